Context: an optimization exercise on an open-source flow, tuned for small area and a short achievable clock period. The choices shown serve that exercise and are no tape-out recipe. In this exercise RTL edits were held to simulation tests only and were not proved equivalent to the original. Order is by start time. A run may have started before the one above it ended, and the first run may already hold edits. The series may have gaps, and a smaller design here may also do less where the tests do not look.

--- config.mk ---
export PLATFORM = sky130hd
export DESIGN_NAME = kbfly
export DESIGN_NICKNAME = kbfly
export VERILOG_FILES = /design/flow/design.v
export SDC_FILE = /design/flow/constraint.sdc
export NUM_CORES = 4
export LEC_CHECK = 0
export CAP_MARGIN = 20
export CORE_MARGIN = 2
export CORE_UTILIZATION = 40
export SLEW_MARGIN = 20
--- constraint.sdc ---
create_clock -name core_clock -period 170.0 [get_ports {clk}]
set_input_delay 34.0000 -clock core_clock [delete_from_list [all_inputs] [get_ports {clk}]]
set_output_delay 34.0000 -clock core_clock [all_outputs]
set_load 0.01 [all_outputs]
--- design.v ---
module kbfly_modsteps #(
    parameter N = 24
) (
    input  wire [22:0]  r_in,
    input  wire [N-1:0] bits,
    input  wire [22:0]  q,
    output reg  [22:0]  r_out
);
    integer i;
    reg [23:0] t;
    always @* begin
        r_out = r_in;
        for (i = N - 1; i >= 0; i = i - 1) begin
            t = {r_out, bits[i]};
            if (t >= {1'b0, q})
                t = t - {1'b0, q};
            r_out = t[22:0];
        end
    end
endmodule
module kbfly_mod24 (
    input  wire [23:0] x,
    input  wire [22:0] q,
    output wire [22:0] r
);
    wire        neg = x[23];
    wire [23:0] mag = neg ? (~x + 24'd1) : x;
    wire [22:0] rm;
    kbfly_modsteps #(.N(24)) u_red (.r_in(23'd0), .bits(mag), .q(q), .r_out(rm));
    assign r = (neg && rm != 23'd0) ? (q - rm) : rm;
endmodule
module kbfly_out (
    input  wire [22:0] v,
    input  wire [22:0] q,
    input  wire        centre,
    output wire [31:0] c
);
    wire [23:0] val = (centre && v > (q >> 1)) ? ({1'b0, v} - {1'b0, q}) : {1'b0, v};
    assign c = {{8{val[23]}}, val};
endmodule
module kbfly_lane (
    input  wire        clk,
    input  wire [22:0] q,
    input  wire        gs_in,      
    input  wire [23:0] a_in,
    input  wire [23:0] b_in,
    input  wire [23:0] w_in,
    input  wire        gs3,        
    input  wire        centre3,    
    output wire [31:0] a_res,
    output wire [31:0] b_res
);
    wire [22:0] am, bm, wm;
    kbfly_mod24 u_ma (.x(a_in), .q(q), .r(am));
    kbfly_mod24 u_mb (.x(b_in), .q(q), .r(bm));
    kbfly_mod24 u_mw (.x(w_in), .q(q), .r(wm));
    reg [22:0] s1_a, s1_b, s1_w;
    reg        s1_gs;
    always @(posedge clk) begin
        s1_a  <= am;
        s1_b  <= bm;
        s1_w  <= wm;
        s1_gs <= gs_in;
    end
    wire [23:0] sum  = {1'b0, s1_a} + {1'b0, s1_b};
    wire [22:0] summ = (sum >= {1'b0, q}) ? (sum - {1'b0, q}) : sum[22:0];
    wire [23:0] dif  = {1'b0, s1_a} - {1'b0, s1_b};
    wire [22:0] difm = dif[23] ? (dif[22:0] + q) : dif[22:0];
    wire [22:0] mop  = s1_gs ? difm : s1_b;
    wire [45:0] prod = s1_w * mop;
    wire [22:0] x1   = s1_gs ? summ : s1_a;
    reg [45:0] s2_p;
    reg [22:0] s2_x;
    always @(posedge clk) begin
        s2_p <= prod;
        s2_x <= x1;
    end
    wire [22:0] r_hi;
    kbfly_modsteps #(.N(23)) u_rhi (.r_in(23'd0), .bits(s2_p[45:23]), .q(q), .r_out(r_hi));
    reg [22:0] s3_r;
    reg [22:0] s3_lo;
    reg [22:0] s3_x;
    always @(posedge clk) begin
        s3_r  <= r_hi;
        s3_lo <= s2_p[22:0];
        s3_x  <= s2_x;
    end
    wire [22:0] t;
    kbfly_modsteps #(.N(23)) u_rlo (.r_in(s3_r), .bits(s3_lo), .q(q), .r_out(t));
    wire [23:0] apl  = {1'b0, s3_x} + {1'b0, t};
    wire [22:0] aplm = (apl >= {1'b0, q}) ? (apl - {1'b0, q}) : apl[22:0];
    wire [23:0] amn  = {1'b0, s3_x} - {1'b0, t};
    wire [22:0] amnm = amn[23] ? (amn[22:0] + q) : amn[22:0];
    wire [22:0] a_v = gs3 ? s3_x : aplm;
    wire [22:0] b_v = gs3 ? t    : amnm;
    kbfly_out u_oa (.v(a_v), .q(q), .centre(centre3), .c(a_res));
    kbfly_out u_ob (.v(b_v), .q(q), .centre(centre3), .c(b_res));
endmodule
module kbfly (
    input  wire        clk,
    input  wire        rst,         
    input  wire        mq_we,
    input  wire [22:0] mq_wdata,
    input  wire        trig,
    input  wire [1:0]  form,        
    input  wire        centre,
    input  wire        zen,
    input  wire [31:0] w,           
    input  wire [31:0] a,           
    input  wire [31:0] b,           
    output wire        err,         
    output reg         res_valid,   
    output reg         z_we,        
    output reg  [31:0] ra,
    output reg  [31:0] rb
);
    reg [22:0] mq;
    always @(posedge clk) begin
        if (rst)
            mq <= 23'd0;
        else if (mq_we)
            mq <= mq_wdata;
    end
    assign err = trig & (form[1] | ~mq[0] | (mq == 23'd1));
    wire   go  = trig & ~err;
    reg [2:0] v_p;
    reg [2:0] z_p;
    reg [2:0] gs_p;
    reg [2:0] c_p;
    always @(posedge clk) begin
        if (rst) begin
            v_p <= 3'd0;
            z_p <= 3'd0;
        end else begin
            v_p <= {v_p[1:0], go};
            z_p <= {z_p[1:0], go & zen};
        end
        gs_p <= {gs_p[1:0], form[0]};
        c_p  <= {c_p[1:0], centre};
    end
    wire [31:0] a0_res, b0_res;
    kbfly_lane u_l0 (
        .clk(clk), .q(mq), .gs_in(form[0]),
        .a_in(a[23:0]), .b_in(b[23:0]), .w_in(w[23:0]),
        .gs3(gs_p[2]), .centre3(c_p[2]),
        .a_res(a0_res), .b_res(b0_res)
    );
    always @(posedge clk) begin
        if (rst) begin
            res_valid <= 1'b0;
            z_we      <= 1'b0;
            ra        <= 32'd0;
            rb        <= 32'd0;
        end else begin
            res_valid <= v_p[2];
            z_we      <= z_p[2];
            if (v_p[2]) begin
                ra <= a0_res;
                rb <= b0_res;
            end
        end
    end
endmodule
--- run.sh ---
#!/bin/bash
# synth_recipe.tcl (not shown) runs the flow's synth.tcl, then flattens the netlist and writes it again
# the make line also repeats each setting of config.mk as NAME=value (left out here)
make -C /OpenROAD-flow-scripts/flow DESIGN_CONFIG=/design/flow/config.mk WORK_HOME=/design/flow/orfs CLKGATE_MAP_FILE= SYNTH_SCRIPT=/design/flow/synth_recipe.tcl finish
==> impl_results.md, run 1 <==
* Setup WS post-layout at 23.10 ns
* Setup_tns at 0 ns
* Yosys reg bits at 292
* Worst EP required at 170.59 ns
* Hold Startpoint: u_l0.s2_x[1]
* Drt total wl at 700000 µm
* Synth cell types at 136
* Initial drt markers at 15884
* EDFF count, synth at 0
* Worst path max stage delay at 0.88 ns
* Register area share after synthesis at 0.0305
* Die area at 484000 µm²
* Filler cells at 49097
* Root Driver: clkbuf_16
* Synth warn at 4
* Tmin final at 146.90 ns
* Largest net degree at the start of global routing at 74
* Worst hold path class: reg -> reg
* Reg-to-reg endpoint: ra[23]
* Slowest stage cell, crit path: nor3b_1
* Placed Cells at 32545
* Max-slew headroom at 0.151
* Max reg flops at 46
* Actual slew at the worst max-slew pin at 1.24 ns
* Top Registers: u_l0.s2_p x46, ra x24, rb x24
* Final Hold Fails at 0
* Mapped cell area at 192000 µm²
* Outcome: timing/DRC/antenna clean
* FFs w/ async S/R, synth at 0
* Total CTS buffers at 40
* Die H at 696 µm
* Row cnt at 254
* Count leader, synth: ha_1
* Area grow syn2layout at 6.64%
* Worst setup startpoint: w[7]
* Final Wtd Congestion at 0.960
* Commonest cells post-synth: 3143 x ha_1, 2468 x nor2_1, 2411 x nand2_1
* CP Class: in -> reg
* Number of setup violations in the final report at 0
* Worst Reg2Reg Path Length in Cells at 531
* Vias in the first global route at 180988
* H-tree depth at 2
* Tcrit/Tclk final at 0.864
* First-pass GRT wire length at 1060000 µm
* Clock skew at 0.0904 ns
* Initial Utilization at 0.401
* Synth area leaders: ha_1 21%, mux2_2 8.2%, fa_1 5.9%
* Arrival @ worst endpoint at 147.49 ns
* Crit path depth at 480
* Fin nets at 30022
* Clk Latency, worst-skew pair at 0.72 ns
* Ports at 194
* Buf/Inv on CP at 21
* Reg with most FFs: u_l0.s2_p
* Hpwl dp at 575000 µm
* Post-Place Setup Slack at 25.15 ns
* Resize count post-CTS at 0
* RSZ-0062 raised after global routing: false
* Hold_buf cts at 0
* Fin. max-slew vios at 0
* Layout cell share with drive strength beyond 1 at 0.0868
* Crit path max-delay family: compound AO/OA/AOI/OAI gates
* Crit. End Element: flip-flop
* Total grt overflow at 0
* Syn avg cell area at 7.33 µm²
* Max-cap viol count at 0
* Via Count at 193152
* Worst setup SP type: primary input
* CTS tree: done
* Syn Inst Count at 26132
* Clock slew at reported path FFs at 0.07 ns
* 1st-pass router iterations at 7
* Gr usage total at 0.277
* Post-CTS Setup Bufs at 0
* Fmax at 6.81 MHz
* Routed len/inst at 21.4 µm
* Worst-path fanout max at 35
* Crit path capture: u_l0.s1_w[21]
* Non-Filler Instances at 32654
* Core Box Area at 478000 µm²
* Clk buf depth at 3
* R2R Setup Slk at 46.39 ns
* Post-synth top area cell: ha_1
* R2r startpoint: mq[1]
* Crit-path most repeated cell: o21ai_0
* Remaining DRCs at 0
* Final ANT Viol Nets at 0
* Synthesized net count at 29967
* DR vias/cell at 5.92
* Post-synth top flop: dfxtp_1
* CTS sink count at 292
* Synth top area share at 0.205
* Die Span X at 696 µm
* # port buffers at 169
* Initial antenna violation count at 83
-- cells in the final DEF, fill, tap and decap left out, types with 179 or more instances in the layout --
master	n
o21bai_1	284
nor2_1	2461
buf_4	448
o21a_1	272
fa_1	565
ha_1	3143
nor3_1	379
a21o_1	1061
nor2b_1	403
nand4_1	494
xnor2_1	1123
and3_1	179
nand2b_1	344
and2_1	337
inv_1	2146
nand3_1	342
nand2_1	2411
dfxtp_1	287
o21ai_0	1866
a21oi_1	1707
mux2_2	1396
xor2_1	776
a21boi_0	668
mux2i_1	599
a211oi_1	233
-- layout make-up --
class                      instances  area (µm²)  share of cell area
antenna                           35        87.6            0.000429
clock buffer                      49        1090             0.00536
clock inverter                    25         412             0.00202
inverter                        2170        8310              0.0407
multi-input combinational      23060      175000               0.858
sequential                       292        5860              0.0287
tap                             6400        8010              0.0392
timing repair buffer             623        5170              0.0253
-- metrics by stage --
| step | instance area (µm²) | util | hold slack [ns] |
|---|---|---|---|
| 4_1_cts | 204000 | 0.427 | 0.315 |
| 6_report | 204000 | 0.428 | 0.315 |
| 3_3_place_gp | 203000 | 0.424 | 0.311 |
| 5_1_grt | 204000 | 0.427 | 0.319 |
| 2_1_floorplan | 192000 | - | 0.310 |
| 3_5_place_dp | 203000 | 0.424 | 0.312 |
-- cell families (layout without fill, tap and decap cells) --
kind of cell,count (synthesis),after routing,share of synthesized area
muxes,2019,2019,0.115
other,0,35,0
DFF,292,292,0.0305
AOI/OAI and AO/OA,7445,7445,0.251
adders and majority gates,3708,3708,0.264
xor gates and xnor gates,1901,1901,0.0869
buffers and inverters,2780,2867,0.0561
and+or+nand+nor,7987,7987,0.195
-- worst register-to-register path: cells and delay by family, from the launching register on --
family                     cells  cell delay [ns]
muxes                         17             5.72
and+or+nand+nor               84            17.59
DFF                            1             0.65
xor gates and xnor gates       1             0.19
AOI/OAI and AO/OA            380            85.21
adders and majority gates     26             8.76
buffers and inverters         23             5.38
-- per-layer routing --
| layer | track usage | routed length [µm] |
|---|---|---|
| met5 | 0 | 306 |
| met2 | 0.442 | 302000 |
| met3 | 0.0393 | 54400 |
| met1 | 0.375 | 312000 |
| met4 | 0.103 | 30400 |
-- worst min path at each step --
stage	endpoint	slack (ns)	cells after the start
3_3_place_gp	gs_p[2]	0.31	0
4_1_cts	u_l0.s3_x[1]	0.32	0
3_5_place_dp	u_l0.s3_lo[2]	0.31	0
2_1_floorplan	c_p[1]	0.31	0
6_report	u_l0.s3_x[1]	0.31	0
5_1_grt	u_l0.s3_x[1]	0.32	0
Power of run 1 is not shown: default switching activity piles up to over one toggle a cycle in this logic, so the estimate is an artifact.
==> run 2: changes to the inputs <==
==> design.v (replaced) <==
module kbfly_srt (
    input  wire [24:0] s_in,
    input  wire [24:0] c_in,     
    input  wire        bit_in,
    input  wire [22:0] d,
    output wire [24:0] s_out,
    output wire [24:0] c_out
);
    wire [3:0] ys = s_in[24:21];
    wire [3:0] yc = c_in[24:21];
    wire [3:0] ye = ys + yc;
    wire       minus1 = &(ys ^ yc);
    wire       pos = ~ye[3];
    wire       neg = ye[3] & ~minus1;
    wire [25:0] y_s = {s_in, bit_in};
    wire [25:0] y_c = {c_in[24:1], 1'b0, pos};    
    wire [25:0] dd  = {3'b000, d};
    wire [25:0] op;
    genvar i;
    generate
        for (i = 0; i < 26; i = i + 1) begin : g_op
            assign op[i] = dd[i] ? neg : pos;
        end
    endgenerate
    wire [25:0] sm = y_s ^ y_c ^ op;
    wire [25:0] cy = (y_s & y_c) | (y_s & op) | (y_c & op);
    assign s_out = sm[24:0];
    assign c_out = {cy[23:0], 1'b0};
endmodule
module kbfly_rca #(
    parameter N = 8
) (
    input  wire [N-1:0] a,
    input  wire [N-1:0] b,
    input  wire         ci,
    output wire [N-1:0] s
);
    wire [N:0] c;
    assign c[0] = ci;
    genvar i;
    generate
        for (i = 0; i < N; i = i + 1) begin : g
            assign s[i]   = a[i] ^ b[i] ^ c[i];
            assign c[i+1] = (a[i] & b[i]) | (a[i] & c[i]) | (b[i] & c[i]);
        end
    endgenerate
endmodule
module kbfly_mul (
    input  wire [23:0] w,
    input  wire [24:0] m,
    output wire [47:0] p
);
    wire [25:0] m1 = {m[24], m};
    wire [25:0] m2 = {m, 1'b0};
    reg  [47:0] rows [0:12];
    integer j;
    reg [2:0] g;
    reg one, two, neg;
    reg [25:0] sel;
    always @* begin
        for (j = 0; j < 12; j = j + 1) begin
            g   = {w[2*j+1], w[2*j], (j == 0) ? 1'b0 : w[2*j-1]};
            neg = g[2];
            one = g[1] ^ g[0];
            two = (g == 3'b100) | (g == 3'b011);
            sel = ({26{one}} & m1) | ({26{two}} & m2);
            sel = sel ^ {26{neg}};
            sel[25] = ~sel[25];
            rows[j] = {22'd0, sel} << (2 * j);
        end
        rows[12] = 48'd0;
        for (j = 0; j < 12; j = j + 1) begin
            g   = {w[2*j+1], w[2*j], (j == 0) ? 1'b0 : w[2*j-1]};
            neg = g[2];
            rows[12][2*j] = neg;
        end
    end
    localparam [47:0] K = 48'h0 - (48'd5592405 << 25);
    wire [47:0] cs_s [0:13];
    wire [47:0] cs_c [0:13];
    assign cs_s[0] = K;
    assign cs_c[0] = rows[12];
    genvar k;
    generate
        for (k = 0; k < 12; k = k + 1) begin : acc
            wire [47:0] x = cs_s[k], y = cs_c[k], z = rows[k];
            wire [47:0] cy = (x & y) | (x & z) | (y & z);
            assign cs_s[k+1] = x ^ y ^ z;
            assign cs_c[k+1] = {cy[46:0], 1'b0};
        end
    endgenerate
    kbfly_rca #(.N(48)) u_cpa (.a(cs_s[12]), .b(cs_c[12]), .ci(1'b0), .s(p));
endmodule
module kbfly (
    input  wire        clk,
    input  wire        rst,         
    input  wire        mq_we,
    input  wire [22:0] mq_wdata,
    input  wire        trig,
    input  wire [1:0]  form,        
    input  wire        centre,
    input  wire        zen,
    input  wire [31:0] w,           
    input  wire [31:0] a,           
    input  wire [31:0] b,           
    output wire        err,         
    output reg         res_valid,   
    output reg         z_we,        
    output wire [31:0] ra,
    output wire [31:0] rb
);
    reg        qok;
    reg [21:0] dlo;
    reg [4:0]  sh;
    reg [22:0] nq;
    reg [4:0]  ns;
    always @* begin
        nq = mq_wdata;
        ns = 5'd0;
        if (nq[22:7] == 16'd0) begin nq = nq << 16; ns[4] = 1'b1; end
        if (nq[22:15] == 8'd0) begin nq = nq << 8;  ns[3] = 1'b1; end
        if (nq[22:19] == 4'd0) begin nq = nq << 4;  ns[2] = 1'b1; end
        if (nq[22:21] == 2'd0) begin nq = nq << 2;  ns[1] = 1'b1; end
        if (nq[22] == 1'b0)    begin nq = nq << 1;  ns[0] = 1'b1; end
    end
    always @(posedge clk) begin
        if (rst)
            qok <= 1'b0;
        else if (mq_we)
            qok <= mq_wdata[0] & (mq_wdata[22:1] != 22'd0);
        if (mq_we) begin
            dlo <= nq[21:0];
            sh  <= ns;
        end
    end
    wire [22:0] d = {1'b1, dlo};
    assign err = trig & (form[1] | ~qok);
    wire   go  = trig & ~err;
    reg [2:0] v_p;
    reg [2:0] z_p;
    reg [2:0] gs_p;
    reg [2:0] c_p;
    always @(posedge clk) begin
        if (rst) begin
            v_p <= 3'd0;
            z_p <= 3'd0;
        end else begin
            v_p <= {v_p[1:0], go};
            z_p <= {z_p[1:0], go & zen};
        end
        gs_p <= {gs_p[1:0], form[0]};
        c_p  <= {c_p[1:0], centre};
    end
    wire        gs = form[0];
    wire [24:0] ax = {a[23], a[23:0]};
    wire [24:0] bx = {b[23], b[23:0]};
    wire [24:0] x0, m0;
    kbfly_rca #(.N(25)) u_x (.a(ax), .b(bx & {25{gs}}), .ci(1'b0), .s(x0));
    kbfly_rca #(.N(25)) u_m (.a(ax & {25{gs}}), .b(bx ^ {25{gs}}), .ci(gs), .s(m0));
    reg [24:0] s1_x, s1_m;
    reg [23:0] s1_w;
    always @(posedge clk) begin
        s1_x <= x0;
        s1_m <= m0;
        s1_w <= w[23:0];
    end
    wire [47:0] prod;
    kbfly_mul u_mul (.w(s1_w), .m(s1_m), .p(prod));
    wire [68:0] pn = {{21{prod[47]}}, prod} << sh;
    wire [45:0] xn = {{21{s1_x[24]}}, s1_x} << sh;
    localparam KP1 = 16;    
    localparam KP2 = 41;    
    wire [24:0] ps [0:46];
    wire [24:0] pc [0:46];
    wire [24:0] xs [0:23];
    wire [24:0] xc [0:23];
    assign xs[0] = {{2{xn[45]}}, xn[45:23]};
    assign xc[0] = 25'd0;
    genvar k;
    generate
        for (k = 0; k < 23; k = k + 1) begin : x1
            kbfly_srt u (.s_in(xs[k]), .c_in(xc[k]), .bit_in(xn[22-k]), .d(d),
                         .s_out(xs[k+1]), .c_out(xc[k+1]));
        end
    endgenerate
    reg [24:0] s2_ps, s2_pc, s2_xs, s2_xc;
    reg [45-KP1:0] s2_pn;
    always @(posedge clk) begin
        s2_ps <= ps[KP1];
        s2_pc <= pc[KP1];
        s2_pn <= pn[45-KP1:0];
        s2_xs <= xs[23];
        s2_xc <= xc[23];
    end
    reg [24:0] s3_ps, s3_pc;
    reg [45-KP2:0] s3_pn;
    reg [22:0] s3_sx;
    assign ps[0] = {{2{pn[68]}}, pn[68:46]};
    assign pc[0] = 25'd0;
    generate
        for (k = 0; k < 46; k = k + 1) begin : p
            wire [24:0] si = (k == KP1) ? s2_ps : (k == KP2) ? s3_ps : ps[k];
            wire [24:0] ci = (k == KP1) ? s2_pc : (k == KP2) ? s3_pc : pc[k];
            wire        bi = (k < KP1) ? pn[45-k] : (k < KP2) ? s2_pn[45-k] : s3_pn[45-k];
            kbfly_srt u (.s_in(si), .c_in(ci), .bit_in(bi), .d(d),
                         .s_out(ps[k+1]), .c_out(pc[k+1]));
        end
    endgenerate
    wire [24:0] xw, sx_t;
    kbfly_rca #(.N(25)) u_xw (.a(s2_xs), .b(s2_xc), .ci(1'b0), .s(xw));
    kbfly_rca #(.N(25)) u_xc (.a(xw), .b({2'b00, d & {23{xw[24]}}}), .ci(1'b0), .s(sx_t));
    always @(posedge clk) begin
        s3_ps <= ps[KP2];
        s3_pc <= pc[KP2];
        s3_pn <= s2_pn[45-KP2:0];
        s3_sx <= sx_t[22:0];
    end
    wire [24:0] pw, pr_t;
    kbfly_rca #(.N(25)) u_pw (.a(ps[46]), .b(pc[46]), .ci(1'b0), .s(pw));
    kbfly_rca #(.N(25)) u_pr (.a(pw), .b({2'b00, d & {23{pw[24]}}}), .ci(1'b0), .s(pr_t));
    wire [22:0] rr = pr_t[22:0];
    wire [22:0] sx = s3_sx;
    wire [23:0] sum;
    kbfly_rca #(.N(24)) u_sum (.a({1'b0, sx}), .b({1'b0, rr}), .ci(1'b0), .s(sum));
    wire [24:0] sumd;
    kbfly_rca #(.N(25)) u_sumd (.a({1'b0, sum}), .b(~{2'b00, d}), .ci(1'b1), .s(sumd));
    wire [22:0] ct_a = sumd[24] ? sum[22:0] : sumd[22:0];
    wire [23:0] dif;
    kbfly_rca #(.N(24)) u_dif (.a({1'b0, sx}), .b(~{1'b0, rr}), .ci(1'b1), .s(dif));
    wire [23:0] difd;
    kbfly_rca #(.N(24)) u_difd (.a(dif), .b({1'b0, d & {23{dif[23]}}}), .ci(1'b0), .s(difd));
    wire [22:0] ct_b = difd[22:0];
    wire gs3 = gs_p[2];
    wire ce3 = c_p[2];
    wire [22:0] va = gs3 ? sx : ct_a;
    wire [22:0] vb = gs3 ? rr : ct_b;
    wire [23:0] ca_t, cb_t;
    kbfly_rca #(.N(24)) u_ca (.a({1'b0, va}), .b(~{1'b0, d}), .ci(1'b1), .s(ca_t));
    kbfly_rca #(.N(24)) u_cb (.a({1'b0, vb}), .b(~{1'b0, d}), .ci(1'b1), .s(cb_t));
    wire [24:0] ca_2, cb_2;    
    kbfly_rca #(.N(25)) u_ca2 (.a({va, 1'b0}), .b(~{2'b00, d}), .ci(1'b1), .s(ca_2));
    kbfly_rca #(.N(25)) u_cb2 (.a({vb, 1'b0}), .b(~{2'b00, d}), .ci(1'b1), .s(cb_2));
    wire [23:0] oa = (ce3 & ~ca_2[24]) ? ca_t : {1'b0, va};
    wire [23:0] ob = (ce3 & ~cb_2[24]) ? cb_t : {1'b0, vb};
    wire [47:0] ua_w = {{24{oa[23]}}, oa} >> sh;
    wire [47:0] ub_w = {{24{ob[23]}}, ob} >> sh;
    wire [23:0] ua = ua_w[23:0];
    wire [23:0] ub = ub_w[23:0];
    reg [23:0] ra_r, rb_r;
    always @(posedge clk) begin
        if (rst) begin
            res_valid <= 1'b0;
            z_we      <= 1'b0;
            ra_r      <= 24'd0;
            rb_r      <= 24'd0;
        end else begin
            res_valid <= v_p[2];
            z_we      <= z_p[2];
            if (v_p[2]) begin
                ra_r <= ua;
                rb_r <= ub;
            end
        end
    end
    assign ra = {{8{ra_r[23]}}, ra_r};
    assign rb = {{8{rb_r[23]}}, rb_r};
endmodule
==> impl_results.md, run 2 <==
* Outcome: timing/DRC/antenna clean
* Worst Reg2Reg Path Length in Cells at 240
* Reg with most FFs: s2_pn
* Post-CTS Setup Bufs at 0
* Crit-path cells: clkdlybuf4s50_1, inv_1, a21boi_0, clkdlybuf4s50_1
* Largest net degree at the start of global routing at 88
* Syn avg cell area at 8.71 µm²
* Commonest non-fill, non-tap cell in the layout: fa_1
* Setup_tns at 0 ns
* Resize count post-CTS at 0
* Cell area after layout at 106000 µm²
* Fin nets at 13664
* Slowest stage cell, crit path: clkdlybuf4s50_1
* Tcrit/Tclk final at 0.407
* Initial Utilization at 0.402
* Die H at 503 µm
* H-tree depth at 2
* Worst-path fanout max at 2
* Vias in the first global route at 82375
* Number of setup violations in the final report at 0
* Yosys reg bits at 369
* Fin. max-slew vios at 0
* Max-slew headroom at 0.218
* CTS sink count at 369
* Clock skew at 0.0333 ns
* Tmin final at 69.22 ns
* Register area share after synthesis at 0.0768
* Ports at 194
* Placed Cells at 14270
* Drt total wl at 329000 µm
* Mapped cell area at 99800 µm²
* Layout cell share with drive strength beyond 1 at 0.0584
* Synth area leaders: fa_1 41%, dfxtp_1 6.9%, ha_1 6.6%
* Syn Inst Count at 11458
* Remaining DRCs at 0
* Synthesized net count at 14133
* Row cnt at 183
* Worst EP required at 136.00 ns
* Gr usage total at 0.261
* Crit-path most repeated cell: clkdlybuf4s50_1
* Hold_buf cts at 0
* EDFF count, synth at 27
* Initial antenna violation count at 12
* First-pass GRT wire length at 510000 µm
* Final Wtd Congestion at 0.956
* Die area at 253000 µm²
* Synth top area share at 0.405
* Post-layout util at 0.428
* Actual slew at the worst max-slew pin at 1.17 ns
* Crit. End Element: primary output
* Core Box Area at 248000 µm²
* DR vias/cell at 5.59
* Hold Path Depth at 0
* Fmax at 14.4 MHz
* Total CTS buffers at 47
* Routed len/inst at 22.9 µm
* Max-cap viol count at 0
* Placed Area at 104000 µm²
* FFs w/ async S/R, synth at 0
* Synth warn at 6
* Die Span X at 503 µm
* # port buffers at 169
* Final ANT Viol Nets at 0
* Initial drt markers at 7298
* Non-Filler Instances at 14366
* Root Driver: clkbuf_16
* CP Class: in -> out
* 1st-pass router iterations at 6
* Final Hold Fails at 0
* Via Count at 80309
* Max reg flops at 30
* Clk buf depth at 3
* Hpwl dp at 263000 µm
* RSZ-0062 raised after global routing: false
* Count leader, synth: fa_1
* Worst path max stage delay at 0.56 ns
* Total grt overflow at 0
* Most frequent cells in the layout: 2019 x fa_1, 1481 x inv_1, 1177 x nand2_1, 984 x o21ai_0, 960 x nor2_1
* Post-synth top flop: dfxtp_1
* Synth cell types at 88
* Worst setup SP type: primary input
* Worst hold path class: reg -> reg
* Clk Latency, worst-skew pair at 0.70 ns
* Area grow syn2layout at 6.37%
* Commonest cells post-synth: 2019 x fa_1, 1487 x inv_1, 1177 x nand2_1
* Clock slew at reported path FFs at 0.06 ns
* Arrival @ worst endpoint at 35.22 ns
* CTS tree: done
* Post-synth top area cell: fa_1
[run 2: cell count changes after synthesis, sizes merged, moves of 674 or more]
cell,before,now
o21ai,1889,999
a21o,1062,99
a21boi,678,4
fa,565,2019
mux2,1404,59
nand2,2413,1177
ha,3143,529
nor2,2469,961
a21oi,1732,930
[run 2: per-stage QoR]
stage | hold WS, ns | worst slack [ns]
floorplan | 0.310 | 101.69
global placement | 0.311 | 100.77
detailed placement | 0.312 | 100.78
CTS | 0.325 | 100.77
global route | 0.337 | 98.81
finish | 0.324 | 100.78
[run 2: kinds of logic (layout without fill, tap and decap cells)]
kind of cell             count (synthesis)  in the layout  synth area share
AO/OA/AOI/OAI                         2659           2659             0.154
adder cells (fa/ha/maj)               2557           2557             0.472
buffers and inverters                 2487           2056            0.0946
AND/OR/NAND/NOR                       2407           2407            0.0964
XOR/XNOR                               626            626            0.0602
flip-flops                             369            369            0.0768
multiplexers                           353            353            0.0459
other                                    0              9                 0
[run 2: metal layers]
layer	share of wire	GRT usage	up-vias
met1	0.43	0.364	40766
met4	0.039	0.0876	12
met2	0.46	0.415	3220
met3	0.079	0.0370	491
li1	-	-	35820
met5	0.00026	0	-
[run 2: final timing paths]
check	from	end	slack [ns]
setup / recovery	form[1]	err	100.78
hold reg to reg	gs_p[0]	gs_p[1]	0.32
hold / removal	gs_p[0]	gs_p[1]	0.32
setup reg to reg	dlo[21]	s3_ps[3]	103.28
[run 2: critical path, delay by kind of cell]
kind                   cells  cell delay [ns]
buffers and inverters      3             1.07
AOI/OAI and AO/OA          1             0.15
[run 2: cell type report]
type / instances / area (µm²)
Antenna cell: 9 / 22.5
Clock buffer: 60 / 1260
Clock inverter: 27 / 317
Fill cell: 24369 / 142000
Inverter: 1523 / 5730
Multi-Input combinational cell: 8602 / 83200
Sequential cell: 369 / 7670
Tap cell: 3330 / 4170
Timing Repair Buffer: 446 / 3810
Power of run 2 is left out for the same reason.
==> run 3: changes to the inputs <==
--- a/design.v
+++ b/design.v
@@ -1,30 +1,56 @@
-module kbfly_srt (
-    input  wire [24:0] s_in,
-    input  wire [24:0] c_in,     
-    input  wire        bit_in,
+module kbfly_srt4 (
+    input  wire [23:0] s_in,
+    input  wire [23:0] c_in,     
+    input  wire [1:0]  bits,
     input  wire [22:0] d,
-    output wire [24:0] s_out,
-    output wire [24:0] c_out
-);
-    wire [3:0] ys = s_in[24:21];
-    wire [3:0] yc = c_in[24:21];
-    wire [3:0] ye = ys + yc;
-    wire       minus1 = &(ys ^ yc);
-    wire       pos = ~ye[3];
-    wire       neg = ye[3] & ~minus1;
-    wire [25:0] y_s = {s_in, bit_in};
-    wire [25:0] y_c = {c_in[24:1], 1'b0, pos};    
-    wire [25:0] dd  = {3'b000, d};
-    wire [25:0] op;
-    genvar i;
-    generate
-        for (i = 0; i < 26; i = i + 1) begin : g_op
-            assign op[i] = dd[i] ? neg : pos;
-        end
-    endgenerate
-    wire [25:0] sm = y_s ^ y_c ^ op;
-    wire [25:0] cy = (y_s & y_c) | (y_s & op) | (y_c & op);
-    assign s_out = sm[24:0];
-    assign c_out = {cy[23:0], 1'b0};
+    input  wire [27:0] m,        
+    output wire [23:0] s_out,
+    output wire [23:0] c_out
+);
+    wire [6:0] ye = s_in[23:17] + c_in[23:17];
+    function automatic ge7(input [6:0] x, input [6:0] t);
+        integer j;
+        reg c;
+        reg [6:0] xa, tb;
+        begin
+            xa = {~x[6], x[5:0]};
+            tb = ~{~t[6], t[5:0]};
+            c = 1'b1;
+            for (j = 0; j < 7; j = j + 1)
+                c = (xa[j] & tb[j]) | (xa[j] & c) | (tb[j] & c);
+            ge7 = c;
+        end
+    endfunction
+    wire gm1 = ge7(ye, m[6:0]);
+    wire g0  = ge7(ye, m[13:7]);
+    wire gp1 = ge7(ye, m[20:14]);
+    wire gp2 = ge7(ye, m[27:21]);
+    wire pos = gp1;
+    wire two = gp2 | ~gm1;
+    wire one = (gp1 & ~gp2) | (gm1 & ~g0);
+    wire [25:0] y_s = {s_in, bits};
+    wire [25:0] y_c = {c_in, 1'b0, pos};    
+    wire [23:0] d1 = {1'b0, d};
+    wire [23:0] d2 = {d, 1'b0};
+    wire [23:0] op = ((d1 & {24{one}}) | (d2 & {24{two}})) ^ {24{pos}};
+    wire [23:0] a = y_s[23:0], b = y_c[23:0];
+    wire [23:0] sm = a ^ b ^ op;
+    wire [23:0] cy = (a & b) | (a & op) | (b & op);
+    assign s_out = sm;
+    assign c_out = {cy[22:0], 1'b0};
+endmodule
+module kbfly_srt4_thr (
+    input  wire [22:0] d,
+    output wire [27:0] m
+);
+    localparam [63:0] T2 = {4'd10, 4'd9, 4'd8, 4'd8, 4'd7, 4'd6, 4'd6, 4'd5,
+                            4'd4, 4'd4, 4'd3, 4'd2, 4'd2, 4'd1, 4'd0, 4'd0};
+    localparam [15:0] T1A = 16'b1111_1111_1000_0000;    
+    localparam [15:0] T1B = 16'b1110_0000_0000_0000;    
+    wire [3:0] k  = d[21:18];
+    wire [3:0] o2 = T2[4*k +: 4];
+    wire [6:0] m2 = 7'd12 + {3'd0, o2};
+    wire [6:0] m1 = 7'd4 + {5'd0, T1A[k]} + {5'd0, T1B[k]};
+    assign m = {m2, m1, ~m1, ~m2};
 endmodule
 module kbfly_rca #(
@@ -135,4 +161,6 @@
     end
     wire [22:0] d = {1'b1, dlo};
+    wire [27:0] thr;
+    kbfly_srt4_thr u_thr (.d(d), .m(thr));
     assign err = trig & (form[1] | ~qok);
     wire   go  = trig & ~err;
@@ -169,54 +197,57 @@
     wire [68:0] pn = {{21{prod[47]}}, prod} << sh;
     wire [45:0] xn = {{21{s1_x[24]}}, s1_x} << sh;
-    localparam KP1 = 16;    
-    localparam KP2 = 41;    
-    wire [24:0] ps [0:46];
-    wire [24:0] pc [0:46];
-    wire [24:0] xs [0:23];
-    wire [24:0] xc [0:23];
-    assign xs[0] = {{2{xn[45]}}, xn[45:23]};
-    assign xc[0] = 25'd0;
+    localparam KP1 = 8;     
+    localparam KP2 = 20;    
+    wire [23:0] xs [0:12];
+    wire [23:0] xc [0:12];
+    assign xs[0] = {{2{xn[45]}}, xn[45:24]};
+    assign xc[0] = 24'd0;
     genvar k;
     generate
-        for (k = 0; k < 23; k = k + 1) begin : x1
-            kbfly_srt u (.s_in(xs[k]), .c_in(xc[k]), .bit_in(xn[22-k]), .d(d),
-                         .s_out(xs[k+1]), .c_out(xc[k+1]));
-        end
-    endgenerate
-    reg [24:0] s2_ps, s2_pc, s2_xs, s2_xc;
-    reg [45-KP1:0] s2_pn;
+        for (k = 0; k < 12; k = k + 1) begin : x1
+            kbfly_srt4 u (.s_in(xs[k]), .c_in(xc[k]), .bits(xn[23-2*k -: 2]), .d(d), .m(thr),
+                          .s_out(xs[k+1]), .c_out(xc[k+1]));
+        end
+    endgenerate
+    wire [23:0] xw;
+    kbfly_rca #(.N(24)) u_xw (.a(xs[12]), .b(xc[12]), .ci(1'b0), .s(xw));
+    wire [23:0] ps [0:24];
+    wire [23:0] pc [0:24];
+    reg  [23:0] s2_ps, s2_pc, s2_xw;
+    reg  [47-2*KP1:0] s2_pn;
+    reg  [23:0] s3_ps, s3_pc;
+    reg  [47-2*KP2:0] s3_pn;
+    reg  [22:0] s3_sx;
+    assign ps[0] = {{3{pn[68]}}, pn[68:48]};
+    assign pc[0] = 24'd0;
+    generate
+        for (k = 0; k < 24; k = k + 1) begin : p
+            wire [23:0] si = (k == KP1) ? s2_ps : (k == KP2) ? s3_ps : ps[k];
+            wire [23:0] ci = (k == KP1) ? s2_pc : (k == KP2) ? s3_pc : pc[k];
+            wire [1:0]  bi;
+            if (k < KP1)      assign bi = pn[47-2*k -: 2];
+            else if (k < KP2) assign bi = s2_pn[47-2*k -: 2];
+            else              assign bi = s3_pn[47-2*k -: 2];
+            kbfly_srt4 u (.s_in(si), .c_in(ci), .bits(bi), .d(d), .m(thr),
+                          .s_out(ps[k+1]), .c_out(pc[k+1]));
+        end
+    endgenerate
     always @(posedge clk) begin
         s2_ps <= ps[KP1];
         s2_pc <= pc[KP1];
-        s2_pn <= pn[45-KP1:0];
-        s2_xs <= xs[23];
-        s2_xc <= xc[23];
-    end
-    reg [24:0] s3_ps, s3_pc;
-    reg [45-KP2:0] s3_pn;
-    reg [22:0] s3_sx;
-    assign ps[0] = {{2{pn[68]}}, pn[68:46]};
-    assign pc[0] = 25'd0;
-    generate
-        for (k = 0; k < 46; k = k + 1) begin : p
-            wire [24:0] si = (k == KP1) ? s2_ps : (k == KP2) ? s3_ps : ps[k];
-            wire [24:0] ci = (k == KP1) ? s2_pc : (k == KP2) ? s3_pc : pc[k];
-            wire        bi = (k < KP1) ? pn[45-k] : (k < KP2) ? s2_pn[45-k] : s3_pn[45-k];
-            kbfly_srt u (.s_in(si), .c_in(ci), .bit_in(bi), .d(d),
-                         .s_out(ps[k+1]), .c_out(pc[k+1]));
-        end
-    endgenerate
-    wire [24:0] xw, sx_t;
-    kbfly_rca #(.N(25)) u_xw (.a(s2_xs), .b(s2_xc), .ci(1'b0), .s(xw));
-    kbfly_rca #(.N(25)) u_xc (.a(xw), .b({2'b00, d & {23{xw[24]}}}), .ci(1'b0), .s(sx_t));
+        s2_pn <= pn[47-2*KP1:0];
+        s2_xw <= xw;
+    end
+    wire [23:0] sx_t;
+    kbfly_rca #(.N(24)) u_xc (.a(s2_xw), .b({1'b0, d & {23{s2_xw[23]}}}), .ci(1'b0), .s(sx_t));
     always @(posedge clk) begin
         s3_ps <= ps[KP2];
         s3_pc <= pc[KP2];
-        s3_pn <= s2_pn[45-KP2:0];
+        s3_pn <= s2_pn[47-2*KP2:0];
         s3_sx <= sx_t[22:0];
     end
-    wire [24:0] pw, pr_t;
-    kbfly_rca #(.N(25)) u_pw (.a(ps[46]), .b(pc[46]), .ci(1'b0), .s(pw));
-    kbfly_rca #(.N(25)) u_pr (.a(pw), .b({2'b00, d & {23{pw[24]}}}), .ci(1'b0), .s(pr_t));
+    wire [23:0] pw, pr_t;
+    kbfly_rca #(.N(24)) u_pw (.a(ps[24]), .b(pc[24]), .ci(1'b0), .s(pw));
+    kbfly_rca #(.N(24)) u_pr (.a(pw), .b({1'b0, d & {23{pw[23]}}}), .ci(1'b0), .s(pr_t));
     wire [22:0] rr = pr_t[22:0];
     wire [22:0] sx = s3_sx;
@@ -239,6 +270,6 @@
     kbfly_rca #(.N(24)) u_cb (.a({1'b0, vb}), .b(~{1'b0, d}), .ci(1'b1), .s(cb_t));
     wire [24:0] ca_2, cb_2;    
-    kbfly_rca #(.N(25)) u_ca2 (.a({va, 1'b0}), .b(~{2'b00, d}), .ci(1'b1), .s(ca_2));
-    kbfly_rca #(.N(25)) u_cb2 (.a({vb, 1'b0}), .b(~{2'b00, d}), .ci(1'b1), .s(cb_2));
+    kbfly_rca #(.N(25)) u_ca2 (.a({1'b0, va, 1'b0}), .b(~{2'b00, d}), .ci(1'b1), .s(ca_2));
+    kbfly_rca #(.N(25)) u_cb2 (.a({1'b0, vb, 1'b0}), .b(~{2'b00, d}), .ci(1'b1), .s(cb_2));
     wire [23:0] oa = (ce3 & ~ca_2[24]) ? ca_t : {1'b0, va};
     wire [23:0] ob = (ce3 & ~cb_2[24]) ? cb_t : {1'b0, vb};
==> impl_results.md, run 3 <==
* Outcome: timing/DRC/antenna clean
* Yosys reg bits at 345
* Reg with most FFs: s2_pn
* Die H at 477 µm
* Synth warn at 5
* Tmin final at 69.24 ns
* Via Count at 76228
* Drt total wl at 308000 µm
* Resize count post-CTS at 0
* Worst-path fanout max at 2
* Register area share after synthesis at 0.0802
* Tcrit/Tclk final at 0.407
* Count leader, synth: fa_1
* EDFF count, synth at 27
* Initial Utilization at 0.402
* Storage cell area at 7190 µm²
* Hold EP: c_p[2]
* Most frequent cells in the layout: 1256 x fa_1, 1180 x inv_1, 992 x a22oi_1, 947 x xnor2_1, 600 x nand2_1
* Max-cap viol count at 0
* CTS tree: done
* Clock slew at reported path FFs at 0.07 ns
* Crit-path cells: clkdlybuf4s50_1, inv_1, a21boi_0, clkdlybuf4s50_1
* Remaining DRCs at 0
* Filler cells at 21839
* Final Wtd Congestion at 0.932
* Die area at 227000 µm²
* Clk Latency, worst-skew pair at 0.65 ns
* Clk buf depth at 3
* Post-synth top area cell: fa_1
* Synth cell types at 120
* Hold Path Depth at 0
* Total grt overflow at 0
* Synth top area share at 0.281
* Clock skew at 0.0572 ns
* Hold Startpoint: c_p[1]
* Initial drt markers at 7599
* CP Class: in -> out
* Layout cell share with drive strength beyond 1 at 0.0609
* Final Hold Fails at 0
* Crit path max-delay family: buffers and inverters
* Worst path max stage delay at 0.57 ns
* Fmax at 14.4 MHz
* Top Registers: s2_pn x32, s1_m x25, s1_x x25
* Synth area leaders: fa_1 28%, xnor2_1 9.3%, a22oi_1 8.3%
* RSZ-0062 raised after global routing: false
* Commonest cells post-synth: 1256 x fa_1, 1184 x inv_1, 992 x a22oi_1
* # port buffers at 169
* Actual slew at the worst max-slew pin at 1.24 ns
* Worst Reg2Reg Path Length in Cells at 227
* R2r startpoint: sh[2]
* Core Box Area at 222000 µm²
* Worst EP required at 136.00 ns
* R2R Setup Slk at 110.19 ns
* First-pass GRT wire length at 473000 µm
* Hpwl dp at 235000 µm
* Post-synth top flop: dfxtp_1
* Final hold slack at 0.316 ns
* Reg-to-reg endpoint: s2_xw[23]
* Crit-path most repeated cell: clkdlybuf4s50_1
* Area grow syn2layout at 6.40%
* Gr usage total at 0.264
* Commonest non-fill, non-tap cell in the layout: fa_1
* CTS sink count at 345
* Die Span X at 477 µm
* DR vias/cell at 5.95
* Largest net degree at the start of global routing at 81
* Fin nets at 11665
* Worst setup SP type: primary input
* Total CTS buffers at 45
* Placed Cells at 12731
* Syn avg cell area at 8.76 µm²
* Row cnt at 173
* Routed len/inst at 24.0 µm
* Slowest stage cell, crit path: clkdlybuf4s50_1
* Max reg flops at 32
* Hold_buf cts at 0
* Arrival @ worst endpoint at 35.24 ns
* Mapped cell area at 89400 µm²
* Root Driver: clkbuf_16
* 1st-pass router iterations at 6
* Worst hold path class: reg -> reg
* H-tree depth at 2
* Syn Inst Count at 10210
* Buf/Inv on CP at 3
* Non-Filler Instances at 12816
* Ports at 194
* Post-CTS Setup Bufs at 0
* Max-slew headroom at 0.174
* Crit. End Element: primary output
* Number of setup violations in the final report at 0
* Vias in the first global route at 77108
* Multi-input combinational cell area at 74400 µm²
* Final ANT Viol Nets at 0
* Setup_tns at 0 ns
* Synthesized net count at 12072
* Fin. max-slew vios at 0
* FFs w/ async S/R, synth at 0
* Initial antenna violation count at 14
* Worst setup startpoint: form[1]
==> run 3: cell count changes after synthesis, sizes merged, moves of 156 or more <==
cell | previous run | this run
nand2 | 1177 | 606
nor2 | 961 | 437
fa | 2019 | 1256
xor2 | 131 | 451
inv | 1513 | 1198
a22oi | 278 | 992
a21oi | 930 | 429
maj3 | 9 | 165
xnor2 | 476 | 952
o21ai | 999 | 456
clkbuf | 821 | 662
==> run 3: through the flow <==
| step | area (µm²) | setup slack [ns] | utilization |
|---|---|---|---|
| detailed placement | 93600 | 100.74 | 0.421 |
| floorplan | 89400 | 101.69 | - |
| global placement | 93600 | 100.75 | 0.421 |
| CTS | 95200 | 100.75 | 0.428 |
| finish | 95200 | 100.76 | 0.428 |
| global route | 95200 | 100.68 | 0.428 |
==> run 3: cells by family (layout without fill, tap and decap cells) <==
logic type,after synthesis,in the layout,synth area share
XOR/XNOR,1406,1406,0.139
flip-flops,345,345,0.0802
AND/OR/NAND/NOR,1550,1550,0.0797
AO/OA/AOI/OAI,2540,2540,0.194
other,0,1,0
adder cells (fa/ha/maj),1900,1900,0.367
multiplexers,383,383,0.0505
buffers and inverters,2086,1716,0.0906
==> run 3: layout make-up <==
type,count,share of cell area
Antenna cell,1,0.0000263
Clock buffer,60,0.0135
Sequential cell,345,0.0756
Tap cell,2975,0.0391
Timing Repair Buffer,429,0.0394
Clock inverter,24,0.00291
Inverter,1203,0.0474
Multi-Input combinational cell,7779,0.782
==> run 3: worst max path at each step <==
stage                     depth (start not counted)  slack (ns)   to
after floorplan                                   2      101.69  err
after global placement                            4      100.75  err
after detailed placement                          4      100.74  err
after CTS                                         4      100.75  err
after global routing                              4      100.68  err
final                                             4      100.76  err
==> run 3: routing by layer <==
metal / up-vias / wire (µm) / track usage
li1: 33782 / - / -
met1: 38304 / 130000 / 0.361
met2: 3535 / 136000 / 0.410
met5: - / 45 / 0
met3: 601 / 28300 / 0.0511
met4: 6 / 13900 / 0.106
Power of run 3 is left out for the same reason.
==> run 4: changes to the inputs <==
--- a/design.v
+++ b/design.v
@@ -266,12 +266,23 @@
     wire [22:0] va = gs3 ? sx : ct_a;
     wire [22:0] vb = gs3 ? rr : ct_b;
+    function automatic ge24(input [23:0] x, input [23:0] t);
+        integer j;
+        reg c;
+        reg [23:0] tb;
+        begin
+            tb = ~t;
+            c = 1'b1;
+            for (j = 0; j < 24; j = j + 1)
+                c = (x[j] & tb[j]) | (x[j] & c) | (tb[j] & c);
+            ge24 = c;
+        end
+    endfunction
     wire [23:0] ca_t, cb_t;
     kbfly_rca #(.N(24)) u_ca (.a({1'b0, va}), .b(~{1'b0, d}), .ci(1'b1), .s(ca_t));
     kbfly_rca #(.N(24)) u_cb (.a({1'b0, vb}), .b(~{1'b0, d}), .ci(1'b1), .s(cb_t));
-    wire [24:0] ca_2, cb_2;    
-    kbfly_rca #(.N(25)) u_ca2 (.a({1'b0, va, 1'b0}), .b(~{2'b00, d}), .ci(1'b1), .s(ca_2));
-    kbfly_rca #(.N(25)) u_cb2 (.a({1'b0, vb, 1'b0}), .b(~{2'b00, d}), .ci(1'b1), .s(cb_2));
-    wire [23:0] oa = (ce3 & ~ca_2[24]) ? ca_t : {1'b0, va};
-    wire [23:0] ob = (ce3 & ~cb_2[24]) ? cb_t : {1'b0, vb};
+    wire hi_a = ge24({va, 1'b0}, {1'b0, d});
+    wire hi_b = ge24({vb, 1'b0}, {1'b0, d});
+    wire [23:0] oa = (ce3 & hi_a) ? ca_t : {1'b0, va};
+    wire [23:0] ob = (ce3 & hi_b) ? cb_t : {1'b0, vb};
     wire [47:0] ua_w = {{24{oa[23]}}, oa} >> sh;
     wire [47:0] ub_w = {{24{ob[23]}}, ob} >> sh;
==> flow/run.sh (new file) <==
#!/bin/bash
# Own layout flow: the standard flow (standard.sh) with two changes.
#  1. Synthesis: the standard flow's synthesis script, but Yosys's generic "abc -fast" pass in
#     the fine synth step is skipped (synth -noabc), so extract_fa sees the adder
#     logic as written and maps it to full adders without polarity inverters. The
#     later liberty-mapping ABC pass, dfflibmap, flatten and renaming are unchanged,
#     so the registers are the same as in the standard synthesis.
#  2. Port buffers: buffer_ports uses sky130_fd_sc_hd__buf_2 instead of its default
#     delay buffer. Every input and output port still gets its own buffer.
# Each tool's output goes to the ORFS logs under orfs/logs; make's output to flow.log.
set -euo pipefail
W=$(pwd)
sed 's/synth -top $::env(DESIGN_NAME) -run fine: {\*}$synth_full_args/synth -top $::env(DESIGN_NAME) -run fine: -noabc {*}$synth_full_args/' \
    "$FLOW_HOME/scripts/synth.tcl" > "$W/synth_noabc.tcl"
grep -q -- '-run fine: -noabc' "$W/synth_noabc.tcl"
sed "s|source \$::env(SCRIPTS_DIR)/synth.tcl|source $W/synth_noabc.tcl|" "$W/synth_recipe.tcl" > "$W/own_synth.tcl"
grep -q synth_noabc "$W/own_synth.tcl"
bash "$W/standard.sh" "SYNTH_SCRIPT=$W/own_synth.tcl" \
    "BUFFER_PORTS_ARGS=-buffer_cell sky130_fd_sc_hd__buf_2" finish > "$W/flow.log" 2>&1
==> standard.sh (new file) <==
#!/bin/bash
# synth_recipe.tcl (not shown) runs the flow's synth.tcl, then flattens the netlist and writes it again
# the make line also repeats each setting of config.mk as NAME=value (left out here)
make -C /OpenROAD-flow-scripts/flow DESIGN_CONFIG=/design/flow/config.mk WORK_HOME=/design/flow/orfs CLKGATE_MAP_FILE= SYNTH_SCRIPT=/design/flow/synth_recipe.tcl "${@:-finish}"
removed: run.sh
==> impl_results.md, run 4 <==
* Crit. End Element: primary output
* Synthesized net count at 11290
* XOR/XNOR share of the synthesized area at 0.130
* Post-layout util at 0.421
* Synthesized-area fraction occupied by adder cells at 0.387
* Total grt overflow at 0
* Syn Inst Count at 9356
* Number of setup violations in the final report at 0
* Register area share after synthesis at 0.0827
* Core Box Area at 217000 µm²
* Syn avg cell area at 9.28 µm²
* Remaining DRCs at 0
* CP Class: in -> out
* Commonest cells post-synth: 1294 x fa_1, 1237 x xnor2_1, 1018 x a22oi_1
* Largest family of logic cells by synthesized area: adder cells
* Largest net degree at the start of global routing at 147
* 1st-pass router iterations at 7
* Commonest non-fill, non-tap cell in the layout: fa_1
* First-pass GRT wire length at 447000 µm
* Worst hold path class: reg -> reg
* FFs w/ async S/R, synth at 0
* Ports at 194
* Hold Startpoint: s2_pn[0]
* Initial Utilization at 0.401
* Layout cell share with drive strength beyond 1 at 0.0814
* Area grow syn2layout at 5.03%
* Hold_buf cts at 0
* Total CTS buffers at 44
* Initial drt markers at 6994
* Tmin final at 68.40 ns
* Most frequent cells in the layout: 1294 x fa_1, 1237 x xnor2_1, 1018 x a22oi_1, 524 x a21oi_1, 511 x ha_1
* DR vias/cell at 6.15
* Clk Latency, worst-skew pair at 0.68 ns
* Die area at 221000 µm²
* Synth warn at 5
* RSZ-0062 raised after global routing: false
* Post-synth top flop: dfxtp_1
* Slowest stage cell, crit path: buf_2
* Die H at 470 µm
* Mux cell area share after synthesis at 0.0530
* Buf/Inv on CP at 3
* H-tree depth at 2
* CTS sink count at 345
* Final Wtd Congestion at 0.933
* Vias in the first global route at 74011
* Die Span X at 470 µm
* Tcrit/Tclk final at 0.402
* R2r startpoint: sh[1]
* Worst-path fanout max at 2
* Post-synth top area cell: fa_1
* Arrival @ worst endpoint at 34.40 ns
* Clock slew at reported path FFs at 0.08 ns
* Max reg flops at 32
* Max-slew headroom at 0.187
* Final Hold Fails at 0
* Actual slew at the worst max-slew pin at 1.19 ns
* Fin nets at 10858
* Synth cell types at 115
* Clock skew at 0.0429 ns
* Fin. max-slew vios at 0
* Root Driver: clkbuf_16
* EDFF count, synth at 27
* Post-CTS Setup Bufs at 0
* Drt total wl at 287000 µm
* Count leader, synth: fa_1
* # port buffers at 169
* Via Count at 72700
* Final ANT Viol Nets at 0
* Area fraction in compound gates after synthesis at 0.208
* Initial antenna violation count at 11
* Crit-path most repeated cell: buf_2
* Resize count post-CTS at 0
* Crit-path cells: buf_2, inv_1, a21boi_0, buf_2
* Max-cap viol count at 0
* Synth area leaders: fa_1 30%, xnor2_1 12%, a22oi_1 8.8%
* Reg with most FFs: s2_pn
* Worst EP required at 136.00 ns
* Row cnt at 171
* Clk buf depth at 3
* Gr usage total at 0.255
* Outcome: timing/DRC/antenna clean
* Top Registers: s2_pn x32, s1_m x25, s1_x x25
* CTS tree: done
* Setup_tns at 0 ns
* Hpwl dp at 222000 µm
* Yosys reg bits at 345
* Worst setup SP type: primary input
* Crit path max-delay family: buffers and inverters
* Fmax at 14.6 MHz
* Synth top area share at 0.298
* Routed len/inst at 24.3 µm
* Worst path max stage delay at 0.15 ns
* Mapped cell area at 86800 µm²
* Worst setup startpoint: form[1]
* Simple-gate share of the synthesized area at 0.0805
==> run 4: final timing paths <==
path / to / cells past startpoint / slack, ns
worst max-delay path: err / 4 / 101.60
worst min-delay path: s3_pn[0] / 0 / 0.31
worst max register to register: s2_xw[23] / 205 / 108.75
worst min register to register: s3_pn[0] / 0 / 0.31
==> run 4: cells by family (layout without fill, tap and decap cells) <==
kind of cell	Yosys count	in the layout
compound gates	2625	2625
xor+xnor	1286	1286
fa+ha+maj	1930	1930
flops	345	345
mux	384	384
simple gates	1512	1512
buf+inv	1274	876
other cells	0	4
==> run 4: metal layers <==
layer	track usage	up-vias	part of all wire
met2	0.423	2865	0.47
met5	0	-	0.00015
met3	0.0391	486	0.074
met1	0.338	37174	0.42
li1	-	32169	-
met4	0.0894	6	0.039
==> run 4: stage by stage <==
step / setup slack (ns) / cells / instance area (µm²) / hold slack (ns)
global placement: 101.57 / 11732 / 89700 / 0.313
detailed placement: 101.60 / 11732 / 89700 / 0.312
finish: 101.60 / 11816 / 91200 / 0.310
floorplan: 101.69 / 9356 / 86800 / 0.310
global route: 101.49 / 11813 / 91200 / 0.311
CTS: 101.59 / 11812 / 91100 / 0.309
==> run 4: area by class of cell <==
class	instances	area, µm²
clock buffers	54	1190
repair buffers	419	2860
flip-flops and latches	345	7180
fillers	21213	125000
well taps	2854	3570
inverters	377	1420
clock inverters	26	263
multi-input cells	7737	74700
diodes	4	10.0
Power of run 4 is left out for the same reason.
==> run 5: changes to the inputs <==
--- a/design.v
+++ b/design.v
@@ -198,5 +198,5 @@
     wire [45:0] xn = {{21{s1_x[24]}}, s1_x} << sh;
     localparam KP1 = 8;     
-    localparam KP2 = 20;    
+    localparam KP2 = 19;    
     wire [23:0] xs [0:12];
     wire [23:0] xc [0:12];
@@ -212,21 +212,21 @@
     wire [23:0] xw;
     kbfly_rca #(.N(24)) u_xw (.a(xs[12]), .b(xc[12]), .ci(1'b0), .s(xw));
-    wire [23:0] ps [0:24];
-    wire [23:0] pc [0:24];
+    wire [23:0] ps [0:23];
+    wire [23:0] pc [0:23];
     reg  [23:0] s2_ps, s2_pc, s2_xw;
-    reg  [47-2*KP1:0] s2_pn;
+    reg  [45-2*KP1:0] s2_pn;
     reg  [23:0] s3_ps, s3_pc;
-    reg  [47-2*KP2:0] s3_pn;
+    reg  [45-2*KP2:0] s3_pn;
     reg  [22:0] s3_sx;
-    assign ps[0] = {{3{pn[68]}}, pn[68:48]};
+    assign ps[0] = {{2{pn[68]}}, pn[68:46]};
     assign pc[0] = 24'd0;
     generate
-        for (k = 0; k < 24; k = k + 1) begin : p
+        for (k = 0; k < 23; k = k + 1) begin : p
             wire [23:0] si = (k == KP1) ? s2_ps : (k == KP2) ? s3_ps : ps[k];
             wire [23:0] ci = (k == KP1) ? s2_pc : (k == KP2) ? s3_pc : pc[k];
             wire [1:0]  bi;
-            if (k < KP1)      assign bi = pn[47-2*k -: 2];
-            else if (k < KP2) assign bi = s2_pn[47-2*k -: 2];
-            else              assign bi = s3_pn[47-2*k -: 2];
+            if (k < KP1)      assign bi = pn[45-2*k -: 2];
+            else if (k < KP2) assign bi = s2_pn[45-2*k -: 2];
+            else              assign bi = s3_pn[45-2*k -: 2];
             kbfly_srt4 u (.s_in(si), .c_in(ci), .bits(bi), .d(d), .m(thr),
                           .s_out(ps[k+1]), .c_out(pc[k+1]));
@@ -236,5 +236,5 @@
         s2_ps <= ps[KP1];
         s2_pc <= pc[KP1];
-        s2_pn <= pn[47-2*KP1:0];
+        s2_pn <= pn[45-2*KP1:0];
         s2_xw <= xw;
     end
@@ -244,9 +244,9 @@
         s3_ps <= ps[KP2];
         s3_pc <= pc[KP2];
-        s3_pn <= s2_pn[47-2*KP2:0];
+        s3_pn <= s2_pn[45-2*KP2:0];
         s3_sx <= sx_t[22:0];
     end
     wire [23:0] pw, pr_t;
-    kbfly_rca #(.N(24)) u_pw (.a(ps[24]), .b(pc[24]), .ci(1'b0), .s(pw));
+    kbfly_rca #(.N(24)) u_pw (.a(ps[23]), .b(pc[23]), .ci(1'b0), .s(pw));
     kbfly_rca #(.N(24)) u_pr (.a(pw), .b({1'b0, d & {23{pw[23]}}}), .ci(1'b0), .s(pr_t));
     wire [22:0] rr = pr_t[22:0];
==> run.sh (new file) <==
#!/bin/bash
# synth_recipe.tcl (not shown) runs the flow's synth.tcl, then flattens the netlist and writes it again
# the make line also repeats each setting of config.mk as NAME=value (left out here)
make -C /OpenROAD-flow-scripts/flow DESIGN_CONFIG=/design/flow/config.mk WORK_HOME=/design/flow/orfs CLKGATE_MAP_FILE= SYNTH_SCRIPT=/design/flow/synth_recipe.tcl finish
removed: flow/run.sh
removed: standard.sh
==> impl_results.md, run 5 <==
* M1 GR Usage at 0.364
* Post-synth top area cell: fa_1
* Multi-input combinational cell area at 73800 µm²
* Synth cell types at 109
* Total grt overflow at 0
* Clock skew at 0.0666 ns
* Fin. max-slew vios at 0
* Hold_buf cts at 0
* Row cnt at 172
* Initial Utilization at 0.403
* Post-synth top flop: dfxtp_1
* Synth top area share at 0.280
* DR vias/cell at 5.95
* Commonest cells post-synth: 1237 x fa_1, 1161 x inv_1, 978 x a22oi_1
* Root Driver: clkbuf_16
* Die Span X at 475 µm
* Storage cell area at 7140 µm²
* Die H at 475 µm
* Worst EP required at 136.00 ns
* Mapped cell area at 88600 µm²
* Tmin final at 69.26 ns
* R2r startpoint: dlo[19]
* Die area at 225000 µm²
* Actual slew at the worst max-slew pin at 1.14 ns
* Filler cells at 21784
* Syn Inst Count at 10132
* Synth area leaders: fa_1 28%, a22oi_1 8.3%, xnor2_1 8.2%
* Setup_tns at 0 ns
* Via Count at 75693
* Resize count post-CTS at 0
* Arrival @ worst endpoint at 35.26 ns
* Worst Reg2Reg Path Length in Cells at 229
* Clock slew at reported path FFs at 0.06 ns
* Commonest non-fill, non-tap cell in the layout: fa_1
* Area grow syn2layout at 6.64%
* Max-slew headroom at 0.240
* H-tree depth at 2
* Top Registers: s2_pn x30, s1_m x25, s1_x x25
* Max-cap viol count at 0
* Final Wtd Congestion at 0.938
* Largest net degree at the start of global routing at 84
* Met3 GRT Util at 0.0566
* Fin nets at 11559
* Worst setup SP type: primary input
* Ports at 194
* Layout cell share with drive strength beyond 1 at 0.0640
* Register area share after synthesis at 0.0806
* Clk buf depth at 3
* R2R Setup Slk at 110.57 ns
* Syn avg cell area at 8.74 µm²
* Hold Startpoint: c_p[1]
* Reg-to-reg endpoint: s2_xw[23]
* Drt total wl at 306000 µm
* Reg with most FFs: s2_pn
* Worst hold path class: reg -> reg
* Count leader, synth: fa_1
* Gr usage total at 0.268
* Fmax at 14.4 MHz
* Number of setup violations in the final report at 0
* Outcome: timing/DRC/antenna clean
* Grt peak-use layer: met2
* Crit. End Element: primary output
* Core Box Area at 220000 µm²
* Worst-path fanout max at 2
* Max reg flops at 30
* 1st-pass router iterations at 8
* Final Hold Fails at 0
* # port buffers at 169
* Routed len/inst at 24.0 µm
* Synth warn at 5
* Remaining DRCs at 0
* Non-Filler Instances at 12729
* RSZ-0062 raised after global routing: false
* FFs w/ async S/R, synth at 0
* CP Class: in -> out
* Clk Latency, worst-skew pair at 0.68 ns
* Hold EP: c_p[2]
* Vias in the first global route at 76141
* GR Util met2 at 0.423
* Initial drt markers at 7850
* Hold Path Depth at 0
* Yosys reg bits at 343
* Post-CTS Setup Bufs at 0
* First-pass GRT wire length at 471000 µm
* Synthesized net count at 11965
* Most frequent cells in the layout: 1237 x fa_1, 1157 x inv_1, 978 x a22oi_1, 829 x xnor2_1, 551 x nand2_1
* Hpwl dp at 238000 µm
* CTS tree: done
* Initial antenna violation count at 22
* Final ANT Viol Nets at 0
* CTS sink count at 343
* EDFF count, synth at 27
* Placed Cells at 12636
* Total CTS buffers at 45
* Tcrit/Tclk final at 0.407
==> run 5: cell types whose count changed in the layout (fill, tap and decap cells not counted), sizes merged, moves of 57 or more <==
cell,previous run,this run
inv,386,1190
a21oi,524,463
xnor2,1238,839
nand4,6,68
xor2,47,528
clkdlybuf4s50,0,167
o21ai,324,389
fa,1294,1237
buf,419,266
==> run 5: final cells by class <==
| type | instances | area share |
|---|---|---|
| diodes | 8 | 0.000212 |
| flip-flops and latches | 343 | 0.0756 |
| inverters | 1189 | 0.0473 |
| repair buffers | 433 | 0.0397 |
| clock inverters | 30 | 0.00460 |
| well taps | 2958 | 0.0392 |
| clock buffers | 54 | 0.0126 |
| multi-input cells | 7714 | 0.781 |
==> run 5: worst max-delay path by stage <==
stage,startpoint,endpoint,cells past startpoint
after floorplan,form[1],err,2
after global placement,form[1],err,4
after detailed placement,form[1],err,4
after CTS,form[1],err,4
after global routing,form[1],err,4
final,form[1],err,4
==> run 5: per-stage QoR <==
step | utilization | instance area [µm²] | hold WS [ns] | worst slack [ns]
global placement | 0.422 | 92700 | 0.312 | 100.72
floorplan | - | 88600 | 0.310 | 101.69
global route | 0.429 | 94400 | 0.328 | 100.63
finish | 0.430 | 94500 | 0.325 | 100.74
detailed placement | 0.422 | 92800 | 0.314 | 100.72
CTS | 0.429 | 94400 | 0.320 | 100.73
==> run 5: routing by layer <==
layer / wire, µm / vias up
met1: 128000 / 38161
li1: - / 33497
met3: 29900 / 546
met5: 114 / -
met4: 10800 / 18
met2: 137000 / 3471
==> run 5: cell families after synthesis <==
group,count (synthesis),synth area share
compound gates,2479,0.189
simple gates,1560,0.0810
xor+xnor,1368,0.136
flops,343,0.0806
buf+inv,2075,0.0897
mux,439,0.0588
fa+ha+maj,1868,0.364
==> run 5: critical path: stages <==
cell and delay (ns):
clkdlybuf4s50_1 0.48, inv_1 0.04, a21boi_0 0.17, clkdlybuf4s50_1 0.58
Power of run 5 is left out for the same reason.
==> run 6: changes to the inputs <==
==> flow/run.sh (new file) <==
#!/bin/bash
# Own layout flow: the standard flow (standard.sh) with two changes.
#  1. Synthesis: the standard flow's synthesis script, but Yosys's generic "abc -fast" pass in
#     the fine synth step is skipped (synth -noabc), so extract_fa sees the adder
#     logic as written and maps it to full adders without polarity inverters. The
#     later liberty-mapping ABC pass, dfflibmap, flatten and renaming are unchanged,
#     so the registers are the same as in the standard synthesis.
#  2. Port buffers: buffer_ports uses sky130_fd_sc_hd__buf_2 instead of its default
#     delay buffer. Every input and output port still gets its own buffer.
# Each tool's output goes to the ORFS logs under orfs/logs; make's output to flow.log.
set -euo pipefail
W=$(pwd)
sed 's/synth -top $::env(DESIGN_NAME) -run fine: {\*}$synth_full_args/synth -top $::env(DESIGN_NAME) -run fine: -noabc {*}$synth_full_args/' \
    "$FLOW_HOME/scripts/synth.tcl" > "$W/synth_noabc.tcl"
grep -q -- '-run fine: -noabc' "$W/synth_noabc.tcl"
sed "s|source \$::env(SCRIPTS_DIR)/synth.tcl|source $W/synth_noabc.tcl|" "$W/synth_recipe.tcl" > "$W/own_synth.tcl"
grep -q synth_noabc "$W/own_synth.tcl"
bash "$W/standard.sh" "SYNTH_SCRIPT=$W/own_synth.tcl" \
    "BUFFER_PORTS_ARGS=-buffer_cell sky130_fd_sc_hd__buf_2" finish > "$W/flow.log" 2>&1
==> standard.sh (new file) <==
#!/bin/bash
# synth_recipe.tcl (not shown) runs the flow's synth.tcl, then flattens the netlist and writes it again
# the make line also repeats each setting of config.mk as NAME=value (left out here)
make -C /OpenROAD-flow-scripts/flow DESIGN_CONFIG=/design/flow/config.mk WORK_HOME=/design/flow/orfs CLKGATE_MAP_FILE= SYNTH_SCRIPT=/design/flow/synth_recipe.tcl "${@:-finish}"
--- a/config.mk
+++ b/config.mk
@@ -6,4 +6,5 @@
 export NUM_CORES = 4
 export LEC_CHECK = 0
+export ABC_AREA = 1
 export CAP_MARGIN = 20
 export CORE_MARGIN = 2
removed: run.sh
==> impl_results.md, run 6 <==
* Outcome: timing/DRC/antenna clean
* Count leader, synth: nand2_1
* R2R Setup Slk at 112.59 ns
* Commonest cells post-synth: 1503 x nand2_1, 1272 x fa_1, 1131 x o22ai_1
* Total grt overflow at 0
* First-pass GRT wire length at 442000 µm
* Tcrit/Tclk final at 0.402
* Max-slew headroom at 0.229
* 1st-pass router iterations at 7
* Most frequent cells in the layout: 1503 x nand2_1, 1272 x fa_1, 1131 x o22ai_1, 1125 x xor2_1, 810 x inv_1
* Filler cells at 20293
* RSZ-0062 raised after global routing: false
* Worst setup SP type: primary input
* Commonest non-fill, non-tap cell in the layout: nand2_1
* Setup_tns at 0 ns
* Syn Inst Count at 10072
* Syn avg cell area at 8.21 µm²
* Area grow syn2layout at 4.70%
* Die H at 459 µm
* EDFF count, synth at 27
* Initial antenna violation count at 9
* CTS sink count at 343
* Core Box Area at 205000 µm²
* Root Driver: clkbuf_16
* Crit-path most repeated cell: buf_2
* Antenna cells at 0
* Yosys reg bits at 343
* Resize count post-CTS at 0
* Clk buf depth at 3
* Register area share after synthesis at 0.0863
* Crit-path cells: buf_2, inv_1, a21boi_0, buf_2
* Final ANT Viol Nets at 0
* Layout cell share with drive strength beyond 1 at 0.0726
* CP Class: in -> out
* Fin. max-slew vios at 0
* Worst hold path class: reg -> reg
* Post-CTS Setup Bufs at 0
* Synth area leaders: fa_1 31%, xor2_1 12%, o22ai_1 8.6%
* Via Count at 73196
* Final Hold Fails at 0
* Synthesized net count at 11975
* H-tree depth at 2
* Ports at 194
* Vias in the first global route at 73455
* Post-synth top flop: dfxtp_1
* Slowest stage cell, crit path: buf_2
* Fin nets at 11587
* Worst Reg2Reg Path Length in Cells at 241
* Reg-to-reg endpoint: s2_xw[23]
* Max-cap viol count at 0
* Number of setup violations in the final report at 0
* Hold_buf cts at 0
* Placed Cells at 12324
* Max reg flops at 30
* Row cnt at 166
* Synth top area share at 0.308
* Reg with most FFs: s2_pn
* Actual slew at the worst max-slew pin at 1.14 ns
* Worst path max stage delay at 0.15 ns
* FFs w/ async S/R, synth at 0
* Synth warn at 5
* Hold EP: s3_pn[7]
* Die Span X at 459 µm
* Crit. End Element: primary output
* Top Registers: s2_pn x30, s1_m x25, s1_x x25
* Synth cell types at 71
* Largest net degree at the start of global routing at 73
* Remaining DRCs at 0
* Initial Utilization at 0.403
* Hpwl dp at 224000 µm
* Routed len/inst at 23.2 µm
* Final hold slack at 0.327 ns
* Tmin final at 68.40 ns
* DR vias/cell at 5.90
* Gr usage total at 0.269
* Total CTS buffers at 45
* Hold Startpoint: s2_pn[7]
* Non-Filler Instances at 12408
* Arrival @ worst endpoint at 34.40 ns
* Final Wtd Congestion at 0.975
* Hold Path Depth at 0
* Clk Latency, worst-skew pair at 0.66 ns
* R2r startpoint: sh[1]
* Die area at 210000 µm²
* Drt total wl at 288000 µm
* Worst EP required at 136.00 ns
* Clock slew at reported path FFs at 0.06 ns
* Fmax at 14.6 MHz
* Worst-path fanout max at 2
* Mapped cell area at 82700 µm²
* Initial drt markers at 7002
* CTS tree: done
* Post-synth top area cell: fa_1
* # port buffers at 169
* Clock skew at 0.0271 ns
## run 6: cell types whose count changed in the layout (fill, tap and decap cells not counted), sizes merged, moves of 300 or more
| cell | before | now |
|---|---|---|
| xor2 | 528 | 1125 |
| nand2 | 556 | 1560 |
| xnor2 | 839 | 68 |
| a22oi | 978 | 29 |
| nand3 | 101 | 661 |
| inv | 1190 | 890 |
| o22ai | 28 | 1131 |
## run 6: how the worst max path moves through the flow
stage / startpoint / to / slack [ns] / cells past startpoint
CTS: form[1] / err / 101.59 / 4
finish: form[1] / err / 101.60 / 4
detailed placement: form[1] / err / 101.59 / 4
floorplan: form[1] / err / 101.68 / 2
global route: form[1] / err / 101.53 / 4
global placement: form[1] / err / 101.59 / 4
## run 6: cell type report
class / count / area [µm²] / area share
sequential: 343 / 7140 / 0.0825
tap: 2688 / 3360 / 0.0389
timing repair buffer: 374 / 2450 / 0.0284
multi-input combinational: 8023 / 68700 / 0.793
clock buffer: 53 / 1200 / 0.0138
clock inverter: 30 / 333 / 0.00385
inverter: 897 / 3390 / 0.0392
## run 6: per-layer routing
layer  part of all wire  global-route usage  vias to the layer above
met2               0.46               0.434                     3028
met5            0.00014                   0                        -
li1                   -                   -                    33177
met1               0.42               0.356                    36516
met4              0.043               0.104                        6
met3              0.084              0.0498                      469
## run 6: critical path, delay by kind of cell
kind	cells	cell delay (ns)
AO/OA/AOI/OAI	1	0.14
buffers and inverters	3	0.27
## run 6: cell families (layout without fill, tap and decap cells)
group           after synthesis  count (layout)  share of synthesized area
buf+inv                    1706            1354                     0.0840
flops                       343             343                     0.0863
fa+ha+maj                  1791            1791                      0.386
mux                          52              52                    0.00630
xor+xnor                   1193            1193                      0.127
compound gates             2296            2296                      0.168
simple gates               2691            2691                      0.143
## run 6: stage by stage
stage	instance area [µm²]	utilization	setup slack, ns
floorplan	82700	-	101.68
CTS	86500	0.422	101.59
finish	86500	0.422	101.60
detailed placement	85000	0.415	101.59
global placement	85000	0.415	101.59
global route	86500	0.422	101.53
Power of run 6 is left out for the same reason.
==> run 7: changes to the inputs <==
==> flow/run.sh (replaced) <==
#!/bin/bash
# Own layout flow: the standard flow (standard.sh, with its standard synthesis)
# with one change: buffer_ports uses sky130_fd_sc_hd__buf_2 instead of its default
# delay buffer. Every input and output port still gets its own buffer.
# Each tool's output goes to the ORFS logs under orfs/logs; make's output to flow.log.
set -euo pipefail
W=$(pwd)
bash "$W/standard.sh" "BUFFER_PORTS_ARGS=-buffer_cell sky130_fd_sc_hd__buf_2" finish > "$W/flow.log" 2>&1
==> impl_results.md, run 7 <==
* Worst EP required at 136.00 ns
* Actual slew at the worst max-slew pin at 1.08 ns
* Register area share after synthesis at 0.0842
* Commonest non-fill, non-tap cell in the layout: inv_1
* Crit. End Element: primary output
* FFs w/ async S/R, synth at 0
* Total CTS buffers at 44
* Synth area leaders: fa_1 29%, xor2_1 11%, o22ai_1 7.6%
* 1st-pass router iterations at 9
* Storage cell area at 7140 µm²
* Synth top area share at 0.292
* Top Registers: s2_pn x30, s1_m x25, s1_x x25
* First-pass GRT wire length at 444000 µm
* Commonest cells post-synth: 1613 x inv_1, 1600 x nand2_1, 1237 x fa_1
* Synth cell types at 74
* DR vias/cell at 5.66
* Remaining DRCs at 0
* Final Wtd Congestion at 0.954
* Yosys reg bits at 343
* Max reg flops at 30
* Vias in the first global route at 74746
* Synth warn at 5
* Clk buf depth at 3
* Setup_tns at 0 ns
* # port buffers at 169
* Worst hold path class: reg -> reg
* Syn Inst Count at 10846
* Reg with most FFs: s2_pn
* Mapped cell area at 84800 µm²
* Final ANT Viol Nets at 0
* H-tree depth at 2
* Filler cells at 21417
* Worst setup SP type: primary input
* Largest net degree at the start of global routing at 119
* Initial Utilization at 0.401
* Initial antenna violation count at 10
* RSZ-0062 raised after global routing: false
* Row cnt at 169
* Fmax at 14.6 MHz
* Met3 wire len at 23100 µm
* Outcome: timing/DRC/antenna clean
* Die H at 464 µm
* Tcrit/Tclk final at 0.402
* Count leader, synth: inv_1
* Clock slew at reported path FFs at 0.06 ns
* Drt total wl at 287000 µm
* Ports at 194
* CTS tree: done
* Clock skew at 0.0504 ns
* Core Box Area at 211000 µm²
* Max-slew headroom at 0.276
* Synthesized net count at 12679
* Max-cap viol count at 0
* Most frequent cells in the layout: 1605 x inv_1, 1598 x nand2_1, 1237 x fa_1, 1089 x xor2_1, 1035 x o22ai_1
* Initial drt markers at 6687
* Fin nets at 12293
* Final Hold Fails at 0
* Top Metal Used: met5
* CTS sink count at 343
* Worst-path fanout max at 2
* Tmin final at 68.36 ns
* Total grt overflow at 0
* Via Count at 75365
* Fin. max-slew vios at 0
* Hpwl dp at 227000 µm
* CP Class: in -> out
* Layout cell share with drive strength beyond 1 at 0.0666
* Routed len/inst at 21.5 µm
* Clk Latency, worst-skew pair at 0.67 ns
* Post-synth top flop: dfxtp_1
* EDFF count, synth at 27
* Post-synth top area cell: fa_1
* Number of setup violations in the final report at 0
* Die Span X at 464 µm
* Hold_buf cts at 0
* Syn avg cell area at 7.82 µm²
* Area grow syn2layout at 4.71%
* Root Driver: clkbuf_16
* Die area at 216000 µm²
* Post-CTS Setup Bufs at 0
* M1 WL at 123000 µm
* Gr usage total at 0.260
* Multi-input combinational cell area at 67900 µm²
* Arrival @ worst endpoint at 34.36 ns
* Resize count post-CTS at 0
* Met2 wire len at 126000 µm
## run 7: cell count changes in the layout (fill, tap and decap cells not counted), sizes merged, moves of 29 or more
cell   before   now
a21oi     331   302
and2       58    11
fa       1272  1237
ha        504   469
inv       890  1691
mux2i      52    88
nand2    1560  1699
nand3     661   446
o21ai     490   793
o22ai    1131  1036
xnor2      68   126
xor2     1125  1089
## run 7: logic make-up (layout without fill, tap and decap cells)
kind of cell | after synthesis | in the layout | share of synthesized area
adder cells (fa/ha/maj) | 1730 | 1730 | 0.364
AO/OA/AOI/OAI | 2425 | 2425 | 0.169
XOR/XNOR | 1215 | 1215 | 0.125
flip-flops | 343 | 343 | 0.0842
multiplexers | 89 | 89 | 0.0105
buffers and inverters | 2475 | 2124 | 0.116
other | 0 | 4 | 0
AND/OR/NAND/NOR | 2569 | 2569 | 0.131
## run 7: layout make-up
class                      count  share of cell area
sequential                   343              0.0804
antenna                        4            0.000113
inverter                    1697              0.0724
timing repair buffer         346              0.0251
multi-input combinational   8028               0.765
clock buffer                  52              0.0135
tap                         2821              0.0398
clock inverter                29             0.00404
## run 7: per-layer routing
layer | vias up | global-route usage
li1 | 34543 | -
met2 | 3022 | 0.403
met5 | - | 0
met1 | 37224 | 0.357
met3 | 566 | 0.0414
met4 | 10 | 0.116
## run 7: final timing paths
| kind | startpoint | endpoint | slack (ns) | depth (start not counted) |
|---|---|---|---|---|
| max reg2reg | dlo[19] | s2_xw[23] | 111.12 | 273 |
| max | form[1] | err | 101.64 | 4 |
| min | c_p[1] | c_p[2] | 0.33 | 0 |
| min reg2reg | c_p[1] | c_p[2] | 0.33 | 0 |
## run 7: metrics by stage
stage	instances	util	instance area [µm²]	hold WS, ns	setup slack, ns
after floorplan	10846	-	84800	0.310	101.77
after global placement	13235	0.412	87200	0.314	101.62
after detailed placement	13235	0.412	87200	0.316	101.64
after CTS	13316	0.420	88800	0.330	101.64
after global routing	13317	0.420	88800	0.330	101.56
final	13320	0.420	88800	0.328	101.64
## run 7: critical path, cell delays in order
cell,delay (ns)
buf_2,0.07
inv_1,0.04
a21oi_1,0.11
buf_2,0.14
Power of run 7 is left out for the same reason.
==> run 8: changes to the inputs <==
==> run.sh (new file) <==
#!/bin/bash
# synth_recipe.tcl (not shown) runs the flow's synth.tcl, then flattens the netlist and writes it again
# the make line also repeats each setting of config.mk as NAME=value (left out here)
make -C /OpenROAD-flow-scripts/flow DESIGN_CONFIG=/design/flow/config.mk WORK_HOME=/design/flow/orfs CLKGATE_MAP_FILE= SYNTH_SCRIPT=/design/flow/synth_recipe.tcl finish
removed: flow/run.sh
removed: standard.sh
==> impl_results.md, run 8 <==
* Die area at 216000 µm²
* Worst setup SP type: primary input
* Clock slew at reported path FFs at 0.06 ns
* Fmax at 14.5 MHz
* CTS sink count at 343
* Total CTS buffers at 41
* Synthesized net count at 12679
* First-pass GRT wire length at 443000 µm
* Reg with most FFs: s2_pn
* Fin. max-slew vios at 0
* Hold_buf cts at 0
* Drt total wl at 286000 µm
* Top Registers: s2_pn x30, s1_m x25, s1_x x25
* Total grt overflow at 0
* Clk Latency, worst-skew pair at 0.67 ns
* Layout cell share with drive strength beyond 1 at 0.0499
* Synth area leaders: fa_1 29%, xor2_1 11%, o22ai_1 7.6%
* Count leader, synth: inv_1
* R2r startpoint: sh[1]
* Initial antenna violation count at 14
* Resize count post-CTS at 0
* Crit-path most repeated cell: clkdlybuf4s50_1
* Synth warn at 5
* FFs w/ async S/R, synth at 0
* Worst path max stage delay at 0.55 ns
* Crit-path cells: clkdlybuf4s50_1, inv_1, a21oi_1, clkdlybuf4s50_1
* Clk buf depth at 3
* Final Hold Fails at 0
* 1st-pass router iterations at 8
* Arrival @ worst endpoint at 35.17 ns
* Hold Startpoint: s2_pn[3]
* Routed len/inst at 21.5 µm
* Worst setup startpoint: trig
* Ports at 194
* Hpwl dp at 226000 µm
* Worst hold path class: reg -> reg
* Final Wtd Congestion at 0.962
* R2R Setup Slk at 112.03 ns
* Gr usage total at 0.259
* Vias in the first global route at 74865
* Max-cap viol count at 0
* Post-synth top area cell: fa_1
* Commonest cells post-synth: 1613 x inv_1, 1600 x nand2_1, 1237 x fa_1
* Synth cell types at 74
* Number of setup violations in the final report at 0
* CTS tree: done
* EDFF count, synth at 27
* Tcrit/Tclk final at 0.407
* Outcome: timing/DRC/antenna clean
* Post-layout util at 0.423
* Largest net degree at the start of global routing at 118
* Fin nets at 12294
* Max-slew headroom at 0.285
* # port buffers at 169
* Die Span X at 464 µm
* Core Box Area at 211000 µm²
* Final ANT Viol Nets at 0
* Setup_tns at 0 ns
* Worst EP required at 136.00 ns
* Max reg flops at 30
* DR vias/cell at 5.65
* Crit path max-delay family: buffers and inverters
* Post-CTS Setup Bufs at 0
* Commonest non-fill, non-tap cell in the layout: inv_1
* Actual slew at the worst max-slew pin at 1.06 ns
* Initial drt markers at 6783
* Slowest stage cell, crit path: clkdlybuf4s50_1
* Buf/Inv on CP at 3
* Root Driver: clkbuf_16
* Via Count at 75239
* Worst-path fanout max at 2
* Syn Inst Count at 10846
* Register area share after synthesis at 0.0842
* Syn avg cell area at 7.82 µm²
* Initial Utilization at 0.401
* Clock skew at 0.0603 ns
* Row cnt at 169
* Most frequent cells in the layout: 1605 x inv_1, 1597 x nand2_1, 1237 x fa_1, 1089 x xor2_1, 1035 x o22ai_1
* Yosys reg bits at 343
* Tmin final at 69.17 ns
* Post-synth top flop: dfxtp_1
* Area grow syn2layout at 5.58%
* Remaining DRCs at 0
* Die H at 464 µm
* CP Class: in -> out
* Mapped cell area at 84800 µm²
* RSZ-0062 raised after global routing: false
* Synth top area share at 0.292
* H-tree depth at 2
* Crit. End Element: primary output
==> run 8: cell counts after synthesis <==
No cell type changed its count.
==> run 8: cells by family after synthesis <==
logic type	count (synthesis)	synth area share
AND/OR/NAND/NOR	2569	0.131
buffers and inverters	2475	0.116
AO/OA/AOI/OAI	2425	0.169
adder cells (fa/ha/maj)	1730	0.364
XOR/XNOR	1215	0.125
flip-flops	343	0.0842
multiplexers	89	0.0105
==> run 8: per-stage QoR <==
| step | hold slack [ns] | instances | area, µm² | worst slack, ns |
|---|---|---|---|---|
| 2_1_floorplan | 0.310 | 10846 | 84800 | 101.77 |
| 3_3_place_gp | 0.311 | 13238 | 88100 | 100.80 |
| 3_5_place_dp | 0.315 | 13238 | 88100 | 100.83 |
| 4_1_cts | 0.320 | 13311 | 89500 | 100.82 |
| 5_1_grt | 0.325 | 13313 | 89500 | 100.75 |
| 6_report | 0.326 | 13313 | 89500 | 100.83 |
==> run 8: worst paths after layout <==
kind,cells past startpoint,endpoint
setup reg to reg,275,s2_xw[23]
hold reg to reg,0,s3_pn[3]
hold / removal,0,s3_pn[3]
setup / recovery,4,err
==> run 8: routing by layer <==
layer | global-route usage | vias up | wire length (µm)
met4 | 0.102 | 12 | 13200
li1 | - | 34569 | -
met2 | 0.405 | 2954 | 126000
met3 | 0.0385 | 510 | 23100
met5 | 0 | - | 94
met1 | 0.360 | 37194 | 124000
==> run 8: layout make-up <==
cell class,instances,area (µm²)
antenna,1,2.50
clock buffer,51,1130
clock inverter,22,287
fill,21310,122000
inverter,1697,6430
multi-input combinational,8028,67900
sequential,343,7140
tap,2821,3530
timing repair buffer,350,3120
Power of run 8 is left out for the same reason.
==> run 9: changes to the inputs <==
--- a/design.v
+++ b/design.v
@@ -44,12 +44,12 @@
     output wire [27:0] m
 );
-    localparam [63:0] T2 = {4'd10, 4'd9, 4'd8, 4'd8, 4'd7, 4'd6, 4'd6, 4'd5,
-                            4'd4, 4'd4, 4'd3, 4'd2, 4'd2, 4'd1, 4'd0, 4'd0};
     localparam [15:0] T1A = 16'b1111_1111_1000_0000;    
     localparam [15:0] T1B = 16'b1110_0000_0000_0000;    
+    localparam [79:0] M2T = {5'd22, 5'd21, 5'd20, 5'd20, 5'd19, 5'd18, 5'd18, 5'd17,
+                             5'd16, 5'd16, 5'd15, 5'd14, 5'd14, 5'd13, 5'd12, 5'd12};
     wire [3:0] k  = d[21:18];
-    wire [3:0] o2 = T2[4*k +: 4];
-    wire [6:0] m2 = 7'd12 + {3'd0, o2};
-    wire [6:0] m1 = 7'd4 + {5'd0, T1A[k]} + {5'd0, T1B[k]};
+    wire [4:0] m2l = M2T[5*k +: 5];
+    wire [6:0] m2 = {2'b00, m2l};                                 
+    wire [6:0] m1 = {4'b0000, 1'b1, T1B[k], T1A[k] & ~T1B[k]};    
     assign m = {m2, m1, ~m1, ~m2};
 endmodule
==> flow/run.sh (new file) <==
#!/bin/bash
# Own layout flow: the standard flow (standard.sh, with its standard synthesis)
# with one change: buffer_ports uses sky130_fd_sc_hd__buf_2 instead of its default
# delay buffer. Every input and output port still gets its own buffer.
# Each tool's output goes to the ORFS logs under orfs/logs; make's output to flow.log.
set -euo pipefail
W=$(pwd)
bash "$W/standard.sh" "BUFFER_PORTS_ARGS=-buffer_cell sky130_fd_sc_hd__buf_2" finish > "$W/flow.log" 2>&1
==> standard.sh (new file) <==
#!/bin/bash
# synth_recipe.tcl (not shown) runs the flow's synth.tcl, then flattens the netlist and writes it again
# the make line also repeats each setting of config.mk as NAME=value (left out here)
make -C /OpenROAD-flow-scripts/flow DESIGN_CONFIG=/design/flow/config.mk WORK_HOME=/design/flow/orfs CLKGATE_MAP_FILE= SYNTH_SCRIPT=/design/flow/synth_recipe.tcl "${@:-finish}"
removed: run.sh
==> impl_results.md, run 9 <==
* Synthesized-area fraction occupied by adder cells at 0.364
* Clk Latency, worst-skew pair at 0.64 ns
* Row cnt at 168
* Clk buf depth at 3
* Fin. max-slew vios at 0
* Layout cell share with drive strength beyond 1 at 0.0688
* Buf/Inv on CP at 3
* R2r startpoint: sh[2]
* Actual slew at the worst max-slew pin at 1.36 ns
* FFs w/ async S/R, synth at 0
* Hold_buf cts at 0
* Remaining DRCs at 0
* Post-CTS Setup Bufs at 0
* Setup_tns at 0 ns
* Yosys reg bits at 343
* Storage cell area at 7140 µm²
* Resize count post-CTS at 0
* Mux cell area share after synthesis at 0.0110
* Hold EP: c_p[1]
* Die Span X at 463 µm
* Final Hold Fails at 0
* Post-synth top flop: dfxtp_1
* Worst setup SP type: primary input
* RSZ-0062 raised after global routing: false
* Initial drt markers at 6499
* Vias in the first global route at 73471
* DR vias/cell at 5.62
* Final ANT Viol Nets at 0
* Worst Reg2Reg Path Length in Cells at 234
* Syn avg cell area at 7.81 µm²
* Crit path max-delay family: buffers and inverters
* Count leader, synth: inv_1
* Worst path max stage delay at 0.14 ns
* Synthesized net count at 12631
* Total grt overflow at 0
* Reg with most FFs: s2_pn
* Root Driver: clkbuf_16
* Max-cap viol count at 0
* Commonest non-fill, non-tap cell in the layout: inv_1
* Via Count at 74576
* Synth cell types at 76
* Tcrit/Tclk final at 0.402
* Area grow syn2layout at 4.63%
* First-pass GRT wire length at 432000 µm
* Crit path depth at 4
* Tmin final at 68.35 ns
* Synth top area share at 0.293
* Die area at 215000 µm²
* Drt total wl at 279000 µm
* Syn Inst Count at 10799
* 1st-pass router iterations at 6
* Area fraction in compound gates after synthesis at 0.169
* Hpwl dp at 221000 µm
* Arrival @ worst endpoint at 34.35 ns
* Most frequent cells in the layout: 1606 x inv_1, 1547 x nand2_1, 1235 x fa_1, 1011 x o22ai_1, 985 x xor2_1
* Hold Path Depth at 0
* Hold Startpoint: c_p[0]
* Worst EP required at 136.00 ns
* Fin nets at 12249
* EDFF count, synth at 27
* Crit. End Element: primary output
* Largest net degree at the start of global routing at 117
* Synth area leaders: fa_1 29%, xor2_1 10%, o22ai_1 7.5%
* CP Class: in -> out
* Crit-path cells: buf_2, inv_1, a21oi_1, buf_2
* Core Box Area at 210000 µm²
* Clock slew at reported path FFs at 0.05 ns
* Top Registers: s2_pn x30, s1_m x25, s1_x x25
* H-tree depth at 2
* Simple-gate share of the synthesized area at 0.131
* Synth warn at 5
* Largest family of logic cells by synthesized area: adder cells
* Register area share after synthesis at 0.0846
* Number of setup violations in the final report at 0
* Clock skew at 0.0436 ns
* # port buffers at 169
* CTS tree: done
* CTS sink count at 343
* Crit-path most repeated cell: buf_2
* R2R Setup Slk at 113.44 ns
* Multi-input combinational cell area at 67600 µm²
* Reg-to-reg endpoint: s2_xw[23]
* Total CTS buffers at 42
* Initial Utilization at 0.402
* Fmax at 14.6 MHz
* Filler cells at 21245
* Routed len/inst at 21.0 µm
* Ports at 194
* Max reg flops at 30
* XOR/XNOR share of the synthesized area at 0.125
* Gr usage total at 0.253
* Max-slew headroom at 0.0866
* Initial antenna violation count at 13
* Commonest cells post-synth: 1614 x inv_1, 1548 x nand2_1, 1235 x fa_1
* Post-synth top area cell: fa_1
* Worst hold path class: reg -> reg
* Die H at 463 µm
* Slowest stage cell, crit path: buf_2
* Outcome: timing/DRC/antenna clean
* Worst-path fanout max at 2
* Final Wtd Congestion at 0.942
* Mapped cell area at 84300 µm²
-- run 9: cell types whose count changed after synthesis, moves of 76 or more --
cell	before	now
xnor2_1	126	205
xor2_1	1089	985
o21ai_1	12	88
nor2_1	277	354
o21ai_0	780	656
nand3_1	407	328
-- run 9: layer usage --
layer  routed length, µm  track usage  vias to the layer above  share of wire
li1                    -            -                    34334              -
met1              120000        0.344                    36701           0.43
met2              123000        0.396                     2994           0.44
met3               21600       0.0408                      535          0.077
met4               14300        0.112                       12          0.051
met5                  72            0                        -        0.00026
-- run 9: worst max-delay path by stage --
stage	slack, ns	startpoint	end
after CTS	101.64	form[1]	err
after detailed placement	101.65	form[1]	err
after global routing	101.60	form[1]	err
final	101.65	form[1]	err
after global placement	101.64	form[1]	err
after floorplan	101.77	form[1]	err
-- run 9: worst register-to-register path, delay by kind of cell, from the launching register on --
kind | cells | cell delay [ns]
compound gates | 40 | 8.96
xor+xnor | 19 | 4.67
fa+ha+maj | 60 | 21.77
buf+inv | 47 | 8.43
flops | 1 | 0.32
simple gates | 68 | 12.25
-- run 9: through the flow --
stage / instances / util / hold slack, ns / setup slack, ns / instance area (µm²)
2_1_floorplan: 10799 / - / 0.310 / 101.77 / 84300
3_3_place_gp: 13177 / 0.414 / 0.312 / 101.64 / 86800
3_5_place_dp: 13178 / 0.414 / 0.312 / 101.65 / 86800
4_1_cts: 13255 / 0.421 / 0.325 / 101.64 / 88200
5_1_grt: 13257 / 0.421 / 0.332 / 101.60 / 88200
6_report: 13259 / 0.421 / 0.326 / 101.65 / 88200
-- run 9: cells by family (layout without fill, tap and decap cells) --
family | Yosys count | after routing
and+or+nand+nor | 2575 | 2575
buffers and inverters | 2462 | 2113
AOI/OAI and AO/OA | 2414 | 2414
adders and majority gates | 1718 | 1718
xor gates and xnor gates | 1195 | 1195
DFF | 343 | 343
muxes | 92 | 92
other | 0 | 4
-- run 9: cell type report --
cell class | count | share of cell area
diodes | 4 | 0.000113
repair buffers | 340 | 0.0245
clock buffers | 57 | 0.0136
clock inverters | 20 | 0.00303
multi-input cells | 7994 | 0.766
inverters | 1696 | 0.0724
flip-flops and latches | 343 | 0.0809
well taps | 2805 | 0.0398
Power of run 9 is left out for the same reason.
==> run 10: changes to the inputs <==
--- a/config.mk
+++ b/config.mk
@@ -9,4 +9,4 @@
 export CAP_MARGIN = 20
 export CORE_MARGIN = 2
-export CORE_UTILIZATION = 40
+export CORE_UTILIZATION = 55
 export SLEW_MARGIN = 20
==> impl_results.md, run 10 <==
* Area grow syn2layout at 3.61%
* Final Hold Fails at 0
* CP Class: in -> out
* Tcrit/Tclk final at 0.402
* Hpwl dp at 218000 µm
* M1 WL at 119000 µm
* Largest net degree at the start of global routing at 117
* DR vias/cell at 5.96
* Commonest cells post-synth: 1614 x inv_1, 1548 x nand2_1, 1235 x fa_1
* Count leader, synth: inv_1
* Syn avg cell area at 7.81 µm²
* Fmax at 14.6 MHz
* Hold_buf cts at 0
* Post-synth top flop: dfxtp_1
* Routed len/inst at 22.3 µm
* Synth area leaders: fa_1 29%, xor2_1 10%, o22ai_1 7.5%
* Fin nets at 12256
* CTS tree: done
* Top Registers: s2_pn x30, s1_m x25, s1_x x25
* Met2 wire len at 123000 µm
* Synth top area share at 0.293
* Crit. End Element: primary output
* Worst Reg2Reg Path Length in Cells at 244
* Arrival @ worst endpoint at 34.36 ns
* Hold Path Depth at 0
* Clk Latency, worst-skew pair at 0.68 ns
* Outcome: timing/DRC/antenna clean
* Syn Inst Count at 10799
* Ports at 194
* Tmin final at 68.36 ns
* Yosys reg bits at 343
* Register area share after synthesis at 0.0846
* Final hold slack at 0.310 ns
* Synthesized net count at 12631
* Worst-path fanout max at 2
* FFs w/ async S/R, synth at 0
* Most frequent cells in the layout: 1606 x inv_1, 1548 x nand2_1, 1235 x fa_1, 1011 x o22ai_1, 985 x xor2_1
* Final ANT Viol Nets at 0
* CTS sink count at 343
* Clock skew at 0.0445 ns
* Synth cell types at 76
* Max-cap viol count at 0
* Max reg flops at 30
* Top Metal Used: met5
* Core Box Area at 152000 µm²
* Placed Cells at 12408
* Drt total wl at 279000 µm
* Non-Filler Instances at 12499
* H-tree depth at 2
* Mapped cell area at 84300 µm²
* Die Span X at 396 µm
* Total grt overflow at 0
* Via Count at 74441
* # port buffers at 169
* Root Driver: clkbuf_16
* Row cnt at 143
* Actual slew at the worst max-slew pin at 1.30 ns
* 1st-pass router iterations at 8
* Setup_tns at 0 ns
* Max-slew headroom at 0.122
* Initial drt markers at 6769
* Synth warn at 5
* EDFF count, synth at 27
* Number of setup violations in the final report at 0
* RSZ-0062 raised after global routing: false
* Commonest non-fill, non-tap cell in the layout: inv_1
* Post-synth top area cell: fa_1
* Gr usage total at 0.355
* Die area at 156000 µm²
* Initial antenna violation count at 8
* Clk buf depth at 3
* Final Wtd Congestion at 0.967
* Total CTS buffers at 44
* Reg with most FFs: s2_pn
* Resize count post-CTS at 0
* Worst hold path class: reg -> reg
* Layout cell share with drive strength beyond 1 at 0.0691
* Die H at 396 µm
* Fin. max-slew vios at 0
* First-pass GRT wire length at 437000 µm
* Initial Utilization at 0.555
* Post-CTS Setup Bufs at 0
* Remaining DRCs at 0
* Met3 wire len at 24600 µm
* Worst setup SP type: primary input
* Worst EP required at 136.00 ns
* Vias in the first global route at 74156
* Clock slew at reported path FFs at 0.05 ns
-- run 10: path summary, 6_finish.rpt --
path / from / end / slack (ns)
max: form[1] / err / 101.64
min reg2reg: s2_pn[4] / s3_pn[4] / 0.31
min: s2_pn[4] / s3_pn[4] / 0.31
max reg2reg: dlo[18] / s2_xw[23] / 113.54
-- run 10: logic make-up (layout without fill, tap and decap cells) --
kind of cell,Yosys count,in the layout,share of synthesized area
AO/OA/AOI/OAI,2414,2414,0.169
XOR/XNOR,1195,1195,0.125
adder cells (fa/ha/maj),1718,1718,0.364
buffers and inverters,2462,2123,0.115
flip-flops,343,343,0.0846
multiplexers,92,92,0.0110
other,0,9,0
AND/OR/NAND/NOR,2575,2575,0.131
-- run 10: final cells by class --
cell class                 instances  area (µm²)
inverter                        1696        6380
fill                           14375       64700
timing repair buffer             345        2190
tap                             2030        2540
clock buffer                      64        1260
antenna                            9        22.5
sequential                       343        7140
multi-input combinational       7994       67600
clock inverter                    18         278
-- run 10: critical path: stages --
cell	delay, ns
buf_2	0.07
inv_1	0.04
a21oi_1	0.11
buf_2	0.14
-- run 10: routing by layer --
metal | global-route usage | vias up
met5 | 0 | -
met4 | 0.132 | 6
met3 | 0.0697 | 506
met2 | 0.552 | 3075
met1 | 0.490 | 36506
li1 | - | 34348
-- run 10: metrics by stage --
stage	util	cell area (µm²)	worst slack, ns
6_report	0.575	87400	101.64
4_1_cts	0.574	87400	101.63
3_5_place_dp	0.564	85800	101.64
3_3_place_gp	0.564	85800	101.62
2_1_floorplan	-	84300	101.77
5_1_grt	0.574	87400	101.59
Power of run 10 is left out for the same reason.
==> run 11: changes to the inputs <==
--- a/config.mk
+++ b/config.mk
@@ -9,4 +9,5 @@
 export CAP_MARGIN = 20
 export CORE_MARGIN = 2
-export CORE_UTILIZATION = 55
+export CORE_UTILIZATION = 40
+export CTS_BUF_LIST = sky130_fd_sc_hd__clkbuf_4 sky130_fd_sc_hd__clkbuf_8
 export SLEW_MARGIN = 20
==> impl_results.md, run 11 <==
* Outcome: timing/DRC/antenna clean
* Synth warn at 5
* Final Hold Fails at 0
* Hold_buf cts at 0
* Max-slew headroom at 0.0985
* Post-layout util at 0.422
* Resize count post-CTS at 0
* Hold EP: s3_pn[7]
* Layout cell share with drive strength beyond 1 at 0.0740
* Top Registers: s2_pn x30, s1_m x25, s1_x x25
* 1st-pass router iterations at 7
* Post-synth top flop: dfxtp_1
* Number of setup violations in the final report at 0
* Tmin final at 68.35 ns
* Row cnt at 168
* Filler cells at 21251
* Storage cell area at 7140 µm²
* Clk Latency, worst-skew pair at 0.80 ns
* Via Count at 74804
* Drt total wl at 280000 µm
* Post-CTS Setup Bufs at 0
* Count leader, synth: inv_1
* Initial antenna violation count at 14
* Hold Startpoint: s2_pn[7]
* Fin nets at 12276
* Routed len/inst at 21.0 µm
* Syn Inst Count at 10799
* Clock skew at 0.0821 ns
* Worst Reg2Reg Path Length in Cells at 230
* Fmax at 14.6 MHz
* Area grow syn2layout at 4.97%
* Core Box Area at 210000 µm²
* EDFF count, synth at 27
* CP Class: in -> out
* Initial Utilization at 0.402
* Commonest cells post-synth: 1614 x inv_1, 1548 x nand2_1, 1235 x fa_1
* Actual slew at the worst max-slew pin at 1.34 ns
* Max reg flops at 30
* Mapped cell area at 84300 µm²
* Remaining DRCs at 0
* Placed Area at 86800 µm²
* Total grt overflow at 0
* Worst EP required at 136.00 ns
* Setup_tns at 0 ns
* Commonest non-fill, non-tap cell in the layout: inv_1
* Vias in the first global route at 73746
* Fin. max-slew vios at 0
* Post-synth top area cell: fa_1
* Synth top area share at 0.293
* Max-cap viol count at 0
* CTS sink count at 343
* First-pass GRT wire length at 434000 µm
* Arrival @ worst endpoint at 34.35 ns
* R2r startpoint: sh[2]
* Reg with most FFs: s2_pn
* Register area share after synthesis at 0.0846
* Multi-input combinational cell area at 67600 µm²
* Root Driver: clkbuf_8
* Gr usage total at 0.255
* DR vias/cell at 5.62
* Tcrit/Tclk final at 0.402
* Syn avg cell area at 7.81 µm²
* Clk buf depth at 3
* Synthesized net count at 12631
* RSZ-0062 raised after global routing: false
* Hold Path Depth at 0
* Crit. End Element: primary output
* Total CTS buffers at 69
* Clock slew at reported path FFs at 0.06 ns
* CTS tree: done
* Most frequent cells in the layout: 1606 x inv_1, 1547 x nand2_1, 1235 x fa_1, 1011 x o22ai_1, 985 x xor2_1
* Die Span X at 463 µm
* Worst setup SP type: primary input
* Synth cell types at 76
* Synth area leaders: fa_1 29%, xor2_1 10%, o22ai_1 7.5%
* # port buffers at 169
* Final ANT Viol Nets at 0
* Ports at 194
* Initial drt markers at 6492
* Cell area after layout at 88500 µm²
* Reg-to-reg endpoint: s2_xw[23]
* Largest net degree at the start of global routing at 117
* Die area at 215000 µm²
* Worst-path fanout max at 2
* H-tree depth at 3
* R2R Setup Slk at 113.39 ns
* Yosys reg bits at 343
* FFs w/ async S/R, synth at 0
* Worst hold path class: reg -> reg
* Die H at 463 µm
* Hpwl dp at 221000 µm
* Final Wtd Congestion at 0.942
## run 11: worst max path at each step
stage                 start  end  slack, ns  cells after the start
floorplan           form[1]  err     101.77                      2
global route        form[1]  err     101.60                      4
CTS                 form[1]  err     101.64                      4
global placement    form[1]  err     101.64                      4
detailed placement  form[1]  err     101.65                      4
finish              form[1]  err     101.65                      4
## run 11: final cells by class
type                            count  area share
Multi-Input combinational cell   7994       0.763
Sequential cell                   343      0.0806
Inverter                         1696      0.0721
Tap cell                         2805      0.0396
Timing Repair Buffer              340      0.0244
Clock buffer                       86      0.0129
Clock inverter                     41     0.00681
Antenna cell                        9    0.000254
## run 11: through the flow
step                cells  hold slack (ns)  worst slack (ns)
floorplan           10799            0.310            101.77
global placement    13177            0.312            101.64
detailed placement  13178            0.312            101.65
CTS                 13305            0.326            101.64
global route        13309            0.331            101.60
finish              13314            0.327            101.65
## run 11: worst max-delay path, stage by stage
cell and delay (ns):
buf_2 0.07, inv_1 0.04, a21oi_1 0.10, buf_2 0.14
## run 11: kinds of logic (layout without fill, tap and decap cells)
| kind of cell | Yosys count | after routing | share of synthesized area |
|---|---|---|---|
| flip-flops | 343 | 343 | 0.0846 |
| buffers and inverters | 2462 | 2163 | 0.115 |
| adder cells (fa/ha/maj) | 1718 | 1718 | 0.364 |
| multiplexers | 92 | 92 | 0.0110 |
| XOR/XNOR | 1195 | 1195 | 0.125 |
| AO/OA/AOI/OAI | 2414 | 2414 | 0.169 |
| other | 0 | 9 | 0 |
| AND/OR/NAND/NOR | 2575 | 2575 | 0.131 |
## run 11: per-layer routing
metal	global-route usage	part of all wire	routed length [µm]
met1	0.345	0.43	120000
met2	0.399	0.44	124000
met3	0.0438	0.081	22600
met4	0.109	0.047	13200
met5	0	0.00020	57
Power of run 11 is left out for the same reason.
==> run 12: changes to the inputs <==
--- a/config.mk
+++ b/config.mk
@@ -10,4 +10,4 @@
 export CORE_MARGIN = 2
 export CORE_UTILIZATION = 40
-export CTS_BUF_LIST = sky130_fd_sc_hd__clkbuf_4 sky130_fd_sc_hd__clkbuf_8
+export CTS_BUF_LIST = sky130_fd_sc_hd__clkbuf_2 sky130_fd_sc_hd__clkbuf_4
 export SLEW_MARGIN = 20
==> impl_results.md, run 12 <==
* Hold_buf cts at 0
* Most frequent cells in the layout: 1606 x inv_1, 1547 x nand2_1, 1235 x fa_1, 1011 x o22ai_1, 985 x xor2_1
* Vias in the first global route at 73931
* Fin. max-slew vios at 0
* Crit. End Element: primary output
* Initial drt markers at 6586
* # port buffers at 169
* Area grow syn2layout at 4.32%
* Resize count post-CTS at 0
* Row cnt at 168
* Layout cell share with drive strength beyond 1 at 0.0755
* Total grt overflow at 0
* Cell area after layout at 88000 µm²
* DR vias/cell at 5.63
* H-tree depth at 3
* Die area at 215000 µm²
* Initial Utilization at 0.402
* Mapped cell area at 84300 µm²
* Ports at 194
* Crit path max-delay family: buffers and inverters
* Actual slew at the worst max-slew pin at 1.33 ns
* Worst hold path class: reg -> reg
* Worst path max stage delay at 0.14 ns
* Largest net degree at the start of global routing at 117
* Root Driver: clkbuf_4
* Worst EP required at 136.00 ns
* Die H at 463 µm
* Tcrit/Tclk final at 0.402
* Max reg flops at 30
* Core Box Area at 210000 µm²
* Clk Latency, worst-skew pair at 1.11 ns
* Die Span X at 463 µm
* Top Registers: s2_pn x30, s1_m x25, s1_x x25
* Synth warn at 5
* Post-synth top area cell: fa_1
* Final ANT Viol Nets at 0
* Synth top area share at 0.293
* Tmin final at 68.35 ns
* Post-synth top flop: dfxtp_1
* Syn Inst Count at 10799
* Initial antenna violation count at 16
* Slowest stage cell, crit path: buf_2
* Remaining DRCs at 0
* Outcome: timing/DRC/antenna clean
* Count leader, synth: inv_1
* Fin nets at 12303
* CTS sink count at 343
* Arrival @ worst endpoint at 34.35 ns
* Crit-path most repeated cell: buf_2
* Max-slew headroom at 0.102
* Hpwl dp at 221000 µm
* Final Hold Fails at 0
* RSZ-0062 raised after global routing: false
* Clk buf depth at 3
* Yosys reg bits at 343
* Worst-path fanout max at 2
* Setup_tns at 0 ns
* Register area share after synthesis at 0.0846
* Fmax at 14.6 MHz
* Synthesized net count at 12631
* Synth cell types at 76
* Buf/Inv on CP at 3
* Via Count at 75118
* EDFF count, synth at 27
* Number of setup violations in the final report at 0
* Worst setup SP type: primary input
* Post-CTS Setup Bufs at 0
* Synth area leaders: fa_1 29%, xor2_1 10%, o22ai_1 7.5%
* First-pass GRT wire length at 433000 µm
* Syn avg cell area at 7.81 µm²
* Total CTS buffers at 96
* CP Class: in -> out
* Final Wtd Congestion at 0.942
* Commonest cells post-synth: 1614 x inv_1, 1548 x nand2_1, 1235 x fa_1
* Max-cap viol count at 0
* Reg with most FFs: s2_pn
* Clock skew at 0.162 ns
* Placed Area at 86800 µm²
* 1st-pass router iterations at 8
* Drt total wl at 280000 µm
* Clock slew at reported path FFs at 0.07 ns
* Commonest non-fill, non-tap cell in the layout: inv_1
* Crit-path cells: buf_2, inv_1, a21oi_1, buf_2
* FFs w/ async S/R, synth at 0
* Gr usage total at 0.255
* CTS tree: done
* Routed len/inst at 21.0 µm
==> run 12: cell counts after synthesis <==
Identical to the previous run, type by type.
==> run 12: routing by layer <==
metal  up-vias  routed length [µm]  part of all wire  GRT usage
li1      34470                   -                 -          -
met1     37104              120000              0.43      0.344
met2      3035              124000              0.44      0.399
met3       497               22000             0.079     0.0422
met4        12               13300             0.047      0.114
met5         -                  75           0.00027          0
==> run 12: per-stage QoR <==
stage / setup slack [ns] / util / hold WS [ns] / instances
floorplan: 101.77 / - / 0.310 / 10799
global placement: 101.64 / 0.414 / 0.312 / 13177
detailed placement: 101.65 / 0.414 / 0.312 / 13178
CTS: 101.64 / 0.420 / 0.323 / 13342
global route: 101.60 / 0.420 / 0.325 / 13346
finish: 101.65 / 0.420 / 0.322 / 13352
==> run 12: layout make-up <==
| cell class | instances | area (µm²) |
|---|---|---|
| diodes | 10 | 25.0 |
| flip-flops and latches | 343 | 7140 |
| fillers | 21343 | 122000 |
| well taps | 2805 | 3510 |
| clock inverters | 39 | 251 |
| inverters | 1696 | 6380 |
| clock buffers | 125 | 938 |
| repair buffers | 340 | 2160 |
| multi-input cells | 7994 | 67600 |
==> run 12: logic make-up after synthesis <==
| group | after synthesis | share of synthesized area |
|---|---|---|
| AO/OA/AOI/OAI | 2414 | 0.169 |
| XOR/XNOR | 1195 | 0.125 |
| adder cells (fa/ha/maj) | 1718 | 0.364 |
| buffers and inverters | 2462 | 0.115 |
| flip-flops | 343 | 0.0846 |
| multiplexers | 92 | 0.0110 |
| AND/OR/NAND/NOR | 2575 | 0.131 |
==> run 12: worst paths after layout <==
check	slack [ns]	depth (start not counted)	to	start
hold / removal	0.32	0	gs_p[1]	gs_p[0]
setup reg to reg	113.52	231	s2_xw[23]	sh[2]
setup / recovery	101.65	4	err	form[1]
hold reg to reg	0.32	0	gs_p[1]	gs_p[0]
Power of run 12 is left out for the same reason.
==> run 13: changes to the inputs <==
--- a/config.mk
+++ b/config.mk
@@ -11,3 +11,4 @@
 export CORE_UTILIZATION = 40
 export CTS_BUF_LIST = sky130_fd_sc_hd__clkbuf_2 sky130_fd_sc_hd__clkbuf_4
+export CTS_CLUSTER_SIZE = 30
 export SLEW_MARGIN = 20
==> impl_results.md, run 13 <==
* Crit-path most repeated cell: buf_2
* Count leader, synth: inv_1
* Max reg flops at 30
* Worst EP required at 136.00 ns
* Initial drt markers at 6586
* Syn Inst Count at 10799
* CP Class: in -> out
* # port buffers at 169
* Number of setup violations in the final report at 0
* Tmin final at 68.35 ns
* Crit path max-delay family: buffers and inverters
* Final ANT Viol Nets at 0
* Post-Place Setup Slack at 101.65 ns
* FFs w/ async S/R, synth at 0
* Slowest stage cell, crit path: buf_2
* First-pass GRT wire length at 433000 µm
* Die H at 463 µm
* Crit. End Element: primary output
* Buf/Inv on CP at 3
* Reg with most FFs: s2_pn
* Area grow syn2layout at 4.32%
* Clk Latency, worst-skew pair at 1.11 ns
* Worst hold path class: reg -> reg
* Post-synth top flop: dfxtp_1
* Vias in the first global route at 73931
* Filler cells at 21343
* Synthesized net count at 12631
* CTS tree: done
* Yosys reg bits at 343
* Core Box Area at 210000 µm²
* Total grt overflow at 0
* Ports at 194
* Synth warn at 5
* Actual slew at the worst max-slew pin at 1.33 ns
* Clock slew at reported path FFs at 0.07 ns
* Max-cap viol count at 0
* Most frequent cells in the layout: 1606 x inv_1, 1547 x nand2_1, 1235 x fa_1, 1011 x o22ai_1, 985 x xor2_1
* Max-slew headroom at 0.102
* Setup WS post-layout at 101.65 ns
* Drt total wl at 280000 µm
* Clock skew at 0.162 ns
* Worst path max stage delay at 0.14 ns
* Final Wtd Congestion at 0.942
* Die Span X at 463 µm
* Resize count post-CTS at 0
* H-tree depth at 3
* Worst-path fanout max at 2
* Synth area leaders: fa_1 29%, xor2_1 10%, o22ai_1 7.5%
* Hold_buf cts at 0
* Post-CTS Setup Bufs at 0
* Arrival @ worst endpoint at 34.35 ns
* Root Driver: clkbuf_4
* Layout cell share with drive strength beyond 1 at 0.0755
* DR vias/cell at 5.63
* XOR/XNOR share of the synthesized area at 0.125
* Mapped cell area at 84300 µm²
* Remaining DRCs at 0
* Register area share after synthesis at 0.0846
* Routed len/inst at 21.0 µm
* Largest family of logic cells by synthesized area: adder cells
* Initial Utilization at 0.402
* Gr usage total at 0.255
* Clk buf depth at 3
* Hpwl dp at 221000 µm
* Final Hold Fails at 0
* Row cnt at 168
* Commonest non-fill, non-tap cell in the layout: inv_1
* RSZ-0062 raised after global routing: false
* Post-synth top area cell: fa_1
* Top Registers: s2_pn x30, s1_m x25, s1_x x25
* Synth top area share at 0.293
* Simple-gate share of the synthesized area at 0.131
* Synth cell types at 76
* Area fraction in compound gates after synthesis at 0.169
* Total CTS buffers at 96
* Worst setup SP type: primary input
* Via Count at 75118
* Fin nets at 12303
* CTS sink count at 343
* Tcrit/Tclk final at 0.402
* Synthesized-area fraction occupied by adder cells at 0.364
* Outcome: timing/DRC/antenna clean
* Largest net degree at the start of global routing at 117
* Crit-path cells: buf_2, inv_1, a21oi_1, buf_2
* Fmax at 14.6 MHz
* Initial antenna violation count at 16
* Setup_tns at 0 ns
* Commonest cells post-synth: 1614 x inv_1, 1548 x nand2_1, 1235 x fa_1
* Die area at 215000 µm²
* 1st-pass router iterations at 8
* Mux cell area share after synthesis at 0.0110
* Fin. max-slew vios at 0
* Syn avg cell area at 7.81 µm²
* EDFF count, synth at 27
## run 13: cell families after synthesis
family	count (synthesis)
DFF	343
muxes	92
AOI/OAI and AO/OA	2414
adders and majority gates	1718
buffers and inverters	2462
and+or+nand+nor	2575
xor gates and xnor gates	1195
## run 13: through the flow
step                 util  instances  hold WS (ns)  instance area [µm²]
floorplan               -      10799         0.310                84300
global placement    0.414      13177         0.312                86800
detailed placement  0.414      13178         0.312                86800
CTS                 0.420      13342         0.323                88000
global route        0.420      13346         0.325                88000
finish              0.420      13352         0.322                88000
## run 13: worst register-to-register path: cells and delay by family (launching register included)
kind | cells | cell delay (ns)
AND/OR/NAND/NOR | 66 | 11.68
buffers and inverters | 45 | 8.72
AO/OA/AOI/OAI | 41 | 9.18
flip-flops | 1 | 0.33
XOR/XNOR | 20 | 4.93
adder cells (fa/ha/maj) | 59 | 21.49
## run 13: worst paths after layout
check / from / end / slack (ns) / depth (start not counted)
worst min register to register: gs_p[0] / gs_p[1] / 0.32 / 0
worst min-delay path: gs_p[0] / gs_p[1] / 0.32 / 0
worst max-delay path: form[1] / err / 101.65 / 4
worst max register to register: sh[2] / s2_xw[23] / 113.52 / 231
## run 13: layer usage
layer	track usage	wire length, µm	vias up
li1	-	-	34470
met1	0.344	120000	37104
met2	0.399	124000	3035
met3	0.0422	22000	497
met4	0.114	13300	12
met5	0	75	-
## run 13: layout make-up
| class | count | area, µm² | share of cell area |
|---|---|---|---|
| Antenna cell | 10 | 25.0 | 0.000284 |
| Clock buffer | 125 | 938 | 0.0107 |
| Clock inverter | 39 | 251 | 0.00286 |
| Inverter | 1696 | 6380 | 0.0726 |
| Multi-Input combinational cell | 7994 | 67600 | 0.768 |
| Sequential cell | 343 | 7140 | 0.0811 |
| Tap cell | 2805 | 3510 | 0.0399 |
| Timing Repair Buffer | 340 | 2160 | 0.0246 |
Power of run 13 is left out for the same reason.

==> what the ideal ports hide <==
In the flow no input, the clock included, has a driving cell. The finished layouts below were timed again as built, in two steps.
Step 1 assumes that a clkbuf_16 drives the clock port and a buf_2 every other input.
Step 2 moves the port delays by t, midway between the first and last clock arrival at a register: inputs arrive t later, outputs are due t later. That takes back most of the time a late clock gives input paths.
a / b / c = ideal / step 1 / step 2; a / b = the first two.
| run | t (ns) | setup slack, ns | hold slack, ns | worst setup path at the end | pins driven straight from the clock port |
|---|---|---|---|---|---|
| run 1 | 0.772 | 23.102 / 23.171 / 22.399 | 0.315 / 0.315 / 0.315 | input to register | 1 |
| run 2 | 0.784 | 100.779 / 100.752 / 100.752 | 0.324 / 0.324 / 0.324 | input to output | 1 |
| run 3 | 0.718 | 100.757 / 100.722 / 100.722 | 0.316 / 0.316 / 0.316 | input to output | 1 |
| run 4 | 0.740 | 101.596 / 101.574 / 101.574 | 0.310 / 0.310 / 0.310 | input to output | 1 |
| run 5 | 0.748 | 100.736 / 100.711 / 100.711 | 0.325 / 0.325 / 0.325 | input to output | 1 |
| run 6 | 0.725 | 101.601 / 101.579 / 101.579 | 0.327 / 0.327 / 0.327 | input to output | 1 |
| run 7 | 0.742 | 101.642 / 101.617 / 101.617 | 0.328 / 0.328 / 0.328 | input to output | 1 |
| run 8 | 0.719 | 100.832 / 100.803 / 100.803 | 0.326 / 0.326 / 0.326 | input to output | 1 |
| run 9 | 0.698 | 101.649 / 101.629 / 101.629 | 0.326 / 0.326 / 0.326 | input to output | 1 |
| run 10 | 0.733 | 101.639 / 101.616 / 101.616 | 0.310 / 0.310 / 0.310 | input to output | 1 |
| run 11 | 0.832 | 101.649 / 101.630 / 101.630 | 0.327 / 0.327 / 0.327 | input to output | 1 |
| run 12 | 1.107 | 101.649 / 101.630 / 101.630 | 0.322 / 0.322 / 0.322 | input to output | 1 |
| run 13 | 1.107 | 101.649 / 101.630 / 101.630 | 0.322 / 0.322 / 0.322 | input to output | 1 |
After both steps setup and hold are still met in every run listed. For run 1, which loses most, drivers alone change the setup slack by +0.069 ns; drivers and shift together by -0.703 ns.
